What follows belongs to an exercise in optimizing a design on an open flow for small area, a short achievable clock period and few clock cycles per item; a production flow would make more cautious choices. The RTL was checked by simulation tests, not by an equivalence proof against the original design. Runs are listed by start time; runs that overlapped did not see each other's results, and the first one shown may already differ from the original design. The series may have gaps, and a smaller design here may also do less where the tests do not look.

<file path="flow/run.sh">
#!/bin/bash
# synth_recipe.tcl (not shown) runs the flow's synth.tcl, then flattens the netlist and writes it again
# the make line also repeats each setting of config.mk as NAME=value (left out here)
make -C /OpenROAD-flow-scripts/flow DESIGN_CONFIG=/design/flow/config.mk WORK_HOME=/design/flow/orfs CLKGATE_MAP_FILE= SYNTH_SCRIPT=/design/flow/synth_recipe.tcl finish
</file>
<file path="flow/config.mk">
export PLATFORM = sky130hd
export DESIGN_NAME = loop_core
export DESIGN_NICKNAME = loop_core
export VERILOG_FILES = /design/flow/design.v
export SDC_FILE = /design/flow/constraint.sdc
export NUM_CORES = 4
export LEC_CHECK = 0
export CAP_MARGIN = 20
export CORE_MARGIN = 2
export CORE_UTILIZATION = 40
export SLEW_MARGIN = 20
</file>
<file path="flow/constraint.sdc">
create_clock -name core_clock -period 13.0 [get_ports {clk}]
set_input_delay 2.6000 -clock core_clock [delete_from_list [all_inputs] [get_ports {clk}]]
set_output_delay 2.6000 -clock core_clock [all_outputs]
set_load 0.01 [all_outputs]
</file>
<file path="flow/design.v">
module loop_core (
    input  wire        clk,
    input  wire        rst,             
    input  wire        req_valid,
    output wire        req_ready,
    input  wire [1:0]  req_op,          
    input  wire [2:0]  req_loop,
    input  wire        req_src_int,     
    input  wire        req_ref_reset,   
    input  wire        req_u_zero,      
    input  wire [8:0]  req_clr,         
    input  wire [31:0] req_sp,
    input  wire [31:0] req_mg,
    input  wire [31:0] req_mo,
    input  wire [31:0] req_x,
    input  wire [31:0] req_y,
    input  wire        req_y_valid,
    input  wire [31:0] req_vdc,
    input  wire [31:0] req_grid,
    input  wire [31:0] req_vg,
    input  wire [31:0] c_kp,
    input  wire [31:0] c_ki,
    input  wire [31:0] c_kf,
    input  wire [31:0] c_imin,
    input  wire [31:0] c_imax,
    input  wire [31:0] c_umin,
    input  wire [31:0] c_umax,
    input  wire [31:0] c_slew,
    input  wire [31:0] c_ramp,
    input  wire [31:0] c_rmin,
    input  wire [31:0] c_rmax,
    input  wire        c_inv,
    input  wire [2:0]  c_ff_sel,
    output reg         rsp_valid,
    output reg  [31:0] rsp_r,
    output reg  [31:0] rsp_e,
    output reg  [31:0] rsp_p,
    output reg  [31:0] rsp_i,
    output reg  [31:0] rsp_f,
    output reg  [31:0] rsp_u,
    output reg  [8:0]  rsp_flags,       
    output reg  [8:0]  rsp_hit          
);
    localparam F_REF = 0, F_FB = 1, F_ERR = 2, F_P = 3, F_INT = 4,
               F_FF = 5, F_SUM = 6, F_OUT = 7, F_PRE = 8;
    localparam [31:0] MAXV = 32'h7fffffff;
    localparam [31:0] MINV = 32'h80000000;
    function [32:0] sadd;
        input [31:0] a, b;
        reg [32:0] s;
        begin
            s = {a[31], a} + {b[31], b};
            if (s[32] != s[31])
                sadd = {1'b1, s[32] ? MINV : MAXV};
            else
                sadd = {1'b0, s[31:0]};
        end
    endfunction
    function [32:0] ssub;
        input [31:0] a, b;
        reg [32:0] s;
        begin
            s = {a[31], a} - {b[31], b};
            if (s[32] != s[31])
                ssub = {1'b1, s[32] ? MINV : MAXV};
            else
                ssub = {1'b0, s[31:0]};
        end
    endfunction
    function [32:0] sclamp;
        input [31:0] x, lo, hi;
        begin
            if ($signed(x) < $signed(lo))
                sclamp = {1'b1, lo};
            else if ($signed(x) > $signed(hi))
                sclamp = {1'b1, hi};
            else
                sclamp = {1'b0, x};
        end
    endfunction
    reg [31:0] st_r [0:7];
    reg [31:0] st_i [0:7];
    reg [31:0] st_u [0:7];
    reg [8:0]  st_f [0:7];
    reg [1:0]  q_op;
    reg [2:0]  q_loop;
    reg        q_src_int, q_ref_reset, q_u_zero;
    reg [8:0]  q_clr;
    reg [31:0] q_sp, q_mg, q_mo, q_x, q_y, q_vdc, q_grid, q_vg;
    reg        q_y_valid;
    reg [31:0] q_kp, q_ki, q_kf, q_imin, q_imax, q_umin, q_umax;
    reg [31:0] q_slew, q_ramp, q_rmin, q_rmax;
    reg        q_inv;
    reg [2:0]  q_ff_sel;
    reg [31:0] w_m, w_rp, w_dc, w_r, w_e, w_p, w_f, w_k, w_y, w_i, w_ut;
    reg [8:0]  w_hit;
    localparam S_IDLE = 4'd0, S_MAP = 4'd1, S_REF = 4'd2, S_ERR = 4'd3,
               S_P = 4'd4, S_F = 4'd5, S_K = 4'd6, S_INT = 4'd7,
               S_UT = 4'd8, S_OUT = 4'd9;
    reg [3:0] state;
    assign req_ready = (state == S_IDLE);
    reg  [31:0] mul_a, mul_b;
    wire signed [63:0] prod = $signed(mul_a) * $signed(mul_b);
    wire signed [63:0] prod_rnd = prod + 64'sd268435456;
    wire signed [34:0] prod_sh = prod_rnd[63:29];
    wire        mul_sat = (prod_sh > 35'sd2147483647) || (prod_sh < -35'sd2147483648);
    wire [31:0] mul_y = (prod_sh > 35'sd2147483647) ? MAXV :
                        (prod_sh < -35'sd2147483648) ? MINV : prod_sh[31:0];
    reg [31:0] ff_val;
    always @* begin
        case (q_ff_sel)
            3'd1:    ff_val = w_y;
            3'd2:    ff_val = w_r;
            3'd3:    ff_val = q_vdc;
            3'd4:    ff_val = q_grid;
            3'd5:    ff_val = q_vg;
            default: ff_val = 32'd0;
        endcase
    end
    always @* begin
        case (state)
            S_MAP:   begin mul_a = q_mg; mul_b = q_x;    end
            S_P:     begin mul_a = q_kp; mul_b = w_e;    end
            S_F:     begin mul_a = q_kf; mul_b = ff_val; end
            S_K:     begin mul_a = q_ki; mul_b = w_e;    end
            default: begin mul_a = 32'd0; mul_b = 32'd0; end
        endcase
    end
    reg [32:0] t_map, t_rt, t_d, t_dc;
    reg [31:0] r_prev, rt_raw;
    always @* begin
        r_prev = (q_op == 2'd1 && q_ref_reset) ? w_y : st_r[q_loop];
        t_map  = sadd(q_mo, w_m);
        rt_raw = q_src_int ? q_sp : t_map[31:0];
        t_rt   = sclamp(rt_raw, q_rmin, q_rmax);
        t_d    = ssub(t_rt[31:0], r_prev);
        t_dc   = sclamp(t_d[31:0], 32'd0 - q_ramp, q_ramp);
    end
    wire [32:0] t_r = sadd(w_rp, w_dc);
    wire [32:0] t_e = q_inv ? ssub(w_y, t_r[31:0]) : ssub(t_r[31:0], w_y);
    reg [32:0] o_pi, o_v, o_ik, o_icl, o_up, o_pre;
    reg [31:0] u_prev, i_new;
    reg        integrate;
    reg [8:0]  i_hit;
    always @* begin
        i_hit  = w_hit;
        u_prev = (q_op == 2'd1 && q_u_zero) ? 32'd0 : st_u[q_loop];
        o_pi = sadd(w_p, st_i[q_loop]);
        o_v  = sadd(o_pi[31:0], w_f);
        integrate = !((($signed(o_v[31:0]) > $signed(q_umax)) && ($signed(w_k) > 0)) ||
                      (($signed(o_v[31:0]) < $signed(q_umin)) && ($signed(w_k) < 0)));
        o_ik  = sadd(st_i[q_loop], w_k);
        o_up  = ssub(u_prev, w_p);
        o_pre = ssub(o_up[31:0], w_f);
        if (q_op == 2'd1) begin
            o_icl = sclamp(o_pre[31:0], q_imin, q_imax);
            i_new = o_icl[31:0];
            if (o_up[32] || o_pre[32]) i_hit[F_INT] = 1'b1;
            if (o_icl[32])             i_hit[F_PRE] = 1'b1;
        end else begin
            o_icl = sclamp(o_ik[31:0], q_imin, q_imax);
            if (o_pi[32] || o_v[32]) i_hit[F_SUM] = 1'b1;
            if (integrate) begin
                i_new = o_icl[31:0];
                if (o_ik[32] || o_icl[32]) i_hit[F_INT] = 1'b1;
            end else begin
                i_new = st_i[q_loop];
            end
        end
    end
    wire [32:0] o_pi2 = sadd(w_p, w_i);
    wire [32:0] o_ut  = sadd(o_pi2[31:0], w_f);
    wire [32:0] o_utc = sclamp(o_ut[31:0], q_umin, q_umax);
    wire [31:0] u_old = (q_op == 2'd1 && q_u_zero) ? 32'd0 : st_u[q_loop];
    wire [32:0] o_du  = ssub(w_ut, u_old);
    wire [32:0] o_duc = sclamp(o_du[31:0], 32'd0 - q_slew, q_slew);
    wire [32:0] o_u   = sadd(u_old, o_duc[31:0]);
    wire [8:0]  o_hit = w_hit | ((o_du[32] || o_duc[32] || o_u[32]) ? (9'd1 << F_OUT) : 9'd0);
    integer n;
    always @(posedge clk) begin
        if (rst) begin
            state     <= S_IDLE;
            rsp_valid <= 1'b0;
            rsp_r     <= 32'd0;
            rsp_e     <= 32'd0;
            rsp_p     <= 32'd0;
            rsp_i     <= 32'd0;
            rsp_f     <= 32'd0;
            rsp_u     <= 32'd0;
            rsp_flags <= 9'd0;
            rsp_hit   <= 9'd0;
            for (n = 0; n < 8; n = n + 1) begin
                st_r[n] <= 32'd0;
                st_i[n] <= 32'd0;
                st_u[n] <= 32'd0;
                st_f[n] <= 9'd0;
            end
        end else begin
            rsp_valid <= 1'b0;
            case (state)
                S_IDLE: begin
                    if (req_valid) begin
                        q_op <= req_op;           q_loop <= req_loop;
                        q_src_int <= req_src_int; q_ref_reset <= req_ref_reset;
                        q_u_zero <= req_u_zero;   q_clr <= req_clr;
                        q_sp <= req_sp;   q_mg <= req_mg;   q_mo <= req_mo;
                        q_x <= req_x;     q_y <= req_y;     q_y_valid <= req_y_valid;
                        q_vdc <= req_vdc; q_grid <= req_grid; q_vg <= req_vg;
                        q_kp <= c_kp;     q_ki <= c_ki;     q_kf <= c_kf;
                        q_imin <= c_imin; q_imax <= c_imax;
                        q_umin <= c_umin; q_umax <= c_umax;
                        q_slew <= c_slew; q_ramp <= c_ramp;
                        q_rmin <= c_rmin; q_rmax <= c_rmax;
                        q_inv <= c_inv;   q_ff_sel <= c_ff_sel;
                        state <= (req_op[1]) ? S_OUT : S_MAP;
                    end
                end
                S_MAP: begin
                    w_y   <= q_y_valid ? q_y : 32'd0;
                    w_hit <= {7'd0, !q_y_valid, 1'b0};
                    w_m   <= mul_y;
                    if (mul_sat && !q_src_int) w_hit[F_REF] <= 1'b1;
                    state <= S_REF;
                end
                S_REF: begin
                    w_rp <= r_prev;
                    w_dc <= t_dc[31:0];
                    if ((t_map[32] && !q_src_int) || t_rt[32] || t_d[32] || t_dc[32])
                        w_hit[F_REF] <= 1'b1;
                    state <= S_ERR;
                end
                S_ERR: begin
                    w_r <= t_r[31:0];
                    w_e <= t_e[31:0];
                    if (t_r[32]) w_hit[F_REF] <= 1'b1;
                    if (t_e[32]) w_hit[F_ERR] <= 1'b1;
                    state <= S_P;
                end
                S_P: begin
                    w_p <= mul_y;
                    if (mul_sat) w_hit[F_P] <= 1'b1;
                    state <= S_F;
                end
                S_F: begin
                    w_f <= mul_y;
                    if (mul_sat) w_hit[F_FF] <= 1'b1;
                    if (q_op == 2'd1) begin
                        w_k   <= 32'd0;
                        state <= S_INT;
                    end else begin
                        state <= S_K;
                    end
                end
                S_K: begin
                    w_k <= mul_y;
                    if (mul_sat) w_hit[F_INT] <= 1'b1;
                    state <= S_INT;
                end
                S_INT: begin
                    w_i   <= i_new;
                    w_hit <= i_hit;
                    state <= S_UT;
                end
                S_UT: begin
                    w_ut <= o_utc[31:0];
                    if (o_pi2[32] || o_ut[32]) w_hit[F_SUM] <= 1'b1;
                    if (o_utc[32])             w_hit[F_OUT] <= 1'b1;
                    state <= S_OUT;
                end
                S_OUT: begin
                    rsp_valid <= 1'b1;
                    if (q_op[1]) begin
                        st_f[q_loop] <= st_f[q_loop] & ~q_clr;
                        rsp_r     <= st_r[q_loop];
                        rsp_e     <= 32'd0;
                        rsp_p     <= 32'd0;
                        rsp_i     <= st_i[q_loop];
                        rsp_f     <= 32'd0;
                        rsp_u     <= st_u[q_loop];
                        rsp_flags <= st_f[q_loop] & ~q_clr;
                        rsp_hit   <= 9'd0;
                    end else begin
                        st_r[q_loop] <= w_r;
                        st_i[q_loop] <= w_i;
                        st_u[q_loop] <= o_u[31:0];
                        st_f[q_loop] <= st_f[q_loop] | o_hit;
                        rsp_r     <= w_r;
                        rsp_e     <= w_e;
                        rsp_p     <= w_p;
                        rsp_i     <= w_i;
                        rsp_f     <= w_f;
                        rsp_u     <= o_u[31:0];
                        rsp_flags <= st_f[q_loop] | o_hit;
                        rsp_hit   <= o_hit;
                    end
                    state <= S_IDLE;
                end
                default: state <= S_IDLE;
            endcase
        end
    end
endmodule
</file>
==> impl_metrics.json, run 1 <==
{
  "outcome": "complete, no violations",
  "yosysTopAreaCell": "edfxtp_1",
  "cp.required_ps": 13700,
  "synth_fa_ha_area_share_pct": 23.1,
  "coreArea_mm2": 0.385,
  "crit_slowest_cell": "o31ai_1",
  "row_count": 228,
  "synth-seq-cells": 2049,
  "cts.htree.levels": 4,
  "cpMostUsedCell": "buf_4",
  "worst_setup_path_start_kind": "flip-flop",
  "drive_gt1_share_pct": 12.1,
  "cp_max_fo": 10,
  "syn_inst": 14721,
  "arrival_ps": 13290,
  "finalSetupViolations": 0,
  "max_stage_delay_ps": 490,
  "hold_viol": 0,
  "postSynthNetCount": 17544,
  "grt_start_max_net_pins": 164,
  "synth_area_mm2": 0.154,
  "yosys.area_share.xor_xnor_pct": 2.35,
  "drv_slew": 0,
  "crit_start": "q_mo[0]",
  "synthDistinctLibCells": 106,
  "antenna_found_initial": 50,
  "r2r-end": "w_dc[25]",
  "dpl.hpwl_um": 492000,
  "yosysWarnings": 1,
  "max_slew_margin_pct": 21.9,
  "clkSinkCount": 2049,
  "avgSynthCellArea_um2": 10.5,
  "cts-root-buf": "clkbuf_16",
  "ant_nets": 0,
  "drt_iter0_markers": 13728,
  "layout.nets": 18900,
  "start_util_pct": 40.1,
  "min_period_ps": 12600,
  "drv_cap": 0,
  "min_path_type": "reg -> reg",
  "dr.pass1.iters": 9,
  "tightest_slew_ps": 1160,
  "yosysTopAreaCellShare_pct": 35.6,
  "ys_dominant_reg_cell": "edfxtp_1",
  "route.detailed.drc": 0,
  "overflow": 0,
  "synth_comb_area_leader": "adder cells",
  "grt_pass1_vias": 119537,
  "ys_seq_area_share_pct": 38.4,
  "crit_path_end": "w_dc[25]",
  "finalSetupTns_ps": 0,
  "r2r_slack_ps": 400,
  "vias": 122614,
  "synthMuxAreaShare_pct": 4.95,
  "synth-compound-area-share_pct": 12.9,
  "nFillCells": 35319,
  "fp.dieW_um": 625,
  "via_per_inst": 5.74,
  "cts_hold_buf": 0,
  "drt_wl_total_um": 628000,
  "io_buffers": 844,
  "io_pins": 845,
  "wl_per_cell_um": 29.4,
  "worst_r2r_path_depth": 62,
  "cp-end-kind": "flip-flop",
  "cts_buffer_depth": 4,
  "cts_made_buffers": 234,
  "synth.area.top_cells": "edfxtp_1, fa_1, ha_1",
  "min_period_over_period_pct": 96.9,
  "area_delta_synth_final_pct": 19.1,
  "skew_ps": 136,
  "fmax_ghz": 0.0794,
  "gp_congestion": 1.03,
  "r2r_start": "q_mo[0]",
  "cts_tree": "built",
  "grt_pass1_wl_um": 874000,
  "clkLatencyLatePin_ps": 1020,
  "grtUsageTotal_pct": 31.2,
  "die_h_um": 625,
  "async_reset_ff_share_pct": 0,
  "critical_path_class": "reg -> reg",
  "clk_pin_slew_worst_paths_ps": 60,
  "die-area_mm2": 0.391,
  "synth_edf_count": 1831,
  "synth-simple-area-share_pct": 12.7
}
[critical path: cells and delay by family (launching register included)]
| kind | cells | cell delay (ps) |
|---|---|---|
| buf+inv | 9 | 1340 |
| mux | 2 | 590 |
| compound gates | 30 | 5700 |
| simple gates | 12 | 1930 |
| xor+xnor | 2 | 430 |
| fa+ha+maj | 7 | 2000 |
| flops | 1 | 340 |
[cell type report]
cell class / instances / area (um2) / area share, %
diodes: 25 / 62.6 / 0.0340
flip-flops and latches: 2049 / 59400 / 32.3
multi-input cells: 10388 / 87800 / 47.8
repair buffers: 1818 / 16400 / 8.93
clock inverters: 126 / 1390 / 0.754
inverters: 1586 / 5960 / 3.24
clock buffers: 313 / 6470 / 3.52
well taps: 5060 / 6330 / 3.44
[kinds of logic (layout without fill, tap and decap cells)]
kind of cell	count (synthesis)	in the layout
xor+xnor	413	413
simple gates	4204	4204
fa+ha+maj	2193	2193
compound gates	3085	3085
other cells	0	25
buf+inv	2284	3843
mux	493	493
flops	2049	2049
[layout by cell type, fill, tap and decap left out, drive strengths merged, types with 133 or more instances in the layout]
master	Yosys	routed
edfxtp	1831	1831
nor2	1519	1519
nand3	145	145
clkdlybuf4s50	0	843
a21o	403	403
nand2b	136	136
and2	578	578
a21oi	755	755
o21ai	821	821
xnor2	254	254
ha	1094	1094
nand2	1118	1118
mux2i	219	219
fa	1096	1096
inv	1584	1602
clkbuf	614	319
xor2	159	159
buf	84	968
dfxtp	218	218
nor3	161	161
mux4	210	210
nand4	133	133
[synth_stat cells (46+ instances only)]
cell type     n
a211oi_1    101
a21o_1      403
a21oi_1     748
a221oi_1     88
a22o_1       46
a22oi_1      63
a31oi_1      98
and2_1      578
and3_1       76
buf_1        65
clkbuf_1    613
dfxtp_1     218
edfxtp_1   1831
fa_1       1096
ha_1       1094
inv_1      1584
mux2_2       64
mux2i_1     219
mux4_2      210
nand2_1    1118
nand2b_1    136
nand3_1     143
nand4_1     133
nor2_1     1519
nor2b_1     102
nor3_1      158
o211ai_1     46
o21a_1      115
o21ai_0     783
o21bai_1     61
o22ai_1      69
o31ai_1      47
or2_2        71
or3_1        62
xnor2_1     253
xor2_1      159
[how the worst min path moves through the flow]
stage	start	to	slack (ps)	cells past startpoint
6_report	rsp_u[28]	rsp_u[28]	460	2
5_1_grt	rsp_f[13]	rsp_f[13]	480	2
4_1_cts	rsp_u[28]	rsp_u[28]	450	2
3_5_place_dp	rsp_p[13]	rsp_p[13]	450	2
3_3_place_gp	rsp_p[13]	rsp_p[13]	440	2
2_1_floorplan	w_e[1]	rsp_e[1]	460	1
[metrics by stage]
stage | hold slack [ps] | setup slack [ps] | instance area [um2] | utilization, % | std cells
floorplan | 461 | 21.0 | 154000 | - | 14721
global placement | 436 | -1070 | 174000 | 45.3 | 20849
global route | 484 | -204 | 184000 | 47.8 | 21348
CTS | 455 | 0.238 | 183000 | 47.4 | 21296
finish | 457 | 404 | 184000 | 47.8 | 21365
detailed placement | 446 | -1130 | 174000 | 45.3 | 20852
[registers in the layout, indices dropped and copies added (netlist names), 72 cells and up, named ones only]
signal,cells
st_f,72
st_u,256
st_i,256
st_r,256
[repair_timing]
| action | 4_1_cts | 5_1_grt |
|---|---|---|
| gates cloned | 0 | 4 |
| setup buffers | 5 | 37 |
| endpoints found under the setup margin | 62 | 354 |
| pin swaps | 4 | 69 |
| gates resized for setup | 43 | 190 |
[routing by layer]
layer,vias to the layer above,global-route usage [%],share of wire [%]
li1,54250,-,-
met1,61000,40.0,39
met2,6113,48.2,44
met3,1230,7.06,9.6
met4,21,18.8,7.1
met5,-,0.0988,0.032
Testbench counts, summed over its fixed seeds: cycles 45,869, items 4,800.
Power of run 1 is not shown: the default activity estimate is doubtful for this run.
==> run 2: too many edits to list; what changed since run 1 <==
flow/design.v: 302 -> 1962 lines; modules unchanged: 0
  loop_core: edited, 302 -> 414 lines
  mulq29: new, 1548 lines, shown in part
==> module loop_core as of run 2 <==
module loop_core (
    input  wire        clk,
    input  wire        rst,             
    input  wire        req_valid,
    output wire        req_ready,
    input  wire [1:0]  req_op,          
    input  wire [2:0]  req_loop,
    input  wire        req_src_int,     
    input  wire        req_ref_reset,   
    input  wire        req_u_zero,      
    input  wire [8:0]  req_clr,         
    input  wire [31:0] req_sp,
    input  wire [31:0] req_mg,
    input  wire [31:0] req_mo,
    input  wire [31:0] req_x,
    input  wire [31:0] req_y,
    input  wire        req_y_valid,
    input  wire [31:0] req_vdc,
    input  wire [31:0] req_grid,
    input  wire [31:0] req_vg,
    input  wire [31:0] c_kp,
    input  wire [31:0] c_ki,
    input  wire [31:0] c_kf,
    input  wire [31:0] c_imin,
    input  wire [31:0] c_imax,
    input  wire [31:0] c_umin,
    input  wire [31:0] c_umax,
    input  wire [31:0] c_slew,
    input  wire [31:0] c_ramp,
    input  wire [31:0] c_rmin,
    input  wire [31:0] c_rmax,
    input  wire        c_inv,
    input  wire [2:0]  c_ff_sel,
    output reg         rsp_valid,
    output reg  [31:0] rsp_r,
    output reg  [31:0] rsp_e,
    output reg  [31:0] rsp_p,
    output reg  [31:0] rsp_i,
    output reg  [31:0] rsp_f,
    output reg  [31:0] rsp_u,
    output reg  [8:0]  rsp_flags,       
    output reg  [8:0]  rsp_hit          
);
    localparam F_REF = 0, F_FB = 1, F_ERR = 2, F_P = 3, F_INT = 4,
               F_FF = 5, F_SUM = 6, F_OUT = 7, F_PRE = 8;
    localparam [31:0] MAXV = 32'h7fffffff;
    localparam [31:0] MINV = 32'h80000000;
    function [32:0] sadd;
        input [31:0] a, b;
        reg [32:0] s;
        begin
            s = {a[31], a} + {b[31], b};
            if (s[32] != s[31])
                sadd = {1'b1, s[32] ? MINV : MAXV};
            else
                sadd = {1'b0, s[31:0]};
        end
    endfunction
    function [32:0] ssub;
        input [31:0] a, b;
        reg [32:0] s;
        begin
            s = {a[31], a} - {b[31], b};
            if (s[32] != s[31])
                ssub = {1'b1, s[32] ? MINV : MAXV};
            else
                ssub = {1'b0, s[31:0]};
        end
    endfunction
    function [32:0] sclamp;
        input [31:0] x, lo, hi;
        begin
            if ($signed(x) < $signed(lo))
                sclamp = {1'b1, lo};
            else if ($signed(x) > $signed(hi))
                sclamp = {1'b1, hi};
            else
                sclamp = {1'b0, x};
        end
    endfunction
    function [35:0] sx;
        input [31:0] a;
        sx = {{4{a[31]}}, a};
    endfunction
    function ovf36;
        input [35:0] s;
        ovf36 = (s[35:31] != {5{s[31]}});
    endfunction
    function [31:0] sat36;
        input [35:0] s;
        sat36 = ovf36(s) ? (s[35] ? MINV : MAXV) : s[31:0];
    endfunction
    reg [31:0] st_r [0:7];
    reg [31:0] st_i [0:7];
    reg [31:0] st_u [0:7];
    reg [8:0]  st_f [0:7];
    reg v0, v1, v2, v3, v4, v5, v6;
    reg [2:0] s0_loop, s1_loop;
    assign req_ready = !(req_op == 2'd1 && !req_u_zero &&
                         ((v0 && req_loop == s0_loop) || (v1 && req_loop == s1_loop)));
    wire accept = req_valid && req_ready;
    reg [1:0]  s0_op;
    reg        s0_src_int, s0_ref_reset, s0_u_zero, s0_y_valid, s0_inv, s0_ffr;
    reg [8:0]  s0_clr;
    reg [31:0] s0_sp, s0_mg, s0_mo, s0_x, s0_y, s0_ff;
    reg [31:0] s0_kp, s0_ki, s0_kf, s0_imin, s0_imax, s0_umin, s0_umax;
    reg [31:0] s0_slew, s0_ramp, s0_rmin, s0_rmax;
    wire [31:0] in_y = req_y_valid ? req_y : 32'd0;
    reg  [31:0] in_ff;
    always @* begin
        case (c_ff_sel)
            3'd1:    in_ff = in_y;
            3'd3:    in_ff = req_vdc;
            3'd4:    in_ff = req_grid;
            3'd5:    in_ff = req_vg;
            default: in_ff = 32'd0;
        endcase
    end
    always @(posedge clk) begin
        s0_op <= req_op;           s0_loop <= req_loop;
        s0_src_int <= req_src_int; s0_ref_reset <= req_ref_reset;
        s0_u_zero <= req_u_zero;   s0_clr <= req_clr;
        s0_y_valid <= req_y_valid; s0_inv <= c_inv;
        s0_ffr <= (c_ff_sel == 3'd2);
        s0_sp <= req_sp; s0_mg <= req_mg; s0_mo <= req_mo; s0_x <= req_x;
        s0_y <= in_y;    s0_ff <= in_ff;
        s0_kp <= c_kp;     s0_ki <= c_ki;     s0_kf <= c_kf;
        s0_imin <= c_imin; s0_imax <= c_imax;
        s0_umin <= c_umin; s0_umax <= c_umax;
        s0_slew <= c_slew; s0_ramp <= c_ramp;
        s0_rmin <= c_rmin; s0_rmax <= c_rmax;
    end
    wire [32:0] t_m;
    mulq29 mul_map (.a(s0_mg), .b(s0_x), .y(t_m));
    reg [1:0]  s1_op;
    reg        s1_src_int, s1_ref_reset, s1_u_zero, s1_inv, s1_ffr;
    reg [8:0]  s1_clr, s1_hit;
    reg [31:0] s1_sp, s1_m, s1_mo, s1_y, s1_ff;
    reg [31:0] s1_kp, s1_ki, s1_kf, s1_imin, s1_imax, s1_umin, s1_umax;
    reg [31:0] s1_slew, s1_ramp, s1_rmin, s1_rmax;
    always @(posedge clk) begin
        s1_op <= s0_op;           s1_loop <= s0_loop;
        s1_src_int <= s0_src_int; s1_ref_reset <= s0_ref_reset;
        s1_u_zero <= s0_u_zero;   s1_clr <= s0_clr;
        s1_inv <= s0_inv;         s1_ffr <= s0_ffr;
        s1_hit <= {7'd0, !s0_y_valid, t_m[32] && !s0_src_int};
        s1_sp <= s0_sp; s1_m <= t_m[31:0]; s1_mo <= s0_mo;
        s1_y <= s0_y;   s1_ff <= s0_ff;
        s1_kp <= s0_kp;     s1_ki <= s0_ki;     s1_kf <= s0_kf;
        s1_imin <= s0_imin; s1_imax <= s0_imax;
        s1_umin <= s0_umin; s1_umax <= s0_umax;
        s1_slew <= s0_slew; s1_ramp <= s0_ramp;
        s1_rmin <= s0_rmin; s1_rmax <= s0_rmax;
    end
    wire [32:0] t_map  = sadd(s1_mo, s1_m);
    wire [31:0] rt_raw = s1_src_int ? s1_sp : t_map[31:0];
    wire [32:0] t_rt   = sclamp(rt_raw, s1_rmin, s1_rmax);
    reg [2:0]  s2_loop;
    reg [1:0]  s2_op;
    reg        s2_ref_reset, s2_u_zero, s2_inv, s2_ffr;
    reg [8:0]  s2_clr, s2_hit;
    reg [31:0] s2_rt, s2_y, s2_ff;
    reg [31:0] s2_kp, s2_ki, s2_kf, s2_imin, s2_imax, s2_umin, s2_umax;
    reg [31:0] s2_slew, s2_ramp;
    always @(posedge clk) begin
        s2_op <= s1_op;           s2_loop <= s1_loop;
        s2_ref_reset <= s1_ref_reset;
        s2_u_zero <= s1_u_zero;   s2_clr <= s1_clr;
        s2_inv <= s1_inv;         s2_ffr <= s1_ffr;
        s2_hit <= s1_hit;
        if ((t_map[32] && !s1_src_int) || t_rt[32]) s2_hit[F_REF] <= 1'b1;
        s2_rt <= t_rt[31:0];
        s2_y  <= s1_y;   s2_ff <= s1_ff;
        s2_kp <= s1_kp;     s2_ki <= s1_ki;     s2_kf <= s1_kf;
        s2_imin <= s1_imin; s2_imax <= s1_imax;
        s2_umin <= s1_umin; s2_umax <= s1_umax;
        s2_slew <= s1_slew; s2_ramp <= s1_ramp;
    end
    wire [31:0] r_old  = st_r[s2_loop];
    wire [31:0] r_prev = (s2_op == 2'd1 && s2_ref_reset) ? s2_y : r_old;
    wire [35:0] r_d    = sx(s2_rt) - sx(r_prev);
    wire [35:0] r_up   = sx(r_prev) + sx(s2_ramp);
    wire [35:0] r_dn   = sx(r_prev) - sx(s2_ramp);
    wire [35:0] r_g    = sx(s2_rt) - sx(r_prev) - sx(s2_ramp);
    wire [35:0] r_l    = sx(s2_rt) - sx(r_prev) + sx(s2_ramp);
    wire        r_gt   = !r_g[35] && (r_g != 36'd0);
    wire        r_lt   = r_l[35];
    wire        up_ov  = ovf36(r_up);
    wire        dn_ov  = ovf36(r_dn);
    wire [31:0] r_new  = r_gt ? (up_ov ? MAXV : r_up[31:0]) :
                         r_lt ? (dn_ov ? MINV : r_dn[31:0]) : s2_rt;
    wire        r_dovp = !r_d[35] && ovf36(r_d);
    wire        r_flag = ovf36(r_d) || (r_gt && !(r_dovp && s2_ramp == MAXV)) || r_lt ||
                         (r_gt && up_ov) || (r_lt && dn_ov);
    wire [35:0] m      = {36{s2_inv}};
    wire [35:0] e_a    = (sx(s2_rt) ^ m) + (sx(s2_y) ^ ~m) + 36'd1;
    wire [35:0] e_b    = (sx(r_prev) ^ m) + (sx(s2_ramp) ^ m) + (sx(s2_y) ^ ~m) +
                         (s2_inv ? 36'd2 : 36'd1);
    wire [35:0] e_c    = (sx(r_prev) ^ m) + (sx(s2_ramp) ^ ~m) + (sx(s2_y) ^ ~m) +
                         (s2_inv ? 36'd1 : 36'd2);
    wire [35:0] e_mx   = (sx(MAXV) ^ m) + (sx(s2_y) ^ ~m) + 36'd1;
    wire [35:0] e_mn   = (sx(MINV) ^ m) + (sx(s2_y) ^ ~m) + 36'd1;
    wire [35:0] e_x    = r_gt ? (up_ov ? e_mx : e_b) : r_lt ? (dn_ov ? e_mn : e_c) : e_a;
    wire [31:0] e_new  = sat36(e_x);
    reg [2:0]  s3_loop;
    reg [1:0]  s3_op;
    reg        s3_u_zero;
    reg [8:0]  s3_clr, s3_hit;
    reg [31:0] s3_r, s3_e, s3_ff;
    reg [31:0] s3_kp, s3_ki, s3_kf, s3_imin, s3_imax, s3_umin, s3_umax, s3_slew;
    always @(posedge clk) begin
        s3_op <= s2_op;   s3_loop <= s2_loop;
        s3_u_zero <= s2_u_zero; s3_clr <= s2_clr;
        s3_hit <= s2_hit;
        if (r_flag)       s3_hit[F_REF] <= 1'b1;
        if (ovf36(e_x))   s3_hit[F_ERR] <= 1'b1;
        s3_r  <= s2_op[1] ? r_old : r_new;
        s3_e  <= e_new;
        s3_ff <= s2_ffr ? r_new : s2_ff;
        s3_kp <= s2_kp;     s3_ki <= s2_ki;     s3_kf <= s2_kf;
        s3_imin <= s2_imin; s3_imax <= s2_imax;
        s3_umin <= s2_umin; s3_umax <= s2_umax;
        s3_slew <= s2_slew;
    end
    wire [32:0] t_p, t_f, t_k;
    mulq29 mul_p (.a(s3_kp), .b(s3_e),  .y(t_p));
    mulq29 mul_f (.a(s3_kf), .b(s3_ff), .y(t_f));
    mulq29 mul_k (.a(s3_ki), .b(s3_e),  .y(t_k));
    reg [2:0]  s4_loop;
    reg [1:0]  s4_op;
    reg        s4_u_zero;
    reg [8:0]  s4_clr, s4_hit;
    reg [31:0] s4_r, s4_e, s4_p, s4_f, s4_k;
    reg [31:0] s4_imin, s4_imax, s4_umin, s4_umax, s4_slew;
    always @(posedge clk) begin
        s4_op <= s3_op;   s4_loop <= s3_loop;
        s4_u_zero <= s3_u_zero; s4_clr <= s3_clr;
        s4_hit <= s3_hit;
        if (t_p[32]) s4_hit[F_P] <= 1'b1;
        if (t_f[32]) s4_hit[F_FF] <= 1'b1;
        if (t_k[32] && s3_op == 2'd0) s4_hit[F_INT] <= 1'b1;
        s4_r <= s3_r; s4_e <= s3_e;
        s4_p <= t_p[31:0]; s4_f <= t_f[31:0]; s4_k <= t_k[31:0];
        s4_imin <= s3_imin; s4_imax <= s3_imax;
        s4_umin <= s3_umin; s4_umax <= s3_umax;
        s4_slew <= s3_slew;
    end
    wire [31:0] i_old = st_i[s4_loop];
    wire [31:0] uu4   = (s4_op == 2'd1 && s4_u_zero) ? 32'd0 : st_u[s4_loop];
    wire        umax_m = (s4_umax == MAXV);
    wire        umin_m = (s4_umin == MINV);
    wire        imax_m = (s4_imax == MAXV);
    wire        imin_m = (s4_imin == MINV);
    wire [35:0] f_hi   = sx(MAXV) + sx(s4_f);
    wire [35:0] f_lo   = sx(MINV) + sx(s4_f);
    wire        fhi_gt = $signed(sx(MAXV) + sx(s4_f) - sx(s4_umax)) > 0;
    wire        fhi_lt = $signed(sx(MAXV) + sx(s4_f) - sx(s4_umin)) < 0;
    wire        flo_gt = $signed(sx(MINV) + sx(s4_f) - sx(s4_umax)) > 0;
    wire        flo_lt = $signed(sx(MINV) + sx(s4_f) - sx(s4_umin)) < 0;
    wire [35:0] c_pi   = sx(s4_p) + sx(i_old);
    wire        pi_hi  = !c_pi[35] && c_pi[31];
    wire        pi_lo  = c_pi[35] && !c_pi[31];
    wire [35:0] c_n3   = sx(s4_p) + sx(i_old) + sx(s4_f);
    wire        n3_gt  = $signed(sx(s4_p) + sx(i_old) + sx(s4_f) - sx(s4_umax)) > 0;
    wire        n3_lt  = $signed(sx(s4_p) + sx(i_old) + sx(s4_f) - sx(s4_umin)) < 0;
    wire        v_gt   = (pi_hi ? fhi_gt : pi_lo ? flo_gt : n3_gt) && !umax_m;
    wire        v_lt   = (pi_hi ? fhi_lt : pi_lo ? flo_lt : n3_lt) && !umin_m;
    wire        v_ovf  = pi_hi ? ovf36(f_hi) : pi_lo ? ovf36(f_lo) : ovf36(c_n3);
    wire        k_pos  = !s4_k[31] && (s4_k != 32'd0);
    wire        integ  = !((v_gt && k_pos) || (v_lt && s4_k[31]));
    wire [35:0] c_ik   = sx(i_old) + sx(s4_k);
    wire        ik_lt  = $signed(sx(i_old) + sx(s4_k) - sx(s4_imin)) < 0;
    wire        ik_gt  = $signed(sx(i_old) + sx(s4_k) - sx(s4_imax)) > 0;
    wire [31:0] i_cyc  = ik_lt ? s4_imin : ik_gt ? s4_imax : c_ik[31:0];
    wire        ik_flag = ovf36(c_ik) || (ik_lt && !imin_m) || (ik_gt && !imax_m);
    wire [35:0] h_up   = sx(uu4) - sx(s4_p);
    wire        up_hi  = !h_up[35] && h_up[31];
    wire        up_lo  = h_up[35] && !h_up[31];
    wire [35:0] z_mx   = sx(MAXV) - sx(s4_f);
    wire [35:0] z_mn   = sx(MINV) - sx(s4_f);
    wire [35:0] z_n    = sx(uu4) - sx(s4_p) - sx(s4_f);
    wire        zmx_lt = $signed(sx(MAXV) - sx(s4_f) - sx(s4_imin)) < 0;
    wire        zmx_gt = $signed(sx(MAXV) - sx(s4_f) - sx(s4_imax)) > 0;
    wire        zmn_lt = $signed(sx(MINV) - sx(s4_f) - sx(s4_imin)) < 0;
    wire        zmn_gt = $signed(sx(MINV) - sx(s4_f) - sx(s4_imax)) > 0;
    wire        zn_lt  = $signed(sx(uu4) - sx(s4_p) - sx(s4_f) - sx(s4_imin)) < 0;
    wire        zn_gt  = $signed(sx(uu4) - sx(s4_p) - sx(s4_f) - sx(s4_imax)) > 0;
    wire [35:0] h_z    = up_hi ? z_mx : up_lo ? z_mn : z_n;
    wire        z_lt   = up_hi ? zmx_lt : up_lo ? zmn_lt : zn_lt;
    wire        z_gt   = up_hi ? zmx_gt : up_lo ? zmn_gt : zn_gt;
    wire [31:0] i_ho   = z_lt ? s4_imin : z_gt ? s4_imax : h_z[31:0];
    reg  [31:0] i_new;
    reg  [8:0]  i_hit;
    always @* begin
        i_hit = s4_hit;
        i_new = i_old;
        if (s4_op == 2'd1) begin
            i_new = i_ho;
            if (up_hi || up_lo || ovf36(h_z))                i_hit[F_INT] = 1'b1;
            if ((z_lt && !imin_m) || (z_gt && !imax_m))      i_hit[F_PRE] = 1'b1;
        end else if (s4_op == 2'd0) begin
            if (pi_hi || pi_lo || v_ovf) i_hit[F_SUM] = 1'b1;
            if (integ) begin
                i_new = i_cyc;
                if (ik_flag) i_hit[F_INT] = 1'b1;
            end
        end
    end
    reg [2:0]  s5_loop;
    reg [1:0]  s5_op;
    reg        s5_u_zero;
    reg        s5_fhi_gt, s5_fhi_lt, s5_flo_gt, s5_flo_lt;
    reg [8:0]  s5_clr, s5_hit;
    reg [31:0] s5_r, s5_e, s5_p, s5_f, s5_i;
    reg [31:0] s5_umin, s5_umax, s5_slew;
    always @(posedge clk) begin
        s5_op <= s4_op;   s5_loop <= s4_loop;
        s5_u_zero <= s4_u_zero; s5_clr <= s4_clr;
        s5_hit <= i_hit;
        s5_fhi_gt <= fhi_gt; s5_fhi_lt <= fhi_lt;
        s5_flo_gt <= flo_gt; s5_flo_lt <= flo_lt;
        s5_r <= s4_r; s5_e <= s4_e; s5_p <= s4_p; s5_f <= s4_f;
        s5_i <= i_new;
        s5_umin <= s4_umin; s5_umax <= s4_umax;
        s5_slew <= s4_slew;
    end
    wire [35:0] o_pi   = sx(s5_p) + sx(s5_i);
    wire        o_hi   = !o_pi[35] && o_pi[31];
    wire        o_lo   = o_pi[35] && !o_pi[31];
    wire [35:0] o_n3   = sx(s5_p) + sx(s5_i) + sx(s5_f);
    wire        o_n3gt = $signed(sx(s5_p) + sx(s5_i) + sx(s5_f) - sx(s5_umax)) > 0;
    wire        o_n3lt = $signed(sx(s5_p) + sx(s5_i) + sx(s5_f) - sx(s5_umin)) < 0;
    wire [35:0] o_fhi  = sx(MAXV) + sx(s5_f);
    wire [35:0] o_flo  = sx(MINV) + sx(s5_f);
    wire [35:0] o_vu   = o_hi ? o_fhi : o_lo ? o_flo : o_n3;
    wire        ut_gt  = o_hi ? s5_fhi_gt : o_lo ? s5_flo_gt : o_n3gt;
    wire        ut_lt  = o_hi ? s5_fhi_lt : o_lo ? s5_flo_lt : o_n3lt;
    wire [31:0] ut     = ut_lt ? s5_umin : ut_gt ? s5_umax : o_vu[31:0];
    reg [2:0]  s6_loop;
    reg [1:0]  s6_op;
    reg        s6_u_zero;
    reg [8:0]  s6_clr, s6_hit;
    reg [31:0] s6_r, s6_e, s6_p, s6_f, s6_i, s6_ut, s6_slew;
    always @(posedge clk) begin
        s6_op <= s5_op;   s6_loop <= s5_loop;
        s6_u_zero <= s5_u_zero; s6_clr <= s5_clr;
        s6_hit <= s5_hit;
        if (o_hi || o_lo || ovf36(o_vu)) s6_hit[F_SUM] <= 1'b1;
        if ((ut_lt && s5_umin != MINV) || (ut_gt && s5_umax != MAXV)) s6_hit[F_OUT] <= 1'b1;
        s6_r <= s5_r; s6_e <= s5_e; s6_p <= s5_p; s6_f <= s5_f; s6_i <= s5_i;
        s6_ut <= ut;
        s6_slew <= s5_slew;
    end
    wire [31:0] u_st   = st_u[s6_loop];
    wire [31:0] u_old  = (s6_op == 2'd1 && s6_u_zero) ? 32'd0 : u_st;
    wire [35:0] u_d    = sx(s6_ut) - sx(u_old);
    wire [35:0] u_up   = sx(u_old) + sx(s6_slew);
    wire [35:0] u_dn   = sx(u_old) - sx(s6_slew);
    wire [35:0] u_g    = sx(s6_ut) - sx(u_old) - sx(s6_slew);
    wire [35:0] u_l    = sx(s6_ut) - sx(u_old) + sx(s6_slew);
    wire        u_gt   = !u_g[35] && (u_g != 36'd0);
    wire        u_lt   = u_l[35];
    wire        uup_ov = ovf36(u_up);
    wire        udn_ov = ovf36(u_dn);
    wire [31:0] u_new  = u_gt ? (uup_ov ? MAXV : u_up[31:0]) :
                         u_lt ? (udn_ov ? MINV : u_dn[31:0]) : s6_ut;
    wire        u_dovp = !u_d[35] && ovf36(u_d);
    wire        u_flag = ovf36(u_d) || (u_gt && !(u_dovp && s6_slew == MAXV)) || u_lt ||
                         (u_gt && uup_ov) || (u_lt && udn_ov);
    wire [8:0]  o_hit  = s6_hit | (u_flag ? (9'd1 << F_OUT) : 9'd0);
    wire [8:0]  f_new  = s6_op[1] ? (st_f[s6_loop] & ~s6_clr) : (st_f[s6_loop] | o_hit);
    always @(posedge clk) begin
        rsp_r     <= s6_r;
        rsp_i     <= s6_i;
        rsp_flags <= f_new;
        if (s6_op[1]) begin
            rsp_e   <= 32'd0;
            rsp_p   <= 32'd0;
            rsp_f   <= 32'd0;
            rsp_u   <= u_st;
            rsp_hit <= 9'd0;
        end else begin
            rsp_e   <= s6_e;
            rsp_p   <= s6_p;
            rsp_f   <= s6_f;
            rsp_u   <= u_new;
            rsp_hit <= o_hit;
        end
    end
    integer n;
    always @(posedge clk) begin
        if (rst) begin
            v0 <= 1'b0; v1 <= 1'b0; v2 <= 1'b0; v3 <= 1'b0;
            v4 <= 1'b0; v5 <= 1'b0; v6 <= 1'b0;
            rsp_valid <= 1'b0;
            for (n = 0; n < 8; n = n + 1) begin
                st_r[n] <= 32'd0;
                st_i[n] <= 32'd0;
                st_u[n] <= 32'd0;
                st_f[n] <= 9'd0;
            end
        end else begin
            v0 <= accept;
            v1 <= v0; v2 <= v1; v3 <= v2; v4 <= v3; v5 <= v4; v6 <= v5;
            rsp_valid <= v6;
            if (v2 && !s2_op[1]) st_r[s2_loop] <= r_new;
            if (v4 && !s4_op[1]) st_i[s4_loop] <= i_new;
            if (v6) begin
                if (!s6_op[1]) st_u[s6_loop] <= u_new;
                st_f[s6_loop] <= f_new;
            end
        end
    end
endmodule
==> module mulq29 as of run 2, first 34 of 1548 lines <==
module mulq29 (
    input  wire [31:0] a,
    input  wire [31:0] b,
    output wire [32:0] y      
);
    wire neg0 = b[1];
    wire one0 = b[0] ^ 1'b0;
    wire two0 = (b[1] & ~b[0] & ~1'b0) | (~b[1] & b[0] & 1'b0);
    wire pp0_0 = ((one0 & a[0]) | (two0 & 1'b0)) ^ neg0;
    wire pp0_1 = ((one0 & a[1]) | (two0 & a[0])) ^ neg0;
    wire pp0_2 = ((one0 & a[2]) | (two0 & a[1])) ^ neg0;
    wire pp0_3 = ((one0 & a[3]) | (two0 & a[2])) ^ neg0;
    wire pp0_4 = ((one0 & a[4]) | (two0 & a[3])) ^ neg0;
    wire pp0_5 = ((one0 & a[5]) | (two0 & a[4])) ^ neg0;
    wire pp0_6 = ((one0 & a[6]) | (two0 & a[5])) ^ neg0;
    wire pp0_7 = ((one0 & a[7]) | (two0 & a[6])) ^ neg0;
    wire pp0_8 = ((one0 & a[8]) | (two0 & a[7])) ^ neg0;
    wire pp0_9 = ((one0 & a[9]) | (two0 & a[8])) ^ neg0;
    wire pp0_10 = ((one0 & a[10]) | (two0 & a[9])) ^ neg0;
    wire pp0_11 = ((one0 & a[11]) | (two0 & a[10])) ^ neg0;
    wire pp0_12 = ((one0 & a[12]) | (two0 & a[11])) ^ neg0;
    wire pp0_13 = ((one0 & a[13]) | (two0 & a[12])) ^ neg0;
    wire pp0_14 = ((one0 & a[14]) | (two0 & a[13])) ^ neg0;
    wire pp0_15 = ((one0 & a[15]) | (two0 & a[14])) ^ neg0;
    wire pp0_16 = ((one0 & a[16]) | (two0 & a[15])) ^ neg0;
    wire pp0_17 = ((one0 & a[17]) | (two0 & a[16])) ^ neg0;
    wire pp0_18 = ((one0 & a[18]) | (two0 & a[17])) ^ neg0;
    wire pp0_19 = ((one0 & a[19]) | (two0 & a[18])) ^ neg0;
    wire pp0_20 = ((one0 & a[20]) | (two0 & a[19])) ^ neg0;
    wire pp0_21 = ((one0 & a[21]) | (two0 & a[20])) ^ neg0;
    wire pp0_22 = ((one0 & a[22]) | (two0 & a[21])) ^ neg0;
    wire pp0_23 = ((one0 & a[23]) | (two0 & a[22])) ^ neg0;
    wire pp0_24 = ((one0 & a[24]) | (two0 & a[23])) ^ neg0;
    wire pp0_25 = ((one0 & a[25]) | (two0 & a[24])) ^ neg0;
--- a/flow/config.mk
+++ b/flow/config.mk
@@ -9,3 +9,4 @@
 export CORE_MARGIN = 2
 export CORE_UTILIZATION = 40
+export SETUP_SLACK_MARGIN = 3
 export SLEW_MARGIN = 20
==> impl_metrics.json, run 2 <==
{
  "grt_pass1_wl_um": 1890000,
  "max_slew_margin_pct": 8.87,
  "ys_dominant_reg_cell": "dfxtp_1",
  "min_from": "s0_umin[22]",
  "synth.area.top_cells": "dfxtp_1, fa_1, edfxtp_1",
  "min_period_over_period_pct": 86.4,
  "postSynthNetCount": 39719,
  "rsz0062_at_grt": "yes",
  "fp.dieW_um": 864,
  "worst_setup_path_start_kind": "flip-flop",
  "grtUsageMet1_pct": 44.0,
  "skew_ps": 105,
  "dpl.hpwl_um": 971000,
  "use_met2_pct": 51.4,
  "cp.required_ps": 13940,
  "finalSetupViolations": 0,
  "clkLatencyLatePin_ps": 1110,
  "synth_common_cells": "nor2_1, a21oi_1, dfxtp_1",
  "hold_viol": 0,
  "start_util_pct": 40.2,
  "synth_area_mm2": 0.296,
  "cpMostUsedCell": "nand4_1",
  "synth-seq-cells": 3801,
  "io_pins": 845,
  "min_period_ps": 11230,
  "grt_pass1_vias": 262976,
  "ys_seq_area_share_pct": 28.6,
  "tightest_slew_ps": 1360,
  "cp_max_fo": 7,
  "yosysWarnings": 1,
  "drt_iter0_markers": 38486,
  "drv_cap": 0,
  "antenna_found_initial": 163,
  "synth_edf_count": 840,
  "syn_inst": 35465,
  "finalSetupTns_ps": 0,
  "register_area_mm2": 0.0849,
  "dr.pass1.iters": 9,
  "r2r-end": "st_i[3][27]",
  "grt.busiest_layer": "met2",
  "io_buffers": 844,
  "row_count": 315,
  "yosysTopAreaCellShare_pct": 20.0,
  "cts_made_buffers": 393,
  "cp.depth": 29,
  "avgSynthCellArea_um2": 8.34,
  "clkSinkCount": 3801,
  "worst_r2r_path_depth": 29,
  "clk_pin_slew_worst_paths_ps": 60,
  "drv_slew": 0,
  "arrival_ps": 12170,
  "fmax_ghz": 0.0891,
  "via_per_inst": 6.27,
  "coreArea_mm2": 0.736,
  "multi_input_area_mm2": 0.192,
  "grt_start_max_net_pins": 174,
  "die_h_um": 864,
  "critical_path_class": "reg -> reg",
  "overflow": 0,
  "cts_tree": "built",
  "wl_per_cell_um": 29.8,
  "cts-root-buf": "clkbuf_16",
  "async_reset_ff_share_pct": 0,
  "min_path_type": "reg -> reg",
  "vias": 283226,
  "ant_nets": 0,
  "reg.largest.list": "st_i (256), st_r (256), st_u (256)",
  "synth.most_common_cell": "nor2_1",
  "crit_slowest_cell": "nor3b_1",
  "layout.nets": 39074,
  "gp_congestion": 1.07,
  "outcome": "complete, no violations",
  "yosysTopAreaCell": "dfxtp_1",
  "nFillCells": 71084,
  "cp.buffers_inverters": 5,
  "area_delta_synth_final_pct": 13.6,
  "cp-end-kind": "flip-flop",
  "min_path_cells": 0,
  "die-area_mm2": 0.747,
  "final_cell_mix": "nor2_1, a21oi_1, inv_1",
  "r2r_slack_ps": 1770,
  "worstHoldEndpoint": "s1_umin[22]",
  "final_common_cell": "nor2_1",
  "r2r_start": "s4_f[14]",
  "grtUsageTotal_pct": 34.0,
  "critPathTopFamily": "simple AND/OR/NAND/NOR gates",
  "synthDistinctLibCells": 111,
  "grt_use_met3_pct": 7.11,
  "cts.htree.levels": 5,
  "cts_buffer_depth": 4,
  "drt_wl_total_um": 1350000,
  "drive_gt1_share_pct": 9.20,
  "max_stage_delay_ps": 810,
  "route.detailed.drc": 0
}
run 2: cell count changes in the layout (fill, tap and decap cells not counted), moves of 758 or more:
cell,delta
a21oi_1,+2252
a22oi_1,+1756
dfxtp_1,+2528
edfxtp_1,-991
ha_1,+758
inv_1,+1334
nand2_1,+1305
nor2_1,+1592
o21ai_0,+1568
o22ai_1,+1161
run 2: worst max path at each step:
stage                          start  slack, ps     endpoint
after detailed placement  s4_loop[1]        930  st_i[3][13]
after floorplan           s4_loop[2]       2930  st_i[0][18]
after global routing      s4_loop[0]       1650  st_i[6][14]
after global placement    s4_loop[1]        840  st_i[3][13]
final                       s4_f[14]       1770  st_i[3][27]
after CTS                 s4_loop[2]       2100  st_i[6][16]
run 2: cell type report:
class | instances | share of cell area [%]
Clock buffer | 532 | 3.30
Sequential cell | 3801 | 25.3
Antenna cell | 191 | 0.142
Tap cell | 9827 | 3.66
Timing Repair Buffer | 2204 | 6.26
Clock inverter | 204 | 0.790
Multi-Input combinational cell | 25471 | 57.3
Inverter | 2949 | 3.31
run 2: repair_timing:
item / in CTS / in global routing
endpoints found under the setup margin: 1100 / 1102
setup buffers: 226 / 151
pin swaps: 227 / 163
endpoints found under the hold margin: 0 / 0
resized for setup: 520 / 522
gates cloned: 37 / 30
hold buffers: 0 / 0
run 2: layer usage:
layer	up-vias	part of all wire (%)
li1	124044	-
met1	136944	39
met2	18302	42
met5	-	0.042
met4	74	8.3
met3	3862	11
run 2: cells by family after synthesis:
| logic type | count (synthesis) | synth area share [%] |
|---|---|---|
| adders and majority gates | 3927 | 20.8 |
| AOI/OAI and AO/OA | 11669 | 25.3 |
| DFF | 3801 | 28.6 |
| muxes | 445 | 1.55 |
| buffers and inverters | 6218 | 7.92 |
| xor gates and xnor gates | 1068 | 3.16 |
| and+or+nand+nor | 8337 | 12.7 |
run 2: per-stage QoR:
stage | hold slack [ps] | util, % | std cells | worst slack (ps) | area [um2]
final | 254 | 45.6 | 45179 | 1770 | 336000
after global routing | 259 | 45.6 | 45115 | 1650 | 336000
after CTS | 258 | 45.0 | 44806 | 2100 | 331000
after detailed placement | 312 | 42.5 | 43807 | 934 | 313000
after global placement | 309 | 42.5 | 43805 | 835 | 313000
after floorplan | 309 | - | 35465 | 2930 | 296000
Testbench counts for the RTL of run 2, summed over its fixed seeds: cycles 4,937, items 4,800.
Power of run 2 is left out: the tool's default activity adds up to more than one toggle a clock period on the data nets, which glitch-free logic cannot reach.
==> run 3: changes to the inputs <==
--- a/flow/design.v
+++ b/flow/design.v
@@ -177,12 +177,11 @@
         s2_slew <= s1_slew; s2_ramp <= s1_ramp;
     end
-    wire [31:0] r_old  = st_r[s2_loop];
-    wire [31:0] r_prev = (s2_op == 2'd1 && s2_ref_reset) ? s2_y : r_old;
+    wire [31:0] r_prev = s2_rprev;
     wire [35:0] r_d    = sx(s2_rt) - sx(r_prev);
     wire [35:0] r_up   = sx(r_prev) + sx(s2_ramp);
     wire [35:0] r_dn   = sx(r_prev) - sx(s2_ramp);
-    wire [35:0] r_g    = sx(s2_rt) - sx(r_prev) - sx(s2_ramp);
+    wire [35:0] r_g    = sx(s2_rt) + ~sx(r_prev) + ~sx(s2_ramp) + 36'd1;
     wire [35:0] r_l    = sx(s2_rt) - sx(r_prev) + sx(s2_ramp);
-    wire        r_gt   = !r_g[35] && (r_g != 36'd0);
+    wire        r_gt   = !r_g[35];
     wire        r_lt   = r_l[35];
     wire        up_ov  = ovf36(r_up);
@@ -215,5 +214,5 @@
         if (r_flag)       s3_hit[F_REF] <= 1'b1;
         if (ovf36(e_x))   s3_hit[F_ERR] <= 1'b1;
-        s3_r  <= s2_op[1] ? r_old : r_new;
+        s3_r  <= s2_op[1] ? s2_rprev : r_new;
         s3_e  <= e_new;
         s3_ff <= s2_ffr ? r_new : s2_ff;
@@ -246,6 +245,6 @@
         s4_slew <= s3_slew;
     end
-    wire [31:0] i_old = st_i[s4_loop];
-    wire [31:0] uu4   = (s4_op == 2'd1 && s4_u_zero) ? 32'd0 : st_u[s4_loop];
+    wire [31:0] i_old = s4_iold;
+    wire [31:0] uu4   = s4_uu;
     wire        umax_m = (s4_umax == MAXV);
     wire        umin_m = (s4_umin == MINV);
@@ -254,7 +253,9 @@
     wire [35:0] f_hi   = sx(MAXV) + sx(s4_f);
     wire [35:0] f_lo   = sx(MINV) + sx(s4_f);
-    wire        fhi_gt = $signed(sx(MAXV) + sx(s4_f) - sx(s4_umax)) > 0;
+    wire [35:0] fhi_g  = sx(MAXV) + sx(s4_f) + ~sx(s4_umax);
+    wire        fhi_gt = !fhi_g[35];
     wire        fhi_lt = $signed(sx(MAXV) + sx(s4_f) - sx(s4_umin)) < 0;
-    wire        flo_gt = $signed(sx(MINV) + sx(s4_f) - sx(s4_umax)) > 0;
+    wire [35:0] flo_g  = sx(MINV) + sx(s4_f) + ~sx(s4_umax);
+    wire        flo_gt = !flo_g[35];
     wire        flo_lt = $signed(sx(MINV) + sx(s4_f) - sx(s4_umin)) < 0;
     wire [35:0] c_pi   = sx(s4_p) + sx(i_old);
@@ -262,5 +263,6 @@
     wire        pi_lo  = c_pi[35] && !c_pi[31];
     wire [35:0] c_n3   = sx(s4_p) + sx(i_old) + sx(s4_f);
-    wire        n3_gt  = $signed(sx(s4_p) + sx(i_old) + sx(s4_f) - sx(s4_umax)) > 0;
+    wire [35:0] n3_g   = sx(s4_p) + sx(i_old) + sx(s4_f) + ~sx(s4_umax);
+    wire        n3_gt  = !n3_g[35];
     wire        n3_lt  = $signed(sx(s4_p) + sx(i_old) + sx(s4_f) - sx(s4_umin)) < 0;
     wire        v_gt   = (pi_hi ? fhi_gt : pi_lo ? flo_gt : n3_gt) && !umax_m;
@@ -271,5 +273,6 @@
     wire [35:0] c_ik   = sx(i_old) + sx(s4_k);
     wire        ik_lt  = $signed(sx(i_old) + sx(s4_k) - sx(s4_imin)) < 0;
-    wire        ik_gt  = $signed(sx(i_old) + sx(s4_k) - sx(s4_imax)) > 0;
+    wire [35:0] ik_g   = sx(i_old) + sx(s4_k) + ~sx(s4_imax);
+    wire        ik_gt  = !ik_g[35];
     wire [31:0] i_cyc  = ik_lt ? s4_imin : ik_gt ? s4_imax : c_ik[31:0];
     wire        ik_flag = ovf36(c_ik) || (ik_lt && !imin_m) || (ik_gt && !imax_m);
@@ -281,9 +284,12 @@
     wire [35:0] z_n    = sx(uu4) - sx(s4_p) - sx(s4_f);
     wire        zmx_lt = $signed(sx(MAXV) - sx(s4_f) - sx(s4_imin)) < 0;
-    wire        zmx_gt = $signed(sx(MAXV) - sx(s4_f) - sx(s4_imax)) > 0;
+    wire [35:0] zmx_g  = sx(MAXV) + ~sx(s4_f) + ~sx(s4_imax) + 36'd1;
+    wire        zmx_gt = !zmx_g[35];
     wire        zmn_lt = $signed(sx(MINV) - sx(s4_f) - sx(s4_imin)) < 0;
-    wire        zmn_gt = $signed(sx(MINV) - sx(s4_f) - sx(s4_imax)) > 0;
+    wire [35:0] zmn_g  = sx(MINV) + ~sx(s4_f) + ~sx(s4_imax) + 36'd1;
+    wire        zmn_gt = !zmn_g[35];
     wire        zn_lt  = $signed(sx(uu4) - sx(s4_p) - sx(s4_f) - sx(s4_imin)) < 0;
-    wire        zn_gt  = $signed(sx(uu4) - sx(s4_p) - sx(s4_f) - sx(s4_imax)) > 0;
+    wire [35:0] zn_g   = sx(uu4) + ~sx(s4_p) + ~sx(s4_f) + ~sx(s4_imax) + 36'd2;
+    wire        zn_gt  = !zn_g[35];
     wire [35:0] h_z    = up_hi ? z_mx : up_lo ? z_mn : z_n;
     wire        z_lt   = up_hi ? zmx_lt : up_lo ? zmn_lt : zn_lt;
@@ -329,5 +335,6 @@
     wire        o_lo   = o_pi[35] && !o_pi[31];
     wire [35:0] o_n3   = sx(s5_p) + sx(s5_i) + sx(s5_f);
-    wire        o_n3gt = $signed(sx(s5_p) + sx(s5_i) + sx(s5_f) - sx(s5_umax)) > 0;
+    wire [35:0] o_n3g  = sx(s5_p) + sx(s5_i) + sx(s5_f) + ~sx(s5_umax);
+    wire        o_n3gt = !o_n3g[35];
     wire        o_n3lt = $signed(sx(s5_p) + sx(s5_i) + sx(s5_f) - sx(s5_umin)) < 0;
     wire [35:0] o_fhi  = sx(MAXV) + sx(s5_f);
@@ -352,12 +359,12 @@
         s6_slew <= s5_slew;
     end
-    wire [31:0] u_st   = st_u[s6_loop];
+    wire [31:0] u_st   = s6_uold;
     wire [31:0] u_old  = (s6_op == 2'd1 && s6_u_zero) ? 32'd0 : u_st;
     wire [35:0] u_d    = sx(s6_ut) - sx(u_old);
     wire [35:0] u_up   = sx(u_old) + sx(s6_slew);
     wire [35:0] u_dn   = sx(u_old) - sx(s6_slew);
-    wire [35:0] u_g    = sx(s6_ut) - sx(u_old) - sx(s6_slew);
+    wire [35:0] u_g    = sx(s6_ut) + ~sx(u_old) + ~sx(s6_slew) + 36'd1;
     wire [35:0] u_l    = sx(s6_ut) - sx(u_old) + sx(s6_slew);
-    wire        u_gt   = !u_g[35] && (u_g != 36'd0);
+    wire        u_gt   = !u_g[35];
     wire        u_lt   = u_l[35];
     wire        uup_ov = ovf36(u_up);
@@ -369,5 +376,16 @@
                          (u_gt && uup_ov) || (u_lt && udn_ov);
     wire [8:0]  o_hit  = s6_hit | (u_flag ? (9'd1 << F_OUT) : 9'd0);
-    wire [8:0]  f_new  = s6_op[1] ? (st_f[s6_loop] & ~s6_clr) : (st_f[s6_loop] | o_hit);
+    wire [8:0]  f_new  = s6_op[1] ? (s6_fold & ~s6_clr) : (s6_fold | o_hit);
+    reg [31:0] s2_rprev, s4_iold, s4_uu, s6_uold;
+    reg [8:0]  s6_fold;
+    always @(posedge clk) begin
+        s2_rprev <= (s1_op == 2'd1 && s1_ref_reset) ? s1_y :
+                    (v2 && !s2_op[1] && s2_loop == s1_loop) ? r_new : st_r[s1_loop];
+        s4_iold  <= (v4 && !s4_op[1] && s4_loop == s3_loop) ? i_new : st_i[s3_loop];
+        s4_uu    <= (s3_op == 2'd1 && s3_u_zero) ? 32'd0 :
+                    (v6 && !s6_op[1] && s6_loop == s3_loop) ? u_new : st_u[s3_loop];
+        s6_uold  <= (v6 && !s6_op[1] && s6_loop == s5_loop) ? u_new : st_u[s5_loop];
+        s6_fold  <= (v6 && s6_loop == s5_loop) ? f_new : st_f[s5_loop];
+    end
     always @(posedge clk) begin
         rsp_r     <= s6_r;
--- a/flow/config.mk
+++ b/flow/config.mk
@@ -6,7 +6,8 @@
 export NUM_CORES = 4
 export LEC_CHECK = 0
+export ABC_AREA = 1
 export CAP_MARGIN = 20
 export CORE_MARGIN = 2
 export CORE_UTILIZATION = 40
-export SETUP_SLACK_MARGIN = 3
+export SETUP_SLACK_MARGIN = 5
 export SLEW_MARGIN = 20
==> impl_metrics.json, run 3 <==
{
  "outcome": "complete, no violations",
  "fin_ws_ps": 5000,
  "syn_inst": 31409,
  "min_path_type": "reg -> reg",
  "avgSynthCellArea_um2": 8.54,
  "hold_viol": 0,
  "final_cell_mix": "inv_1, nand2_1, dfxtp_1",
  "area_delta_synth_final_pct": 14.2,
  "cts_buffer_depth": 4,
  "reg.largest.list": "st_i (256), st_r (256), st_u (256)",
  "grt_start_max_net_pins": 199,
  "dr.pass1.iters": 9,
  "arrival_ps": 8950,
  "min_period_over_period_pct": 61.5,
  "synth.area.top_cells": "dfxtp_1, fa_1, edfxtp_1",
  "fp.dieW_um": 823,
  "drv_cap": 0,
  "async_reset_ff_share_pct": 0,
  "vias": 236543,
  "max_slew_margin_pct": 19.2,
  "dp_slack_ps": 3280,
  "synth-seq-cells": 3937,
  "synth_common_cells": "inv_1, nand2_1, dfxtp_1",
  "cts_tree": "built",
  "postSynthNetCount": 35830,
  "critical_path_class": "reg -> reg",
  "finalSetupViolations": 0,
  "synth_area_mm2": 0.268,
  "tightest_slew_ps": 1210,
  "register_area_mm2": 0.0873,
  "multi_input_area_mm2": 0.160,
  "layout.nets": 36214,
  "fin_util_pct": 45.9,
  "skew_ps": 110,
  "cts-root-buf": "clkbuf_16",
  "cts_made_buffers": 406,
  "final_area_mm2": 0.306,
  "grt_pass1_wl_um": 1630000,
  "min_period_ps": 8000,
  "clkSinkCount": 3937,
  "clk_pin_slew_worst_paths_ps": 60,
  "synth_edf_count": 840,
  "dpl_cell_area_mm2": 0.287,
  "worst_setup_path_start_kind": "flip-flop",
  "gp_congestion": 1.03,
  "nFillCells": 65018,
  "synthDistinctLibCells": 84,
  "clkLatencyLatePin_ps": 1100,
  "grt_pass1_vias": 230818,
  "wl_per_cell_um": 28.1,
  "cp_max_fo": 23,
  "yosysTopAreaCell": "dfxtp_1",
  "coreArea_mm2": 0.668,
  "io_buffers": 844,
  "ys_dominant_reg_cell": "dfxtp_1",
  "die_h_um": 823,
  "drv_slew": 0,
  "start_util_pct": 40.2,
  "io_pins": 845,
  "ys_seq_area_share_pct": 32.5,
  "fmax_ghz": 0.125,
  "yosysWarnings": 1,
  "row_count": 300,
  "cp.required_ps": 13960,
  "rsz0062_at_grt": "yes",
  "overflow": 0,
  "drt_iter0_markers": 28533,
  "route.detailed.drc": 0,
  "grtUsageTotal_pct": 32.7,
  "synth.most_common_cell": "inv_1",
  "drt_wl_total_um": 1160000,
  "finalSetupTns_ps": 0,
  "ant_nets": 0,
  "antenna_found_initial": 144,
  "cts.htree.levels": 5,
  "cp-end-kind": "flip-flop",
  "die-area_mm2": 0.677,
  "yosysTopAreaCellShare_pct": 23.1,
  "drive_gt1_share_pct": 6.69,
  "final_common_cell": "inv_1",
  "dpl.hpwl_um": 856000,
  "via_per_inst": 5.73
}
[run 3: cell type report]
cell class,instances,area share [%]
antenna,198,0.162
multi-input combinational,21284,52.2
clock inverter,211,0.889
sequential,3937,28.5
tap,8909,3.64
inverter,4539,5.62
timing repair buffer,1622,5.18
clock buffer,543,3.73
timing repair inverter,3,0.00736
[run 3: per-layer routing]
layer  vias to the layer above  share of wire, %  GRT usage (%)
li1                     104477                 -              -
met1                    113993                39           42.5
met2                     14575                42           49.4
met3                      3424                11           7.48
met4                        74               7.6           19.8
met5                         -             0.046          0.191
[run 3: final timing paths]
kind,startpoint,to,slack [ps],depth (start not counted)
hold reg to reg,s1_imin[22],s2_imin[22],260,0
setup reg to reg,s3_e[23],s4_k[27],5000,27
hold / removal,s1_imin[22],s2_imin[22],260,0
setup / recovery,s3_e[23],s4_k[27],5000,27
[run 3: critical path: stages, from the launching register on]
cell and delay, ps:
dfxtp_2 330, buf_6 380, nand2_1 200, inv_1 310, nor2_2 140, clkinv_2 240, buf_4 440, o22ai_1 150
xor2_1 200, fa_1 530, inv_1 50, fa_1 470, fa_1 480, fa_1 510, inv_1 50, fa_1 490
ha_1 430, nand2_1 160, nor2_1 120, inv_1 60, nor2_1 130, inv_1 70, nor3_1 830, o211ai_1 480
nand2_1 240, xor2_1 200, nand3_1 90, nand2_1 70
[run 3: kinds of logic (layout without fill, tap and decap cells)]
group                    Yosys count  count (layout)  synth area share, %
AND/OR/NAND/NOR                 7825            7833                 12.0
AO/OA/AOI/OAI                   6889            6897                 14.8
buffers and inverters           6204            6918                 8.75
flip-flops                      3937            3937                 32.5
adder cells (fa/ha/maj)         3788            3788                 22.9
XOR/XNOR                        2764            2764                 9.11
multiplexers                       2               2              0.00747
other                              0             198                    0
[run 3: repair_timing]
| item | in CTS | in global routing |
|---|---|---|
| resized for setup | 373 | 458 |
| pin swaps | 32 | 51 |
| setup buffers | 68 | 80 |
| cloned | 13 | 25 |
| setup endpoints to repair | 1188 | 1037 |
| endpoints found under the hold margin | 0 | 0 |
| hold buffers | 0 | 0 |
[run 3: stage by stage]
step | std cells | hold WS (ps)
floorplan | 31409 | 310
global placement | 40103 | 310
detailed placement | 40108 | 312
CTS | 40943 | 275
global route | 41191 | 271
finish | 41246 | 260
Testbench counts for the RTL of run 3, summed over its fixed seeds: cycles 4,937, items 4,800.
Power of run 3 is left out for the same reason.
==> run 4: changes to the inputs <==
--- a/flow/design.v
+++ b/flow/design.v
@@ -87,4 +87,19 @@
         ovf36 = (s[35:31] != {5{s[31]}});
     endfunction
+    function [47:0] booth;
+        input [31:0] b;
+        integer j;
+        reg b2, b1, b0;
+        begin
+            for (j = 0; j < 16; j = j + 1) begin
+                b2 = b[2*j+1];
+                b1 = b[2*j];
+                b0 = (j == 0) ? 1'b0 : b[2*j-1];
+                booth[j]      = b2;
+                booth[16 + j] = b1 ^ b0;
+                booth[32 + j] = (b2 & ~b1 & ~b0) | (~b2 & b1 & b0);
+            end
+        end
+    endfunction
     function [31:0] sat36;
         input [35:0] s;
@@ -103,5 +118,6 @@
     reg        s0_src_int, s0_ref_reset, s0_u_zero, s0_y_valid, s0_inv, s0_ffr;
     reg [8:0]  s0_clr;
-    reg [31:0] s0_sp, s0_mg, s0_mo, s0_x, s0_y, s0_ff;
+    reg [31:0] s0_sp, s0_mg, s0_mo, s0_y, s0_ff;
+    reg [47:0] s0_xb;      
     reg [31:0] s0_kp, s0_ki, s0_kf, s0_imin, s0_imax, s0_umin, s0_umax;
     reg [31:0] s0_slew, s0_ramp, s0_rmin, s0_rmax;
@@ -123,5 +139,5 @@
         s0_y_valid <= req_y_valid; s0_inv <= c_inv;
         s0_ffr <= (c_ff_sel == 3'd2);
-        s0_sp <= req_sp; s0_mg <= req_mg; s0_mo <= req_mo; s0_x <= req_x;
+        s0_sp <= req_sp; s0_mg <= req_mg; s0_mo <= req_mo; s0_xb <= booth(req_x);
         s0_y <= in_y;    s0_ff <= in_ff;
         s0_kp <= c_kp;     s0_ki <= c_ki;     s0_kf <= c_kf;
@@ -132,5 +148,5 @@
     end
     wire [32:0] t_m;
-    mulq29 mul_map (.a(s0_mg), .b(s0_x), .y(t_m));
+    mulq29b mul_map (.a(s0_mg), .bneg(s0_xb[15:0]), .bone(s0_xb[31:16]), .btwo(s0_xb[47:32]), .y(t_m));
     reg [1:0]  s1_op;
     reg        s1_src_int, s1_ref_reset, s1_u_zero, s1_inv, s1_ffr;
@@ -206,5 +222,6 @@
     reg        s3_u_zero;
     reg [8:0]  s3_clr, s3_hit;
-    reg [31:0] s3_r, s3_e, s3_ff;
+    reg [31:0] s3_r, s3_e;
+    reg [47:0] s3_eb, s3_ffb;      
     reg [31:0] s3_kp, s3_ki, s3_kf, s3_imin, s3_imax, s3_umin, s3_umax, s3_slew;
     always @(posedge clk) begin
@@ -216,5 +233,6 @@
         s3_r  <= s2_op[1] ? s2_rprev : r_new;
         s3_e  <= e_new;
-        s3_ff <= s2_ffr ? r_new : s2_ff;
+        s3_eb <= booth(e_new);
+        s3_ffb <= booth(s2_ffr ? r_new : s2_ff);
         s3_kp <= s2_kp;     s3_ki <= s2_ki;     s3_kf <= s2_kf;
         s3_imin <= s2_imin; s3_imax <= s2_imax;
@@ -223,7 +241,7 @@
     end
     wire [32:0] t_p, t_f, t_k;
-    mulq29 mul_p (.a(s3_kp), .b(s3_e),  .y(t_p));
-    mulq29 mul_f (.a(s3_kf), .b(s3_ff), .y(t_f));
-    mulq29 mul_k (.a(s3_ki), .b(s3_e),  .y(t_k));
+    mulq29b mul_p (.a(s3_kp), .bneg(s3_eb[15:0]),  .bone(s3_eb[31:16]),  .btwo(s3_eb[47:32]),  .y(t_p));
+    mulq29b mul_f (.a(s3_kf), .bneg(s3_ffb[15:0]), .bone(s3_ffb[31:16]), .btwo(s3_ffb[47:32]), .y(t_f));
+    mulq29b mul_k (.a(s3_ki), .bneg(s3_eb[15:0]),  .bone(s3_eb[31:16]),  .btwo(s3_eb[47:32]),  .y(t_k));
     reg [2:0]  s4_loop;
     reg [1:0]  s4_op;
@@ -431,12 +449,14 @@
     end
 endmodule
-module mulq29 (
+module mulq29b (
     input  wire [31:0] a,
-    input  wire [31:0] b,
+    input  wire [15:0] bneg,    
+    input  wire [15:0] bone,
+    input  wire [15:0] btwo,
     output wire [32:0] y      
 );
-    wire neg0 = b[1];
-    wire one0 = b[0] ^ 1'b0;
-    wire two0 = (b[1] & ~b[0] & ~1'b0) | (~b[1] & b[0] & 1'b0);
+    wire neg0 = bneg[0];
+    wire one0 = bone[0];
+    wire two0 = btwo[0];
     wire pp0_0 = ((one0 & a[0]) | (two0 & 1'b0)) ^ neg0;
     wire pp0_1 = ((one0 & a[1]) | (two0 & a[0])) ^ neg0;
@@ -472,7 +492,7 @@
     wire pp0_31 = ((one0 & a[31]) | (two0 & a[30])) ^ neg0;
     wire pp0_32 = ~(((one0 & a[31]) | (two0 & a[31])) ^ neg0);
-    wire neg1 = b[3];
-    wire one1 = b[2] ^ b[1];
-    wire two1 = (b[3] & ~b[2] & ~b[1]) | (~b[3] & b[2] & b[1]);
+    wire neg1 = bneg[1];
+    wire one1 = bone[1];
+    wire two1 = btwo[1];
     wire pp1_0 = ((one1 & a[0]) | (two1 & 1'b0)) ^ neg1;
     wire pp1_1 = ((one1 & a[1]) | (two1 & a[0])) ^ neg1;
@@ -508,7 +528,7 @@
     wire pp1_31 = ((one1 & a[31]) | (two1 & a[30])) ^ neg1;
     wire pp1_32 = ~(((one1 & a[31]) | (two1 & a[31])) ^ neg1);
-    wire neg2 = b[5];
-    wire one2 = b[4] ^ b[3];
-    wire two2 = (b[5] & ~b[4] & ~b[3]) | (~b[5] & b[4] & b[3]);
+    wire neg2 = bneg[2];
+    wire one2 = bone[2];
+    wire two2 = btwo[2];
     wire pp2_0 = ((one2 & a[0]) | (two2 & 1'b0)) ^ neg2;
     wire pp2_1 = ((one2 & a[1]) | (two2 & a[0])) ^ neg2;
@@ -544,7 +564,7 @@
     wire pp2_31 = ((one2 & a[31]) | (two2 & a[30])) ^ neg2;
     wire pp2_32 = ~(((one2 & a[31]) | (two2 & a[31])) ^ neg2);
-    wire neg3 = b[7];
-    wire one3 = b[6] ^ b[5];
-    wire two3 = (b[7] & ~b[6] & ~b[5]) | (~b[7] & b[6] & b[5]);
+    wire neg3 = bneg[3];
+    wire one3 = bone[3];
+    wire two3 = btwo[3];
     wire pp3_0 = ((one3 & a[0]) | (two3 & 1'b0)) ^ neg3;
     wire pp3_1 = ((one3 & a[1]) | (two3 & a[0])) ^ neg3;
@@ -580,7 +600,7 @@
     wire pp3_31 = ((one3 & a[31]) | (two3 & a[30])) ^ neg3;
     wire pp3_32 = ~(((one3 & a[31]) | (two3 & a[31])) ^ neg3);
-    wire neg4 = b[9];
-    wire one4 = b[8] ^ b[7];
-    wire two4 = (b[9] & ~b[8] & ~b[7]) | (~b[9] & b[8] & b[7]);
+    wire neg4 = bneg[4];
+    wire one4 = bone[4];
+    wire two4 = btwo[4];
     wire pp4_0 = ((one4 & a[0]) | (two4 & 1'b0)) ^ neg4;
     wire pp4_1 = ((one4 & a[1]) | (two4 & a[0])) ^ neg4;
@@ -616,7 +636,7 @@
     wire pp4_31 = ((one4 & a[31]) | (two4 & a[30])) ^ neg4;
     wire pp4_32 = ~(((one4 & a[31]) | (two4 & a[31])) ^ neg4);
-    wire neg5 = b[11];
-    wire one5 = b[10] ^ b[9];
-    wire two5 = (b[11] & ~b[10] & ~b[9]) | (~b[11] & b[10] & b[9]);
+    wire neg5 = bneg[5];
+    wire one5 = bone[5];
+    wire two5 = btwo[5];
     wire pp5_0 = ((one5 & a[0]) | (two5 & 1'b0)) ^ neg5;
     wire pp5_1 = ((one5 & a[1]) | (two5 & a[0])) ^ neg5;
@@ -652,7 +672,7 @@
     wire pp5_31 = ((one5 & a[31]) | (two5 & a[30])) ^ neg5;
     wire pp5_32 = ~(((one5 & a[31]) | (two5 & a[31])) ^ neg5);
-    wire neg6 = b[13];
-    wire one6 = b[12] ^ b[11];
-    wire two6 = (b[13] & ~b[12] & ~b[11]) | (~b[13] & b[12] & b[11]);
+    wire neg6 = bneg[6];
+    wire one6 = bone[6];
+    wire two6 = btwo[6];
     wire pp6_0 = ((one6 & a[0]) | (two6 & 1'b0)) ^ neg6;
     wire pp6_1 = ((one6 & a[1]) | (two6 & a[0])) ^ neg6;
@@ -688,7 +708,7 @@
     wire pp6_31 = ((one6 & a[31]) | (two6 & a[30])) ^ neg6;
     wire pp6_32 = ~(((one6 & a[31]) | (two6 & a[31])) ^ neg6);
-    wire neg7 = b[15];
-    wire one7 = b[14] ^ b[13];
-    wire two7 = (b[15] & ~b[14] & ~b[13]) | (~b[15] & b[14] & b[13]);
+    wire neg7 = bneg[7];
+    wire one7 = bone[7];
+    wire two7 = btwo[7];
     wire pp7_0 = ((one7 & a[0]) | (two7 & 1'b0)) ^ neg7;
     wire pp7_1 = ((one7 & a[1]) | (two7 & a[0])) ^ neg7;
@@ -724,7 +744,7 @@
     wire pp7_31 = ((one7 & a[31]) | (two7 & a[30])) ^ neg7;
     wire pp7_32 = ~(((one7 & a[31]) | (two7 & a[31])) ^ neg7);
-    wire neg8 = b[17];
-    wire one8 = b[16] ^ b[15];
-    wire two8 = (b[17] & ~b[16] & ~b[15]) | (~b[17] & b[16] & b[15]);
+    wire neg8 = bneg[8];
+    wire one8 = bone[8];
+    wire two8 = btwo[8];
     wire pp8_0 = ((one8 & a[0]) | (two8 & 1'b0)) ^ neg8;
     wire pp8_1 = ((one8 & a[1]) | (two8 & a[0])) ^ neg8;
@@ -760,7 +780,7 @@
     wire pp8_31 = ((one8 & a[31]) | (two8 & a[30])) ^ neg8;
     wire pp8_32 = ~(((one8 & a[31]) | (two8 & a[31])) ^ neg8);
-    wire neg9 = b[19];
-    wire one9 = b[18] ^ b[17];
-    wire two9 = (b[19] & ~b[18] & ~b[17]) | (~b[19] & b[18] & b[17]);
+    wire neg9 = bneg[9];
+    wire one9 = bone[9];
+    wire two9 = btwo[9];
     wire pp9_0 = ((one9 & a[0]) | (two9 & 1'b0)) ^ neg9;
     wire pp9_1 = ((one9 & a[1]) | (two9 & a[0])) ^ neg9;
@@ -796,7 +816,7 @@
     wire pp9_31 = ((one9 & a[31]) | (two9 & a[30])) ^ neg9;
     wire pp9_32 = ~(((one9 & a[31]) | (two9 & a[31])) ^ neg9);
-    wire neg10 = b[21];
-    wire one10 = b[20] ^ b[19];
-    wire two10 = (b[21] & ~b[20] & ~b[19]) | (~b[21] & b[20] & b[19]);
+    wire neg10 = bneg[10];
+    wire one10 = bone[10];
+    wire two10 = btwo[10];
     wire pp10_0 = ((one10 & a[0]) | (two10 & 1'b0)) ^ neg10;
     wire pp10_1 = ((one10 & a[1]) | (two10 & a[0])) ^ neg10;
@@ -832,7 +852,7 @@
     wire pp10_31 = ((one10 & a[31]) | (two10 & a[30])) ^ neg10;
     wire pp10_32 = ~(((one10 & a[31]) | (two10 & a[31])) ^ neg10);
-    wire neg11 = b[23];
-    wire one11 = b[22] ^ b[21];
-    wire two11 = (b[23] & ~b[22] & ~b[21]) | (~b[23] & b[22] & b[21]);
+    wire neg11 = bneg[11];
+    wire one11 = bone[11];
+    wire two11 = btwo[11];
     wire pp11_0 = ((one11 & a[0]) | (two11 & 1'b0)) ^ neg11;
     wire pp11_1 = ((one11 & a[1]) | (two11 & a[0])) ^ neg11;
@@ -868,7 +888,7 @@
     wire pp11_31 = ((one11 & a[31]) | (two11 & a[30])) ^ neg11;
     wire pp11_32 = ~(((one11 & a[31]) | (two11 & a[31])) ^ neg11);
-    wire neg12 = b[25];
-    wire one12 = b[24] ^ b[23];
-    wire two12 = (b[25] & ~b[24] & ~b[23]) | (~b[25] & b[24] & b[23]);
+    wire neg12 = bneg[12];
+    wire one12 = bone[12];
+    wire two12 = btwo[12];
     wire pp12_0 = ((one12 & a[0]) | (two12 & 1'b0)) ^ neg12;
     wire pp12_1 = ((one12 & a[1]) | (two12 & a[0])) ^ neg12;
@@ -904,7 +924,7 @@
     wire pp12_31 = ((one12 & a[31]) | (two12 & a[30])) ^ neg12;
     wire pp12_32 = ~(((one12 & a[31]) | (two12 & a[31])) ^ neg12);
-    wire neg13 = b[27];
-    wire one13 = b[26] ^ b[25];
-    wire two13 = (b[27] & ~b[26] & ~b[25]) | (~b[27] & b[26] & b[25]);
+    wire neg13 = bneg[13];
+    wire one13 = bone[13];
+    wire two13 = btwo[13];
     wire pp13_0 = ((one13 & a[0]) | (two13 & 1'b0)) ^ neg13;
     wire pp13_1 = ((one13 & a[1]) | (two13 & a[0])) ^ neg13;
@@ -940,7 +960,7 @@
     wire pp13_31 = ((one13 & a[31]) | (two13 & a[30])) ^ neg13;
     wire pp13_32 = ~(((one13 & a[31]) | (two13 & a[31])) ^ neg13);
-    wire neg14 = b[29];
-    wire one14 = b[28] ^ b[27];
-    wire two14 = (b[29] & ~b[28] & ~b[27]) | (~b[29] & b[28] & b[27]);
+    wire neg14 = bneg[14];
+    wire one14 = bone[14];
+    wire two14 = btwo[14];
     wire pp14_0 = ((one14 & a[0]) | (two14 & 1'b0)) ^ neg14;
     wire pp14_1 = ((one14 & a[1]) | (two14 & a[0])) ^ neg14;
@@ -976,7 +996,7 @@
     wire pp14_31 = ((one14 & a[31]) | (two14 & a[30])) ^ neg14;
     wire pp14_32 = ~(((one14 & a[31]) | (two14 & a[31])) ^ neg14);
-    wire neg15 = b[31];
-    wire one15 = b[30] ^ b[29];
-    wire two15 = (b[31] & ~b[30] & ~b[29]) | (~b[31] & b[30] & b[29]);
+    wire neg15 = bneg[15];
+    wire one15 = bone[15];
+    wire two15 = btwo[15];
     wire pp15_0 = ((one15 & a[0]) | (two15 & 1'b0)) ^ neg15;
     wire pp15_1 = ((one15 & a[1]) | (two15 & a[0])) ^ neg15;
==> impl_metrics.json, run 4 <==
{
  "synth-seq-cells": 4000,
  "finalSetupViolations": 0,
  "skew_ps": 146,
  "yosysTopAreaCellShare_pct": 23.2,
  "min_path_cells": 0,
  "clk_pin_slew_worst_paths_ps": 70,
  "dr.pass1.iters": 9,
  "hold_viol": 0,
  "drive_gt1_share_pct": 5.84,
  "row_count": 303,
  "synth.area.top_cells": "dfxtp_1, fa_1, edfxtp_1",
  "ys_dominant_reg_cell": "dfxtp_1",
  "grtUsageTotal_pct": 33.5,
  "fmax_ghz": 0.127,
  "dp_slack_ps": 2600,
  "rsz0062_at_grt": "no",
  "gp_congestion": 1.02,
  "arrival_ps": 8830,
  "fin_ws_ps": 5120,
  "min_period_ps": 7880,
  "clkLatencyLatePin_ps": 1110,
  "clkSinkCount": 4000,
  "vias": 240422,
  "drt_wl_total_um": 1200000,
  "final_cell_mix": "inv_1, nand2_1, dfxtp_1",
  "tightest_slew_ps": 1320,
  "area_delta_synth_final_pct": 13.0,
  "drt_iter0_markers": 26843,
  "io_buffers": 844,
  "drv_cap": 0,
  "cp_max_fo": 40,
  "grt_start_max_net_pins": 189,
  "drv_slew": 0,
  "layout.nets": 36718,
  "start_util_pct": 40.1,
  "max_slew_margin_pct": 12.1,
  "avgSynthCellArea_um2": 8.49,
  "route.detailed.drc": 0,
  "min_period_over_period_pct": 60.6,
  "whs_ps": 282,
  "wl_per_cell_um": 28.8,
  "postSynthNetCount": 36498,
  "synthDistinctLibCells": 79,
  "synth_area_mm2": 0.272,
  "via_per_inst": 5.76,
  "synth_common_cells": "inv_1, nand2_1, dfxtp_1",
  "worst_setup_path_start_kind": "flip-flop",
  "fp.dieW_um": 829,
  "dpl.hpwl_um": 890000,
  "cts_tree": "built",
  "cts-root-buf": "clkbuf_16",
  "cts.htree.levels": 5,
  "cp-end-kind": "flip-flop",
  "syn_inst": 32077,
  "die_h_um": 829,
  "cp.required_ps": 13950,
  "synth_edf_count": 840,
  "async_reset_ff_share_pct": 0,
  "overflow": 0,
  "cts_buffer_depth": 4,
  "antenna_found_initial": 110,
  "finalSetupTns_ps": 0,
  "min_path_type": "reg -> reg",
  "io_pins": 845,
  "ant_nets": 0,
  "die-area_mm2": 0.687,
  "cts_made_buffers": 421,
  "ys_seq_area_share_pct": 32.5,
  "yosysWarnings": 1,
  "yosysTopAreaCell": "dfxtp_1",
  "coreArea_mm2": 0.679,
  "reg.largest.list": "st_i (256), st_r (256), st_u (256)",
  "grt_pass1_wl_um": 1690000,
  "outcome": "complete, no violations",
  "worst_r2r_path_depth": 26,
  "final_common_cell": "inv_1",
  "cts_hold_buf": 0,
  "critical_path_class": "reg -> reg",
  "grt_pass1_vias": 235290,
  "synth.most_common_cell": "inv_1"
}
[run 4: changes by cell type in the layout (fill, tap and decap cells not counted), sizes merged, moves of 34 or more]
cell   delta
nand3    +91
xnor2    +34
inv     +128
a21oi    +65
xor2     +44
nor2     -34
a31oi    -34
dfxtp    +63
diode    -95
buf     -149
nand2   +280
[run 4: through the flow]
| step | instances | utilization (%) | cell area, um2 |
|---|---|---|---|
| after floorplan | 32077 | - | 272000 |
| after global placement | 40788 | 42.7 | 290000 |
| after detailed placement | 40797 | 42.7 | 290000 |
| after CTS | 41609 | 45.0 | 306000 |
| after global routing | 41678 | 45.3 | 308000 |
| final | 41763 | 45.3 | 308000 |
[run 4: path summary, 6_finish.rpt]
path	from	to	slack [ps]
max reg2reg	s3_eb[9]	s4_k[30]	5120
min reg2reg	s2_imin[29]	s3_imin[29]	280
max	s3_eb[9]	s4_k[30]	5120
min	s2_imin[29]	s3_imin[29]	280
[run 4: cell families (layout without fill, tap and decap cells)]
logic type               Yosys count  in the layout  synth area share [%]
buffers and inverters           6346           6928                  8.80
flip-flops                      4000           4000                  32.5
multiplexers                      28             28                 0.115
adder cells (fa/ha/maj)         3788           3788                  22.6
AND/OR/NAND/NOR                 8172           8176                  12.3
other                              0            103                     0
XOR/XNOR                        2842           2842                  9.21
AO/OA/AOI/OAI                   6901           6901                  14.5
[run 4: worst max-delay path, stage by stage (launching register included)]
cell and delay [ps]:
dfxtp_1 350, inv_2 450, clkbuf_8 700, xor2_1 190
fa_1 570, inv_1 50, fa_1 480, inv_1 50
fa_1 390, fa_1 520, fa_1 660, inv_1 80
fa_1 480, ha_1 410, nand2_1 100, nor2_1 140
inv_1 100, nor3_1 330, nand4_1 360, nand2_1 310
a21oi_2 130, inv_1 70, nand2_1 50, nand2_1 240
buf_8 270, nand3_1 100, nand2_1 220
[run 4: area by class of cell]
class	count	area (um2)
Antenna cell	103	258
Multi-Input combinational cell	21735	161000
Clock buffer	577	12400
Inverter	4678	17800
Sequential cell	4000	88500
Clock inverter	212	2530
Tap cell	8997	11300
Timing Repair inverter	2	15.0
Fill cell	66634	372000
Timing Repair Buffer	1459	13800
[run 4: repair_timing]
| item | 4_1_cts | 5_1_grt |
|---|---|---|
| pin swaps | 6 | 33 |
| setup buffers | 21 | 43 |
| setup endpoints to repair | 925 | 932 |
| cloned | 2 | 8 |
| resized for setup | 237 | 323 |
[run 4: routing by layer]
layer,GRT usage [%],part of all wire [%],up-vias
met3,7.55,9.9,3991
li1,-,-,105899
met1,41.2,38,115880
met4,22.4,8.3,56
met5,0.0207,0.033,-
met2,52.6,44,14596
Testbench counts for the RTL of run 4, summed over its fixed seeds: cycles 4,937, items 4,800.
Power of run 4 is left out for the same reason.
==> run 5: changes to the inputs <==
--- a/flow/design.v
+++ b/flow/design.v
@@ -118,5 +118,5 @@
     reg        s0_src_int, s0_ref_reset, s0_u_zero, s0_y_valid, s0_inv, s0_ffr;
     reg [8:0]  s0_clr;
-    reg [31:0] s0_sp, s0_mg, s0_mo, s0_y, s0_ff;
+    reg [31:0] s0_spmo, s0_mg, s0_y, s0_ff;    
     reg [47:0] s0_xb;      
     reg [31:0] s0_kp, s0_ki, s0_kf, s0_imin, s0_imax, s0_umin, s0_umax;
@@ -139,5 +139,5 @@
         s0_y_valid <= req_y_valid; s0_inv <= c_inv;
         s0_ffr <= (c_ff_sel == 3'd2);
-        s0_sp <= req_sp; s0_mg <= req_mg; s0_mo <= req_mo; s0_xb <= booth(req_x);
+        s0_spmo <= req_src_int ? req_sp : req_mo; s0_mg <= req_mg; s0_xb <= booth(req_x);
         s0_y <= in_y;    s0_ff <= in_ff;
         s0_kp <= c_kp;     s0_ki <= c_ki;     s0_kf <= c_kf;
@@ -152,5 +152,5 @@
     reg        s1_src_int, s1_ref_reset, s1_u_zero, s1_inv, s1_ffr;
     reg [8:0]  s1_clr, s1_hit;
-    reg [31:0] s1_sp, s1_m, s1_mo, s1_y, s1_ff;
+    reg [31:0] s1_spmo, s1_m, s1_y, s1_ff;
     reg [31:0] s1_kp, s1_ki, s1_kf, s1_imin, s1_imax, s1_umin, s1_umax;
     reg [31:0] s1_slew, s1_ramp, s1_rmin, s1_rmax;
@@ -161,5 +161,5 @@
         s1_inv <= s0_inv;         s1_ffr <= s0_ffr;
         s1_hit <= {7'd0, !s0_y_valid, t_m[32] && !s0_src_int};
-        s1_sp <= s0_sp; s1_m <= t_m[31:0]; s1_mo <= s0_mo;
+        s1_spmo <= s0_spmo; s1_m <= t_m[31:0];
         s1_y <= s0_y;   s1_ff <= s0_ff;
         s1_kp <= s0_kp;     s1_ki <= s0_ki;     s1_kf <= s0_kf;
@@ -169,6 +169,6 @@
         s1_rmin <= s0_rmin; s1_rmax <= s0_rmax;
     end
-    wire [32:0] t_map  = sadd(s1_mo, s1_m);
-    wire [31:0] rt_raw = s1_src_int ? s1_sp : t_map[31:0];
+    wire [32:0] t_map  = sadd(s1_spmo, s1_m);
+    wire [31:0] rt_raw = s1_src_int ? s1_spmo : t_map[31:0];
     wire [32:0] t_rt   = sclamp(rt_raw, s1_rmin, s1_rmax);
     reg [2:0]  s2_loop;
@@ -263,6 +263,6 @@
         s4_slew <= s3_slew;
     end
-    wire [31:0] i_old = s4_iold;
-    wire [31:0] uu4   = s4_uu;
+    wire [31:0] i_old = s4_iu;     
+    wire [31:0] uu4   = s4_iu;
     wire        umax_m = (s4_umax == MAXV);
     wire        umin_m = (s4_umin == MINV);
@@ -395,12 +395,14 @@
     wire [8:0]  o_hit  = s6_hit | (u_flag ? (9'd1 << F_OUT) : 9'd0);
     wire [8:0]  f_new  = s6_op[1] ? (s6_fold & ~s6_clr) : (s6_fold | o_hit);
-    reg [31:0] s2_rprev, s4_iold, s4_uu, s6_uold;
+    reg [31:0] s2_rprev, s4_iu, s6_uold;
     reg [8:0]  s6_fold;
     always @(posedge clk) begin
         s2_rprev <= (s1_op == 2'd1 && s1_ref_reset) ? s1_y :
                     (v2 && !s2_op[1] && s2_loop == s1_loop) ? r_new : st_r[s1_loop];
-        s4_iold  <= (v4 && !s4_op[1] && s4_loop == s3_loop) ? i_new : st_i[s3_loop];
-        s4_uu    <= (s3_op == 2'd1 && s3_u_zero) ? 32'd0 :
-                    (v6 && !s6_op[1] && s6_loop == s3_loop) ? u_new : st_u[s3_loop];
+        if (s3_op == 2'd1)
+            s4_iu <= s3_u_zero ? 32'd0 :
+                     (v6 && !s6_op[1] && s6_loop == s3_loop) ? u_new : st_u[s3_loop];
+        else
+            s4_iu <= (v4 && !s4_op[1] && s4_loop == s3_loop) ? i_new : st_i[s3_loop];
         s6_uold  <= (v6 && !s6_op[1] && s6_loop == s5_loop) ? u_new : st_u[s5_loop];
         s6_fold  <= (v6 && s6_loop == s5_loop) ? f_new : st_f[s5_loop];
--- a/flow/config.mk
+++ b/flow/config.mk
@@ -9,5 +9,6 @@
 export CAP_MARGIN = 20
 export CORE_MARGIN = 2
-export CORE_UTILIZATION = 40
+export CORE_UTILIZATION = 55
+export PLACE_DENSITY = 0.65
 export SETUP_SLACK_MARGIN = 5
 export SLEW_MARGIN = 20
==> impl_metrics.json, run 5 <==
{
  "r2r-end": "s4_p[6]",
  "worst_r2r_path_depth": 24,
  "postSynthNetCount": 36265,
  "row_count": 257,
  "r2r_slack_ps": 5080,
  "overflow": 0,
  "cp.buffers_inverters": 8,
  "r2r_start": "s3_eb[12]",
  "min_period_over_period_pct": 60.9,
  "synthDistinctLibCells": 75,
  "hold_viol": 0,
  "die-area_mm2": 0.497,
  "reg.largest.list": "st_i (256), st_r (256), st_u (256)",
  "min_period_ps": 7920,
  "yosysTopAreaCell": "dfxtp_1",
  "gp_congestion": 1.08,
  "clk_pin_slew_worst_paths_ps": 60,
  "drt_wl_total_um": 1140000,
  "grtUsageTotal_pct": 44.2,
  "arrival_ps": 8890,
  "cp-end-kind": "flip-flop",
  "synth_edf_count": 840,
  "via_per_inst": 6.24,
  "drive_gt1_share_pct": 5.44,
  "cts_buffer_depth": 4,
  "cts_made_buffers": 383,
  "drt_iter0_markers": 34493,
  "antenna_found_initial": 163,
  "grt_start_max_net_pins": 127,
  "die_h_um": 705,
  "fmax_ghz": 0.126,
  "max_stage_delay_ps": 920,
  "cp_max_fo": 43,
  "drv_cap": 0,
  "dpl.hpwl_um": 836000,
  "cts.htree.levels": 5,
  "grt_pass1_vias": 234978,
  "min_from": "s2_kp[16]",
  "cts_tree": "built",
  "final_cell_mix": "inv_1, nand2_1, dfxtp_1",
  "cp.required_ps": 13970,
  "min_path_cells": 0,
  "synth.area.top_cells": "dfxtp_1, fa_1, edfxtp_1",
  "coreArea_mm2": 0.489,
  "synth_area_mm2": 0.270,
  "skew_ps": 106,
  "synth-seq-cells": 3904,
  "route.detailed.drc": 0,
  "vias": 243459,
  "ys_seq_area_share_pct": 32.1,
  "ant_nets": 0,
  "synth.most_common_cell": "inv_1",
  "async_reset_ff_share_pct": 0,
  "io_buffers": 844,
  "clkLatencyLatePin_ps": 1090,
  "ys_dominant_reg_cell": "dfxtp_1",
  "min_path_type": "reg -> reg",
  "worst_setup_path_start_kind": "flip-flop",
  "critical_path_class": "reg -> reg",
  "synth_common_cells": "inv_1, nand2_1, dfxtp_1",
  "crit_slowest_cell": "xnor2_1",
  "rsz0062_at_grt": "yes",
  "finalSetupTns_ps": 0,
  "wl_per_cell_um": 29.3,
  "worstHoldEndpoint": "s3_kp[16]",
  "dr.pass1.iters": 12,
  "grt_pass1_wl_um": 1610000,
  "register_area_mm2": 0.0866,
  "io_pins": 845,
  "critPathTopFamily": "adder cells",
  "tightest_slew_ps": 1290,
  "multi_input_area_mm2": 0.161,
  "yosysTopAreaCellShare_pct": 22.7,
  "max_slew_margin_pct": 14.0,
  "finalSetupViolations": 0,
  "layout.nets": 36444,
  "drv_slew": 0,
  "cts-root-buf": "clkbuf_16",
  "outcome": "complete, no violations",
  "start_util_pct": 55.2,
  "crit_path_cell_trace": "buf_6, inv_2, clkbuf_8, xor2_1, fa_1, inv_1, fa_1, inv_1, fa_1, fa_1, inv_1, fa_1, ha_1, nand2_1, nor2_1, inv_1, nor2_1, inv_1, nor3_1, a21o_1, a21oi_1, xnor2_1, nand3_1, nand2_1",
  "clkSinkCount": 3904,
  "fp.dieW_um": 705,
  "nFillCells": 42777,
  "final_common_cell": "inv_1",
  "yosysWarnings": 1,
  "syn_inst": 31844,
  "area_delta_synth_final_pct": 11.2,
  "avgSynthCellArea_um2": 8.48
}
## run 5: cell count changes after synthesis, moves of 37 or more
cell,change
o21ai_0,-119
buf_1,-48
clkbuf_1,+75
o211ai_1,+37
nor2_1,+280
o22ai_1,-38
xnor2_1,-64
o221ai_1,+39
a21oi_1,-146
nand2_1,-147
inv_1,-65
dfxtp_1,-96
xor2_1,+57
## run 5: per-layer routing
| metal | vias up | global-route usage (%) | wire, um |
|---|---|---|---|
| met5 | - | 0.221 | 537 |
| met4 | 56 | 29.4 | 95000 |
| met3 | 4320 | 14.8 | 158000 |
| met2 | 18069 | 63.3 | 465000 |
| met1 | 115798 | 56.6 | 425000 |
| li1 | 105216 | - | - |
## run 5: cell type report
| class | count | area share (%) |
|---|---|---|
| clock buffer | 532 | 3.69 |
| multi-input combinational | 21658 | 53.5 |
| timing repair inverter | 4 | 0.00750 |
| timing repair buffer | 1466 | 4.55 |
| sequential | 3904 | 28.9 |
| clock inverter | 183 | 0.732 |
| antenna | 174 | 0.145 |
| tap | 6475 | 2.70 |
| inverter | 4606 | 5.83 |
## run 5: stage by stage
| step | util (%) | worst slack (ps) | std cells | hold slack, ps | instance area, um2 |
|---|---|---|---|---|---|
| after global placement | 58.1 | 3340 | 38040 | 310 | 285000 |
| after global routing | 61.3 | 4990 | 38940 | 277 | 300000 |
| final | 61.3 | 5080 | 39002 | 267 | 300000 |
| after CTS | 61.0 | 5010 | 38772 | 260 | 298000 |
| after detailed placement | 58.1 | 3270 | 38040 | 312 | 285000 |
| after floorplan | - | 6040 | 31844 | 310 | 270000 |
## run 5: worst max path at each step
stage,from,end,cells past startpoint
after floorplan,s3_eb[2],s4_hit[4],28
after global placement,s4_iu[1],s4_iu[1],42
after detailed placement,s4_iu[1],st_i[1][0],42
after CTS,s3_eb[1],s4_p[13],25
after global routing,s4_iu[0],st_i[4][16],43
final,s3_eb[12],s4_p[6],24
## run 5: kinds of logic after synthesis
kind of cell	after synthesis	share of synthesized area, %
buffers and inverters	6287	8.77
AOI/OAI and AO/OA	6702	14.4
xor gates and xnor gates	2833	9.25
DFF	3904	32.1
muxes	77	0.312
and+or+nand+nor	8253	12.5
adders and majority gates	3788	22.7
## run 5: what timing repair did
action | 4_1_cts | 5_1_grt
setup endpoints to repair | 580 | 977
hold buffers | 0 | 0
pin swaps | 4 | 19
setup buffers | 13 | 47
gates resized for setup | 130 | 271
cloned | 4 | 9
Testbench counts for the RTL of run 5, summed over its fixed seeds: cycles 4,937, items 4,800.
Power of run 5 is left out for the same reason.
==> run 6: changes to the inputs <==
--- a/flow/design.v
+++ b/flow/design.v
@@ -246,5 +246,5 @@
     reg [2:0]  s4_loop;
     reg [1:0]  s4_op;
-    reg        s4_u_zero;
+    reg        s4_u_zero, s4_ho;      
     reg [8:0]  s4_clr, s4_hit;
     reg [31:0] s4_r, s4_e, s4_p, s4_f, s4_k;
@@ -252,4 +252,5 @@
     always @(posedge clk) begin
         s4_op <= s3_op;   s4_loop <= s3_loop;
+        s4_ho <= (s3_op == 2'd1);
         s4_u_zero <= s3_u_zero; s4_clr <= s3_clr;
         s4_hit <= s3_hit;
@@ -264,5 +265,4 @@
     end
     wire [31:0] i_old = s4_iu;     
-    wire [31:0] uu4   = s4_iu;
     wire        umax_m = (s4_umax == MAXV);
     wire        umin_m = (s4_umin == MINV);
@@ -277,14 +277,22 @@
     wire        flo_gt = !flo_g[35];
     wire        flo_lt = $signed(sx(MINV) + sx(s4_f) - sx(s4_umin)) < 0;
-    wire [35:0] c_pi   = sx(s4_p) + sx(i_old);
-    wire        pi_hi  = !c_pi[35] && c_pi[31];
-    wire        pi_lo  = c_pi[35] && !c_pi[31];
-    wire [35:0] c_n3   = sx(s4_p) + sx(i_old) + sx(s4_f);
-    wire [35:0] n3_g   = sx(s4_p) + sx(i_old) + sx(s4_f) + ~sx(s4_umax);
-    wire        n3_gt  = !n3_g[35];
-    wire        n3_lt  = $signed(sx(s4_p) + sx(i_old) + sx(s4_f) - sx(s4_umin)) < 0;
-    wire        v_gt   = (pi_hi ? fhi_gt : pi_lo ? flo_gt : n3_gt) && !umax_m;
-    wire        v_lt   = (pi_hi ? fhi_lt : pi_lo ? flo_lt : n3_lt) && !umin_m;
-    wire        v_ovf  = pi_hi ? ovf36(f_hi) : pi_lo ? ovf36(f_lo) : ovf36(c_n3);
+    wire        ho     = s4_ho;
+    wire [35:0] hm     = {36{ho}};
+    wire [35:0] hc     = {35'd0, ho};
+    wire [35:0] x_p    = sx(s4_p) ^ hm;
+    wire [35:0] x_f    = sx(s4_f) ^ hm;
+    wire [31:0] l_hi   = ho ? s4_imax : s4_umax;
+    wire [31:0] l_lo   = ho ? s4_imin : s4_umin;
+    wire [35:0] c_x1   = sx(i_old) + x_p + hc;                        
+    wire        x1_hi  = !c_x1[35] && c_x1[31];
+    wire        x1_lo  = c_x1[35] && !c_x1[31];
+    wire [35:0] c_x2   = sx(i_old) + x_p + x_f + {hc[34:0], 1'b0};    
+    wire [35:0] x2_g   = sx(i_old) + x_p + x_f + ~sx(l_hi) + {hc[34:0], 1'b0};
+    wire [35:0] x2_l   = sx(i_old) + x_p + x_f + ~sx(l_lo) + {hc[34:0], 1'b0} + 36'd1;
+    wire        n_gt   = !x2_g[35];
+    wire        n_lt   = x2_l[35];
+    wire        v_gt   = (x1_hi ? fhi_gt : x1_lo ? flo_gt : n_gt) && !umax_m;
+    wire        v_lt   = (x1_hi ? fhi_lt : x1_lo ? flo_lt : n_lt) && !umin_m;
+    wire        v_ovf  = x1_hi ? ovf36(f_hi) : x1_lo ? ovf36(f_lo) : ovf36(c_x2);
     wire        k_pos  = !s4_k[31] && (s4_k != 32'd0);
     wire        integ  = !((v_gt && k_pos) || (v_lt && s4_k[31]));
@@ -295,10 +303,6 @@
     wire [31:0] i_cyc  = ik_lt ? s4_imin : ik_gt ? s4_imax : c_ik[31:0];
     wire        ik_flag = ovf36(c_ik) || (ik_lt && !imin_m) || (ik_gt && !imax_m);
-    wire [35:0] h_up   = sx(uu4) - sx(s4_p);
-    wire        up_hi  = !h_up[35] && h_up[31];
-    wire        up_lo  = h_up[35] && !h_up[31];
     wire [35:0] z_mx   = sx(MAXV) - sx(s4_f);
     wire [35:0] z_mn   = sx(MINV) - sx(s4_f);
-    wire [35:0] z_n    = sx(uu4) - sx(s4_p) - sx(s4_f);
     wire        zmx_lt = $signed(sx(MAXV) - sx(s4_f) - sx(s4_imin)) < 0;
     wire [35:0] zmx_g  = sx(MAXV) + ~sx(s4_f) + ~sx(s4_imax) + 36'd1;
@@ -307,10 +311,7 @@
     wire [35:0] zmn_g  = sx(MINV) + ~sx(s4_f) + ~sx(s4_imax) + 36'd1;
     wire        zmn_gt = !zmn_g[35];
-    wire        zn_lt  = $signed(sx(uu4) - sx(s4_p) - sx(s4_f) - sx(s4_imin)) < 0;
-    wire [35:0] zn_g   = sx(uu4) + ~sx(s4_p) + ~sx(s4_f) + ~sx(s4_imax) + 36'd2;
-    wire        zn_gt  = !zn_g[35];
-    wire [35:0] h_z    = up_hi ? z_mx : up_lo ? z_mn : z_n;
-    wire        z_lt   = up_hi ? zmx_lt : up_lo ? zmn_lt : zn_lt;
-    wire        z_gt   = up_hi ? zmx_gt : up_lo ? zmn_gt : zn_gt;
+    wire [35:0] h_z    = x1_hi ? z_mx : x1_lo ? z_mn : c_x2;
+    wire        z_lt   = x1_hi ? zmx_lt : x1_lo ? zmn_lt : n_lt;
+    wire        z_gt   = x1_hi ? zmx_gt : x1_lo ? zmn_gt : n_gt;
     wire [31:0] i_ho   = z_lt ? s4_imin : z_gt ? s4_imax : h_z[31:0];
     reg  [31:0] i_new;
@@ -321,8 +322,8 @@
         if (s4_op == 2'd1) begin
             i_new = i_ho;
-            if (up_hi || up_lo || ovf36(h_z))                i_hit[F_INT] = 1'b1;
+            if (x1_hi || x1_lo || ovf36(h_z))                i_hit[F_INT] = 1'b1;
             if ((z_lt && !imin_m) || (z_gt && !imax_m))      i_hit[F_PRE] = 1'b1;
         end else if (s4_op == 2'd0) begin
-            if (pi_hi || pi_lo || v_ovf) i_hit[F_SUM] = 1'b1;
+            if (x1_hi || x1_lo || v_ovf) i_hit[F_SUM] = 1'b1;
             if (integ) begin
                 i_new = i_cyc;
==> impl_metrics.json, run 6 <==
{
  "yosysTopAreaCellShare_pct": 23.3,
  "drive_gt1_share_pct": 6.37,
  "route.detailed.drc": 0,
  "synthDistinctLibCells": 83,
  "hold_viol": 0,
  "io_pins": 845,
  "register_area_mm2": 0.0867,
  "gp_congestion": 1.10,
  "ys_seq_area_share_pct": 32.8,
  "min_period_ps": 7930,
  "clkSinkCount": 3905,
  "grt_pass1_wl_um": 1580000,
  "dr.pass1.iters": 11,
  "fmax_ghz": 0.126,
  "min_period_over_period_pct": 61.0,
  "syn_inst": 30602,
  "area_delta_synth_final_pct": 11.9,
  "drt_iter0_markers": 34133,
  "r2r_start": "s3_eb[32]",
  "final_cell_mix": "inv_1, nand2_1, dfxtp_1",
  "cts_buffer_depth": 4,
  "ys_dominant_reg_cell": "dfxtp_1",
  "overflow": 0,
  "async_reset_ff_share_pct": 0,
  "cp.required_ps": 13880,
  "synth_edf_count": 840,
  "crit_start": "s3_eb[32]",
  "synth_common_cells": "inv_1, nand2_1, dfxtp_1",
  "yosysWarnings": 1,
  "die-area_mm2": 0.485,
  "cts-root-buf": "clkbuf_16",
  "grtUsageTotal_pct": 44.8,
  "drv_cap": 0,
  "fp.dieW_um": 697,
  "synth_area_mm2": 0.264,
  "synth.most_common_cell": "inv_1",
  "drv_slew": 0,
  "cp-end-kind": "flip-flop",
  "yosysTopAreaCell": "dfxtp_1",
  "cts_hold_buf": 0,
  "nFillCells": 41308,
  "arrival_ps": 8810,
  "synth-seq-cells": 3905,
  "rsz0062_at_grt": "yes",
  "clk_pin_slew_worst_paths_ps": 70,
  "coreArea_mm2": 0.478,
  "max_slew_margin_pct": 16.3,
  "grt_pass1_vias": 227119,
  "synth.area.top_cells": "dfxtp_1, fa_1, edfxtp_1",
  "via_per_inst": 6.27,
  "vias": 235882,
  "antenna_found_initial": 137,
  "finalSetupViolations": 0,
  "worst_setup_path_start_kind": "flip-flop",
  "io_buffers": 844,
  "min_path_type": "reg -> reg",
  "dpl.hpwl_um": 814000,
  "postSynthNetCount": 34896,
  "avgSynthCellArea_um2": 8.62,
  "cts_made_buffers": 384,
  "die_h_um": 697,
  "cp_max_fo": 61,
  "finalSetupTns_ps": 0,
  "cts_tree": "built",
  "final_common_cell": "inv_1",
  "critical_path_class": "reg -> reg",
  "tightest_slew_ps": 1250,
  "ant_nets": 0,
  "multi_input_area_mm2": 0.156,
  "row_count": 254,
  "drt_wl_total_um": 1130000,
  "layout.nets": 35104,
  "cts.htree.levels": 5,
  "min_from": "s2_kf[15]",
  "start_util_pct": 55.2,
  "skew_ps": 125,
  "outcome": "complete, no violations",
  "clkLatencyLatePin_ps": 1080,
  "grt_start_max_net_pins": 116,
  "reg.largest.list": "st_i (256), st_r (256), st_u (256)",
  "wl_per_cell_um": 29.9
}
## run 6: changes by cell type after synthesis, sizes merged, moves of 76 or more
cell	before	now
a21oi	1779	1584
nor2	2730	2651
buf	187	263
nand3	998	674
nand2	3874	3509
inv	4571	4277
nand4	222	308
## run 6: cell type report
type,count,share of cell area (%)
timing repair inverter,6,0.0157
tap,6400,2.71
sequential,3905,29.4
clock inverter,175,0.817
inverter,4306,5.57
clock buffer,536,3.75
multi-input combinational,20718,52.9
timing repair buffer,1489,4.79
antenna,101,0.0856
## run 6: worst paths after layout
check               to  slack [ps]  cells after the start
max           s4_k[28]        5070                     25
min          s3_kf[15]         260                      0
max reg2reg   s4_k[28]        5070                     25
min reg2reg  s3_kf[15]         260                      0
## run 6: cells by family after synthesis
family,count (synthesis),synth area share [%]
buffers and inverters,5989,8.59
xor gates and xnor gates,2840,9.52
AOI/OAI and AO/OA,6564,14.5
DFF,3905,32.8
muxes,81,0.336
and+or+nand+nor,7562,11.8
adders and majority gates,3661,22.5
## run 6: routing by layer
metal	wire, um	vias up	track usage [%]
met5	685	-	0.436
met4	94500	70	30.1
met3	157000	4291	14.8
met2	457000	17684	64.1
met1	418000	112341	57.4
li1	-	101496	-
## run 6: critical path, stage by stage (launching register included)
cell	delay [ps]
dfxtp_2	410
clkinv_1	110
buf_8	250
o22ai_1	270
xor2_1	240
fa_1	490
fa_1	620
inv_1	80
fa_1	500
inv_1	50
fa_1	420
fa_1	510
inv_1	50
fa_1	460
ha_1	330
nand2_1	130
or4_1	590
nor4_1	190
nand2_1	110
nand2_2	160
a31oi_1	180
o21ai_1	390
a21oi_1	140
and2_1	170
o211ai_1	700
nand2_1	120
## run 6: per-stage QoR
stage | std cells | hold WS [ps] | instance area, um2 | util, % | setup WS [ps]
2_1_floorplan | 30602 | 310 | 264000 | - | 5020
3_3_place_gp | 36704 | 310 | 278000 | 58.2 | 2490
3_5_place_dp | 36707 | 312 | 278000 | 58.2 | 2510
4_1_cts | 37456 | 254 | 293000 | 61.3 | 4950
5_1_grt | 37578 | 262 | 295000 | 61.8 | 4900
6_report | 37636 | 255 | 295000 | 61.8 | 5070
## run 6: what timing repair did
item	in CTS	in global routing
pin swaps	7	47
gates cloned	8	16
setup endpoints to repair	864	1018
gates resized for setup	293	394
setup buffers	30	61
Testbench counts for the RTL of run 6, summed over its fixed seeds: cycles 4,937, items 4,800.
Power of run 6 is left out for the same reason.

-- separate check: timing with driven ports --
The results above use ideal ports. As a check the final layouts listed here were re-extracted and re-timed, cells and wires unchanged. Step 1, drivers: a clkbuf_16 drives clk and a buf_2 each remaining input, both assumed. Step 2 times the ports against the registers' clock, not the clock port: input delays grow and output delays shrink by t, the midpoint of the rising clock arrivals with the driver on. a / b / c = ideal / step 1 / step 2; a / b = the first two.
run | t, ns | setup WS [ns] | clock arrival spread, ns
run 1 | 1.061 | 0.404 / 0.404 / 0.404 | 0.139 / 0.138
run 2 | 1.206 | 1.771 / 1.771 / 1.771 | 0.111 / 0.110
run 3 | 1.190 | 5.003 / 5.003 / 5.003 | 0.130 / 0.129
run 4 | 1.178 | 5.122 / 5.122 / 5.122 | 0.148 / 0.148
run 5 | 1.194 | 5.082 / 5.020 / 5.020 | 0.118 / 0.118
run 6 | 1.173 | 5.074 / 5.074 / 5.074 | 0.153 / 0.153
After both steps setup and hold are still met in every run listed. The setup slack of run 5, which loses most, moves by -0.062 ns with the drivers and by -0.062 ns with both steps.
